Context: an optimization exercise on an open-source flow, tuned for small area. The choices shown serve that exercise and are no tape-out recipe.
RTL that was checked went through simulation tests only; none was proved equivalent to the original.
Order is by start time. A run may have started before the one above it ended, and the first run may already hold edits.
Not every run is shown, and edits may drop behaviour that the tests do not exercise.
No functional check of the RTL was part of run 2.
No activity file was given, so power comes from the tool's default toggle rates.

[config.mk]
export PLATFORM = sky130hd
export DESIGN_NAME = evman_alu
export DESIGN_NICKNAME = evman_alu
export VERILOG_FILES = /design/flow/design.v
export SDC_FILE = /design/flow/constraint.sdc
export NUM_CORES = 4
export LEC_CHECK = 0
export CAP_MARGIN = 20
export CORE_MARGIN = 2
export CORE_UTILIZATION = 25
export PLACE_DENSITY = 0.45
export SLEW_MARGIN = 20
[run.sh]
#!/bin/bash
# synth_recipe.tcl (not shown) runs the flow's synth.tcl, then flattens the netlist and writes it again
# the make line also repeats each setting of config.mk as NAME=value (left out here)
make -C /OpenROAD-flow-scripts/flow DESIGN_CONFIG=/design/flow/config.mk WORK_HOME=/design/flow/orfs CLKGATE_MAP_FILE= SYNTH_SCRIPT=/design/flow/synth_recipe.tcl finish
[design.v]
module evman_alu_unit (
    input  wire        clk,
    input  wire        rst,
    input  wire [31:0] o,        
    input  wire        trig,
    input  wire [4:0]  code,     
    input  wire [31:0] t,
    input  wire        sat,
    output reg  [31:0] res,
    output reg         ov
);
    wire signed [31:0] so = o;
    wire signed [31:0] st = t;
    wire        t_big = |t[31:5];            
    wire signed [32:0] add_x = {so[31], so} + {st[31], st};
    wire signed [32:0] sub_x = {so[31], so} - {st[31], st};
    wire signed [32:0] neg_x = -{st[31], st};
    wire signed [32:0] abs_x = st[31] ? -{st[31], st} : {st[31], st};
    function [32:0] fit32;      
        input [32:0] x;
        input        s;
        begin
            if (x[32] != x[31])
                fit32 = {1'b1, s ? (x[32] ? 32'h8000_0000 : 32'h7FFF_FFFF) : x[31:0]};
            else
                fit32 = {1'b0, x[31:0]};
        end
    endfunction
    function [16:0] fit16;      
        input [16:0] x;
        input        s;
        begin
            if (x[16] != x[15])
                fit16 = {1'b1, s ? (x[16] ? 16'h8000 : 16'h7FFF) : x[15:0]};
            else
                fit16 = {1'b0, x[15:0]};
        end
    endfunction
    wire [16:0] add2_h = {o[31], o[31:16]} + {t[31], t[31:16]};
    wire [16:0] add2_l = {o[15], o[15:0]} + {t[15], t[15:0]};
    wire [16:0] sub2_h = {o[31], o[31:16]} - {t[31], t[31:16]};
    wire [16:0] sub2_l = {o[15], o[15:0]} - {t[15], t[15:0]};
    wire [16:0] neg2_h = -{t[31], t[31:16]};
    wire [16:0] neg2_l = -{t[15], t[15:0]};
    wire [16:0] add2_hf = fit16(add2_h, sat);
    wire [16:0] add2_lf = fit16(add2_l, sat);
    wire [16:0] sub2_hf = fit16(sub2_h, sat);
    wire [16:0] sub2_lf = fit16(sub2_l, sat);
    wire [16:0] neg2_hf = fit16(neg2_h, sat);
    wire [16:0] neg2_lf = fit16(neg2_l, sat);
    wire [31:0] shl_r = t_big ? 32'd0 : (o << t[4:0]);
    wire [31:0] shr_r = t_big ? 32'd0 : (o >> t[4:0]);
    wire signed [31:0] sar_s = so >>> t[4:0];
    wire [31:0] sar_r = t_big ? {32{o[31]}} : sar_s;
    wire [31:0] rol_r = (o << t[4:0]) | (o >> (6'd32 - {1'b0, t[4:0]}));
    wire [63:0] sls_w  = {{32{o[31]}}, o} << t[4:0];
    wire        sls_in = (sls_w[63:31] == {33{o[31]}});
    reg  [32:0] sls_r;       
    always @(*) begin
        if (o == 32'd0)
            sls_r = 33'd0;
        else if (!t_big && sls_in)
            sls_r = {1'b0, sls_w[31:0]};
        else if (sat)
            sls_r = {1'b1, o[31] ? 32'h8000_0000 : 32'h7FFF_FFFF};
        else
            sls_r = {1'b1, t_big ? 32'd0 : sls_w[31:0]};
    end
    reg [5:0] clz_r;
    integer i;
    always @(*) begin
        clz_r = 6'd32;
        for (i = 0; i < 32; i = i + 1)
            if (t[i]) clz_r = 6'd31 - i[5:0];
    end
    wire [31:0] ext_sh = o >> t[12:8];
    wire [31:0] ext_r  = (t[5:0] == 6'd0) ? 32'd0 :
                         (t[5]) ? ext_sh : (ext_sh & ((32'd1 << t[4:0]) - 32'd1));
    reg [31:0] r;
    reg        r_ov;
    always @(*) begin
        r_ov = 1'b0;
        case (code)
            5'h01: {r_ov, r} = fit32(add_x, sat);
            5'h02: {r_ov, r} = fit32(sub_x, sat);
            5'h03: r = o & t;
            5'h04: r = o | t;
            5'h05: r = o ^ t;
            5'h06: r = o & ~t;
            5'h07: r = t;
            5'h08: {r_ov, r} = fit32(neg_x, sat);
            5'h09: {r_ov, r} = fit32(abs_x, sat);
            5'h0A: r = ~t;
            5'h0B: r = shl_r;
            5'h0C: r = shr_r;
            5'h0D: r = sar_r;
            5'h0E: {r_ov, r} = sls_r;
            5'h0F: r = rol_r;
            5'h10: r = (so <= st) ? o : t;
            5'h11: r = (so >= st) ? o : t;
            5'h12: r = (o <= t) ? o : t;
            5'h13: r = (o >= t) ? o : t;
            5'h14: r = {31'd0, o == t};
            5'h15: r = {31'd0, o != t};
            5'h16: r = {31'd0, so < st};
            5'h17: r = {31'd0, so <= st};
            5'h18: r = {31'd0, o < t};
            5'h19: r = {31'd0, o <= t};
            5'h1A: begin r = {add2_hf[15:0], add2_lf[15:0]}; r_ov = add2_hf[16] | add2_lf[16]; end
            5'h1B: begin r = {sub2_hf[15:0], sub2_lf[15:0]}; r_ov = sub2_hf[16] | sub2_lf[16]; end
            5'h1C: begin r = {neg2_hf[15:0], neg2_lf[15:0]}; r_ov = neg2_hf[16] | neg2_lf[16]; end
            5'h1D: r = {26'd0, clz_r};
            5'h1E: r = {t[7:0], t[15:8], t[23:16], t[31:24]};
            5'h1F: r = ext_r;
            default: r = 32'd0;
        endcase
    end
    always @(posedge clk) begin
        if (rst) begin
            res <= 32'd0;
            ov  <= 1'b0;
        end else begin
            ov <= 1'b0;
            if (trig && code != 5'd0) begin
                res <= r;
                ov  <= r_ov;
            end
        end
    end
endmodule
module evman_alu (
    input  wire        clk,
    input  wire        rst,
    input  wire [63:0] alu_o,      
    input  wire [1:0]  trig,
    input  wire [9:0]  code,       
    input  wire [63:0] t,
    input  wire [1:0]  sat,
    output wire [63:0] res,        
    output wire [1:0]  ov
);
    genvar n;
    generate
        for (n = 0; n < 2; n = n + 1) begin : alu
            evman_alu_unit u_alu (
                .clk  (clk),
                .rst  (rst),
                .o    (alu_o[32*n +: 32]),
                .trig (trig[n]),
                .code (code[5*n +: 5]),
                .t    (t[32*n +: 32]),
                .sat  (sat[n]),
                .res  (res[32*n +: 32]),
                .ov   (ov[n])
            );
        end
    endgenerate
endmodule
[constraint.sdc]
create_clock -name core_clock -period 8.0 [get_ports {clk}]
set_input_delay 1.6000 -clock core_clock [delete_from_list [all_inputs] [get_ports {clk}]]
set_output_delay 1.6000 -clock core_clock [all_outputs]
set_load 0.01 [all_outputs]
==> results of run 1 <==
==> synth_stat cells (35+ instances only) <==
| library cell | n |
|---|---|
| nand2_1 | 687 |
| nor2_1 | 678 |
| a21oi_1 | 660 |
| clkbuf_1 | 557 |
| o21ai_0 | 517 |
| xnor2_1 | 302 |
| mux4_2 | 243 |
| mux2i_1 | 227 |
| ha_1 | 218 |
| inv_1 | 195 |
| nand3_1 | 186 |
| nor3_1 | 185 |
| a211oi_1 | 138 |
| o211ai_1 | 133 |
| nor4_1 | 117 |
| a31oi_1 | 97 |
| buf_1 | 96 |
| mux2_2 | 87 |
| o22ai_1 | 81 |
| a22oi_1 | 79 |
| a221oi_1 | 76 |
| a21o_1 | 74 |
| nand4_1 | 70 |
| nor2b_1 | 67 |
| dfxtp_1 | 66 |
| a2111oi_0 | 62 |
| nand2b_1 | 57 |
| o21bai_1 | 54 |
| and3_1 | 52 |
| o31ai_1 | 51 |
| or2_2 | 50 |
| and2_1 | 49 |
| o2111ai_1 | 46 |
| o21a_1 | 44 |
| or3_1 | 40 |
| a311oi_1 | 37 |
| o221ai_1 | 36 |
| buf_2 | 35 |
==> cells in the final DEF, fill, tap and decap left out, types with 136 or more instances in the layout <==
| cell type | netlist | final |
|---|---|---|
| buf_4 | 15 | 855 |
| nand2_1 | 687 | 687 |
| nor2_1 | 678 | 668 |
| a21oi_1 | 660 | 656 |
| o21ai_0 | 517 | 504 |
| xnor2_1 | 302 | 300 |
| mux4_2 | 243 | 243 |
| mux2i_1 | 227 | 227 |
| ha_1 | 218 | 217 |
| inv_1 | 195 | 193 |
| nand3_1 | 186 | 186 |
| clkdlybuf4s50_1 | 0 | 184 |
| nor3_1 | 185 | 177 |
| a211oi_1 | 138 | 136 |
==> registers in the layout (all words and copies together) (netlist names) <==
signal / flops
alu.u_alu.ov: 2
alu.u_alu.res: 64
==> stage by stage <==
step	power, W	std cells	util [%]
after CTS	0.00568	9863	30.3
after detailed placement	0.00507	9847	30.1
after global routing	0.00600	9883	30.3
after global placement	0.00511	9845	30.0
final	0.00600	9915	30.3
after floorplan	0.00273	6989	-
==> worst min-delay path by stage <==
| stage | start | end | slack [ns] |
|---|---|---|---|
| global route | alu[0].u_alu.res[26]$_SDFFE_PP0P_ | alu[0].u_alu.res[26]$_SDFFE_PP0P_ | 0.53 |
| CTS | alu[0].u_alu.res[21]$_SDFFE_PP0P_ | alu[0].u_alu.res[21]$_SDFFE_PP0P_ | 0.51 |
| floorplan | alu[0].u_alu.res[25]$_SDFFE_PP0P_ | alu[0].u_alu.res[25]$_SDFFE_PP0P_ | 0.52 |
| finish | alu[0].u_alu.res[21]$_SDFFE_PP0P_ | alu[0].u_alu.res[21]$_SDFFE_PP0P_ | 0.50 |
| detailed placement | alu[1].u_alu.res[12]$_SDFFE_PP0P_ | alu[1].u_alu.res[12]$_SDFFE_PP0P_ | 0.49 |
| global placement | alu[1].u_alu.res[6]$_SDFFE_PP0P_ | alu[1].u_alu.res[6]$_SDFFE_PP0P_ | 0.49 |
==> final cells by class <==
class	count	share of cell area, %
Antenna cell	48	0.211
Tap cell	2495	5.48
Timing Repair Buffer	1075	15.2
Clock buffer	10	0.420
Multi-Input combinational cell	5987	74.6
Sequential cell	66	2.32
Inverter	228	1.50
Clock inverter	6	0.242
==> cells by family (layout without fill, tap and decap cells) <==
group	after synthesis	after routing	share of synthesized area [%]
flip-flops	66	66	2.80
AND/OR/NAND/NOR	2387	2387	24.1
XOR/XNOR	330	330	6.13
multiplexers	557	557	18.5
adder cells (fa/ha/maj)	226	226	6.13
other	0	48	0
buffers and inverters	936	1319	7.73
AO/OA/AOI/OAI	2487	2487	34.6
==> power groups by stage <==
stage	clock (W)	sequential (W)	combinational (W)
6_report	0.000596	0.000405	0.00500
5_1_grt	0.000601	0.000403	0.00500
4_1_cts	0.000599	0.000403	0.00468
3_5_place_dp	0	0.000410	0.00466
3_3_place_gp	0	0.000410	0.00470
2_1_floorplan	0	0.000394	0.00234
==> worst reg2reg max path, cell delays in order (launching register included) <==
cell,delay [ns]
dfxtp_1,0.60
nor2_1,0.13
a311oi_1,0.27
==> per-layer routing <==
| metal | global-route usage, % | wire [um] | vias to the layer above |
|---|---|---|---|
| met2 | 63.5 | 182000 | 6221 |
| met5 | 0.844 | 431 | - |
| met4 | 20.2 | 25100 | 62 |
| li1 | - | - | 27300 |
| met3 | 21.8 | 73400 | 1068 |
| met1 | 66.6 | 206000 | 35700 |
==> flow_summary.yaml, run 1 <==
outcome:
  status: "timing/DRC/antenna clean"
synthesis:
  syn_avg_cell_area_um2: 6.75
  async_flop_share_pct: 0
  syn_nets: 7359
  yosysSeqAreaShare_pct: 2.80
  yosysTopAreaCellShare_pct: 11.6
  ys.warnings.count: 1
  netlist_instances: 6989
  synth-edff-count: 0
  yosys_register_bits: 66
  yosysTopAreaCell: "mux4_2"
  syn_area_um2: 47100
  yosys_most_used_dff: "dfxtp_1"
  ys_types: 96
  synth_top_cells_by_area: "mux4_2, a21oi_1, ha_1"
clock_network:
  cts_inserted_buffers: 9
  clk_latency_ns: 0.45
  cts_tree: "built"
  htreeDepth: 3
  cts.path.max_buffers: 2
  cts_sinks: 66
  postCtsHoldBufs: 0
  post_cts_resized: 0
  cts_post_setup_buffers_inserted: 0
  cts_root_buf: "clkbuf_16"
  clk_pin_slew_worst_paths_ns: 0.08
pwr:
  combPwrFrac_pct: 83.3
  power_switching_w: 0.00376
  p_int_w: 0.00225
  pwr_density_cell_nw_per_um2: 105
  leakage_nw: 21.2
  seq_power_share_pct: 6.7
  pwr-share-clk_pct: 9.9
  switching_share_pct: 62.6
  ir_drop_mv: 0.140
global_routing:
  grt.total_usage_pct: 48.3
  antenna_found_initial: 72
  grt_pass1_wl_mm: 628
  first_global_vias: 62700
  grt_overflow: 0
  grt_start_max_net_pins: 95
setup_path:
  crit_buf_inv: 3
  critPathRequiredTime_ns: 8.33
  startpoint: "t[25]"
  cp_max_fo: 16
  crit_end: "alu[0].u_alu.res[9]$_SDFFE_PP0P_"
  end_kind: "flip-flop"
  path_delay_family: "simple AND/OR/NAND/NOR gates"
  critPathLaunchType: "primary input"
  cp.arrival_ns: 8.06
  cp.depth: 15
  r2r_cells: 2
  rr_endpoint: "alu[1].u_alu.res[28]$_SDFFE_PP0P_"
  ff2ff_setup_slack_ns: 6.91
  worstPathCellList: "clkdlybuf4s50_1, inv_1, ha_1, or4_1, nor3_1, and3_1, nand4_1, nand2_1, o311ai_1, and2_1, or3_1, or2_2, buf_4, a22oi_1, a211oi_1"
  crit_slowest_cell: "clkdlybuf4s50_1"
  slowest_delay_ns: 0.89
  rr_startpoint: "alu[1].u_alu.res[28]$_SDFFE_PP0P_"
  critical_path_class: "in -> reg"
placement:
  hpwl_mm: 391
  gp_congestion: 1.17
  place_area_um2: 56400
  pre_cts_ws_ns: 0.00433
  port-buffer-count: 209
final_layout:
  fill_cells: 20900
  stdcell_area_um2: 56900
  nets: 7737
  ff_latch_area_um2: 1320
  multi_input_area_um2: 42500
  syn2layout_area_growth_pct: 20.7
  drive_above_1_share_pct: 19.0
routing:
  drc: 0
  vias: 70400
  initialDrtViolationCount: 13300
  wirelength_mm: 487
  drtPass1Iterations: 10
  drtAntennaViolNets: 0
  routedWlPerCell_um: 49.1
  viasPerCell: 7.10
die:
  die_w_um: 438
  io-pin-count: 210
  rows: 159
  core-area_um2: 188000
  start_util_pct: 25.1
  die_h_um: 438
  die-area_um2: 192000
timing:
  hold_viol_final: 0
  max_freq_mhz: 129
  finalSetupViolCount: 0
  worstMarginPinSlew_ns: 1.40
  slew_headroom_pct: 5.75
  min_period_over_period_pct: 96.6
  skew_ns: 0
  whs_ns: 0.505
  slew_viol_final: 0
  fin_crit_ns: 7.73
  rsz0062_at_grt: "false"
  fin_ws_ns: 0.272
  finalSetupTns_ns: 0
run:
  cap_violations: 0
worst_hold_path:
  min_path_cells: 2
  hp-class: "reg -> reg"
==> inputs of run 2 (changes only) <==
==> design.v (replaced) <==
module evman_alu_unit (
    input  wire        clk,
    input  wire        rst,
    input  wire [31:0] o,
    input  wire        trig,
    input  wire [4:0]  code,
    input  wire [31:0] t,
    input  wire        sat,
    output reg  [31:0] res,
    output reg         ov
);
    wire c_add  = code == 5'h01;
    wire c_sub  = code == 5'h02;
    wire c_and  = code == 5'h03;
    wire c_or   = code == 5'h04;
    wire c_xor  = code == 5'h05;
    wire c_andn = code == 5'h06;
    wire c_pass = code == 5'h07;
    wire c_neg  = code == 5'h08;
    wire c_abs  = code == 5'h09;
    wire c_not  = code == 5'h0A;
    wire c_shl  = code == 5'h0B;
    wire c_shr  = code == 5'h0C;
    wire c_sar  = code == 5'h0D;
    wire c_sls  = code == 5'h0E;
    wire c_rol  = code == 5'h0F;
    wire c_min  = code == 5'h10 || code == 5'h12;
    wire c_max  = code == 5'h11 || code == 5'h13;
    wire c_uns  = code == 5'h12 || code == 5'h13 || code == 5'h18 || code == 5'h19;
    wire c_eq   = code == 5'h14;
    wire c_ne   = code == 5'h15;
    wire c_lt   = code == 5'h16 || code == 5'h18;
    wire c_le   = code == 5'h17 || code == 5'h19;
    wire c_add2 = code == 5'h1A;
    wire c_sub2 = code == 5'h1B;
    wire c_neg2 = code == 5'h1C;
    wire c_clz  = code == 5'h1D;
    wire c_bsw  = code == 5'h1E;
    wire c_ext  = code == 5'h1F;
    wire c_cmp   = c_eq | c_ne | c_lt | c_le;
    wire c_pair  = c_add2 | c_sub2 | c_neg2;
    wire c_arith = c_add | c_sub | c_neg | c_abs | c_pair;
    wire use_o = ~(c_neg | c_abs | c_neg2);
    wire inv   = c_sub | c_neg | (c_abs & t[31]) | c_sub2 | c_neg2 | c_min | c_max | c_cmp;
    wire [31:0] a = o & {32{use_o}};
    wire [31:0] b = t ^ {32{inv}};
    wire ak = c_pair ? inv : 1'b1;
    wire bk = c_pair ? inv : 1'b0;
    wire [33:0] sum = {a[31], a[31:16], ak, a[15:0]} + {b[31], b[31:16], bk, b[15:0]} + {33'd0, inv};
    wire [31:0] s   = {sum[32:17], sum[15:0]};
    wire s32  = sum[33];
    wire lo17 = a[15] ^ b[15] ^ sum[16];
    wire ov32 = s32 ^ s[31];
    wire ovlo = lo17 ^ s[15];
    wire ar_ov = c_arith & ov32 | c_pair & ovlo;
    wire lt = s32 ^ (c_uns & (o[31] ^ t[31]));
    wire eq = ~|s;
    wire cmp_r = (c_eq & eq) | (c_ne & ~eq) | (c_lt & lt) | (c_le & (lt | eq));
    wire sel_o = c_min ? lt : ~lt;
    wire mm    = c_min | c_max;
    wire k00 = c_not;
    wire k01 = c_or | c_xor | c_pass | (mm & ~sel_o);
    wire k10 = c_or | c_xor | c_andn | c_not | (mm & sel_o);
    wire k11 = c_and | c_or | c_pass | mm;
    wire [31:0] lf = (o & t & {32{k11}}) | (o & ~t & {32{k10}}) |
                     (~o & t & {32{k01}}) | (~o & ~t & {32{k00}});
    wire [4:0] k = t[4:0];
    wire [4:0] p = t[12:8];
    wire t_big = |t[31:5];
    wire c_left  = c_shl | c_sls | c_rol;
    wire c_right = c_shr | c_sar;
    wire [4:0] ramt = c_ext ? p : k;
    wire [4:0] amt  = c_left ? k : (5'd0 - ramt);
    wire [31:0] r0 = amt[0] ? {o[30:0], o[31]} : o;
    wire [31:0] r1 = amt[1] ? {r0[29:0], r0[31:30]} : r0;
    wire [31:0] r2 = amt[2] ? {r1[27:0], r1[31:28]} : r1;
    wire [31:0] r3 = amt[3] ? {r2[23:0], r2[31:24]} : r2;
    wire [31:0] rot = amt[4] ? {r3[15:0], r3[31:16]} : r3;
    wire [5:0] kp = {1'b0, k} + {1'b0, p};
    wire [5:0] xr = 6'd32 - {1'b0, ramt};
    wire ext_full = t[5] | kp[5];
    reg  [5:0] x;
    always @(*) begin
        x = 6'd0;
        if (c_shl | c_sls) x = t_big ? 6'd32 : {1'b0, k};
        if (c_right)       x = t_big ? 6'd0 : xr;
        if (c_ext)         x = ext_full ? xr : {1'b0, k};
    end
    wire minv = c_left;
    reg [31:0] th;
    integer i;
    always @(*)
        for (i = 0; i < 32; i = i + 1)
            th[i] = i < x;
    wire [31:0] mask = th ^ {32{minv}};
    wire fill = c_sar & o[31];
    wire [31:0] sh = (rot & mask) | ({32{fill}} & ~mask);
    reg [30:0] top;
    always @(*)
        for (i = 0; i < 31; i = i + 1)
            top[i] = th[30 - i];
    wire mis = |((o[30:0] ^ {31{o[31]}}) & top);
    wire nz  = |o;
    wire sls_ov = c_sls & (mis | (t_big & nz));
    reg [5:0] clz_r;
    always @(*) begin
        clz_r = 6'd32;
        for (i = 0; i < 32; i = i + 1)
            if (t[i]) clz_r = 6'd31 - i[5:0];
    end
    wire [31:0] bsw = {t[7:0], t[15:8], t[23:16], t[31:24]};
    wire [31:0] nrm = (s & {32{c_arith}}) | lf | sh | (bsw & {32{c_bsw}}) |
                      {26'd0, clz_r & {6{c_clz}}} | {31'd0, cmp_r};
    wire f_hi = sat & ((c_arith & ov32) | sls_ov);
    wire f_lo = sat & (c_pair ? ovlo : (ar_ov | sls_ov));
    wire sgn  = c_sls ? o[31] : s32;
    wire lsg  = c_pair ? lo17 : sgn;
    wire [31:0] r = {f_hi ? {sgn, {15{~sgn}}} : nrm[31:16],
                     f_lo ? (c_pair ? {lsg, {15{~lsg}}} : {16{~sgn}}) : nrm[15:0]};
    wire r_ov = ar_ov | sls_ov;
    wire en = trig & (code != 5'd0);
    always @(posedge clk) begin
        if (rst) begin
            res <= 32'd0;
            ov  <= 1'b0;
        end else begin
            ov <= en & r_ov;
            if (en) res <= r;
        end
    end
endmodule
module evman_alu (
    input  wire        clk,
    input  wire        rst,
    input  wire [63:0] alu_o,
    input  wire [1:0]  trig,
    input  wire [9:0]  code,
    input  wire [63:0] t,
    input  wire [1:0]  sat,
    output wire [63:0] res,
    output wire [1:0]  ov
);
    genvar n;
    generate
        for (n = 0; n < 2; n = n + 1) begin : alu
            evman_alu_unit u_alu (
                .clk  (clk),
                .rst  (rst),
                .o    (alu_o[32*n +: 32]),
                .trig (trig[n]),
                .code (code[5*n +: 5]),
                .t    (t[32*n +: 32]),
                .sat  (sat[n]),
                .res  (res[32*n +: 32]),
                .ov   (ov[n])
            );
        end
    endgenerate
endmodule
--- a/config.mk
+++ b/config.mk
@@ -5,6 +5,7 @@
 export SDC_FILE = /design/flow/constraint.sdc
 export NUM_CORES = 4
 export LEC_CHECK = 0
+export ABC_AREA = 1
 export CAP_MARGIN = 20
 export CORE_MARGIN = 2
 export CORE_UTILIZATION = 25
==> run 2 against run 1 <==
Effect of this change: still clean; sequential share of layout area grew 3.3 points; hold slack got worse by 0.028 ns; utilization fell by 0.42 points; maximum frequency rose by 6.7%; die area fell by 58%; non-clock buffer count down 778; critical path depth is 14 higher; cell area fell by 59%; synthesized cell count down 46%; via count shrank 60%; critical path type unchanged; highest routed layer unchanged.
==> flow_summary.yaml, run 2 <==
outcome:
  status: "timing/DRC/antenna clean"
final_layout:
  layout_common_cells: "nand2_1, o21ai_0, nor2_1, inv_1, nand3_1"
  largest_reg_flops: 64
  drive_above_1_share_pct: 5.13
  final_common_cell: "nand2_1"
  layout_top_registers: "alu.u_alu.res (64), alu.u_alu.ov (2)"
  top_register: "alu.u_alu.res"
  stdcell_area_um2: 23600
  diodes: 0
  nets: 4122
  syn2layout_area_growth_pct: 18.8
  fill_cells: 9223
die:
  rows: 103
  die_h_um: 286
  io-pin-count: 210
  die-area_um2: 81600
  start_util_pct: 25.2
  die_w_um: 286
  core-area_um2: 78700
setup_path:
  critical_path_class: "in -> reg"
  rr_startpoint: "alu[1].u_alu.res[0]$_SDFFE_PP0P_"
  crit_slowest_cell: "clkdlybuf4s50_1"
  critPathRequiredTime_ns: 8.29
  crit_buf_inv: 4
  critPathLaunchType: "primary input"
  ff2ff_setup_slack_ns: 7.05
  rr_endpoint: "alu[1].u_alu.res[0]$_SDFFE_PP0P_"
  path_delay_family: "compound AO/OA/AOI/OAI gates"
  slowest_delay_ns: 0.64
  path_common_cell: "nand2_1"
  r2r_cells: 2
  cp_max_fo: 31
  cp.arrival_ns: 7.54
  end_kind: "flip-flop"
synthesis:
  async_flop_share_pct: 0
  yosys_most_used_dff: "dfxtp_1"
  synth-edff-count: 0
  yosysTopAreaCell: "nand2_1"
  synth_most_common_cell: "nand2_1"
  syn_area_um2: 19800
  ys_top_cells_by_count: "nand2_1, o21ai_0, nor2_1, inv_1, nand3_1"
  ys.warnings.count: 1
  netlist_instances: 3757
  ys_types: 60
  syn_avg_cell_area_um2: 5.28
  yosysTopAreaCellShare_pct: 18.6
  syn_nets: 3985
  yosysSeqAreaShare_pct: 6.66
  yosys_register_bits: 66
  synth_top_cells_by_area: "nand2_1, o21ai_0, xor2_1"
routing:
  drtAntennaViolNets: 0
  drc: 0
  initialDrtViolationCount: 3669
  routedWlPerCell_um: 27.0
  viasPerCell: 5.63
  drtPass1Iterations: 8
  wirelength_mm: 134
  vias: 27900
timing:
  worstMarginPinSlew_ns: 0.983
  max_freq_mhz: 138
  finalSetupViolCount: 0
  finalSetupTns_ns: 0
  fin_crit_ns: 7.24
  rsz0062_at_grt: "false"
  min_period_over_period_pct: 90.5
  hold_viol_final: 0
  skew_ns: 0
  slew_headroom_pct: 33.8
  slew_viol_final: 0
clock_network:
  cts.path.max_buffers: 2
  clk_pin_slew_worst_paths_ns: 0.08
  postCtsHoldBufs: 0
  cts_inserted_buffers: 9
  cts_post_setup_buffers_inserted: 0
  post_cts_resized: 0
  htreeDepth: 3
  cts_root_buf: "clkbuf_16"
  cts_tree: "built"
  cts_sinks: 66
  clk_latency_ns: 0.35
worst_hold_path:
  hold-path-endpoint: "alu[1].u_alu.res[31]$_SDFFE_PP0P_"
  min_path_cells: 2
  worstHoldStart: "alu[1].u_alu.res[31]$_SDFFE_PP0P_"
  hp-class: "reg -> reg"
placement:
  hpwl_mm: 109
  place_area_um2: 23200
  port-buffer-count: 209
  gp_congestion: 1.10
pwr:
  pwr-share-clk_pct: 13.1
  pwr_density_cell_nw_per_um2: 152
  seq_power_share_pct: 11.8
  switching_share_pct: 59.7
  p_int_w: 0.00144
  leakage_nw: 10.7
  combPwrFrac_pct: 75.1
  ir_drop_mv: 0.0942
  power_switching_w: 0.00213
global_routing:
  grt_overflow: 0
  grt.total_usage_pct: 31.5
  first_global_vias: 26300
  grt_pass1_wl_mm: 188
  antenna_found_initial: 1
  grt_start_max_net_pins: 66
run:
  cap_violations: 0
==> run 2: worst max path at each step <==
stage / from / end / cells past startpoint
after floorplan: code[3] / alu[0].u_alu.res[10]$_SDFFE_PP0P_ / 32
after global placement: code[3] / alu[0].u_alu.res[3]$_SDFFE_PP0P_ / 28
after detailed placement: code[3] / alu[0].u_alu.res[8]$_SDFFE_PP0P_ / 29
after CTS: code[3] / alu[0].u_alu.res[8]$_SDFFE_PP0P_ / 29
after global routing: code[3] / alu[0].u_alu.res[8]$_SDFFE_PP0P_ / 29
final: code[3] / alu[0].u_alu.res[8]$_SDFFE_PP0P_ / 29
==> run 2: cells by family (layout without fill, tap and decap cells) <==
family	count (synthesis)	in the layout	share of synthesized area, %
and+or+nand+nor	1816	1816	38.5
adders and majority gates	84	84	5.37
xor gates and xnor gates	199	199	8.79
buffers and inverters	569	711	11.4
AOI/OAI and AO/OA	1010	1010	28.6
muxes	13	13	0.656
DFF	66	66	6.66
==> run 2: power groups by stage <==
| stage | clock network [W] | registers [W] | logic (W) |
|---|---|---|---|
| global route | 0.000483 | 0.000421 | 0.00287 |
| floorplan | 0 | 0.000408 | 0.00153 |
| CTS | 0.000471 | 0.000420 | 0.00261 |
| detailed placement | 0 | 0.000427 | 0.00259 |
| global placement | 0 | 0.000428 | 0.00262 |
| finish | 0.000468 | 0.000422 | 0.00269 |
==> run 2: cell type report <==
cell class                      count  area, um^2  area share (%)
Multi-Input combinational cell   3122       16400            69.4
Timing Repair Buffer              297        2740            11.6
Inverter                          398        1500            6.35
Sequential cell                    66        1320            5.61
Tap cell                         1050        1310            5.58
Clock buffer                        9         225           0.956
Clock inverter                      7         101           0.430
==> run 2: worst min-delay path, stage by stage (launching register included) <==
cell	delay, ns
dfxtp_1	0.32
nand2_1	0.06
a21oi_1	0.06
==> run 2: stage by stage <==
stage	hold WS (ns)	utilization [%]	power [W]	cells	worst slack, ns
floorplan	0.482	-	0.00194	3757	2.31
global placement	0.467	29.5	0.00305	4933	0.519
detailed placement	0.466	29.5	0.00302	4933	0.537
CTS	0.478	29.9	0.00350	4949	0.892
global route	0.505	29.9	0.00377	4949	0.165
finish	0.476	29.9	0.00358	4949	0.756
==> run 2: per-layer routing <==
layer	up-vias	routed length, um	GRT usage (%)
met5	-	5	0
met4	2	10600	20.7
met3	442	11600	5.00
met2	1680	58700	50.6
met1	12900	52800	38.8
li1	12900	-	-
==> inputs of run 3 (changes only) <==
==> design.v (replaced) <==
module evman_alu_unit (
    input  wire        clk,
    input  wire        rst,
    input  wire [31:0] o,
    input  wire        trig,
    input  wire [4:0]  code,
    input  wire [31:0] t,
    input  wire        sat,
    output reg  [31:0] res,
    output reg         ov
);
    integer i, l;
    wire c_add  = code == 5'h01;
    wire c_sub  = code == 5'h02;
    wire c_and  = code == 5'h03;
    wire c_or   = code == 5'h04;
    wire c_xor  = code == 5'h05;
    wire c_andn = code == 5'h06;
    wire c_pass = code == 5'h07;
    wire c_neg  = code == 5'h08;
    wire c_abs  = code == 5'h09;
    wire c_not  = code == 5'h0A;
    wire c_shl  = code == 5'h0B;
    wire c_shr  = code == 5'h0C;
    wire c_sar  = code == 5'h0D;
    wire c_sls  = code == 5'h0E;
    wire c_rol  = code == 5'h0F;
    wire c_min  = code == 5'h10 || code == 5'h12;
    wire c_max  = code == 5'h11 || code == 5'h13;
    wire c_uns  = code == 5'h12 || code == 5'h13 || code == 5'h18 || code == 5'h19;
    wire c_eq   = code == 5'h14;
    wire c_ne   = code == 5'h15;
    wire c_lt   = code == 5'h16 || code == 5'h18;
    wire c_le   = code == 5'h17 || code == 5'h19;
    wire c_add2 = code == 5'h1A;
    wire c_sub2 = code == 5'h1B;
    wire c_neg2 = code == 5'h1C;
    wire c_clz  = code == 5'h1D;
    wire c_bsw  = code == 5'h1E;
    wire c_ext  = code == 5'h1F;
    wire c_mm    = c_min | c_max;
    wire c_cmp   = c_eq | c_ne | c_lt | c_le;
    wire c_pair  = c_add2 | c_sub2 | c_neg2;
    wire c_ar32  = c_add | c_sub | c_neg | c_abs;
    wire c_arith = c_ar32 | c_pair;
    wire en   = trig & (code != 5'd0);
    wire go   = en & ~rst;
    wire hold = ~en & ~rst;
    wire use_o = ~(c_neg | c_abs | c_neg2 | c_pass | c_not);
    wire cin   = c_sub | c_neg | (c_abs & t[31]) | c_sub2 | c_neg2 | c_mm | c_cmp;
    wire inv   = cin | c_not | c_andn;
    wire [31:0] a = o & {32{use_o}};
    wire [31:0] b = t ^ {32{inv}};
    wire [31:0] p = a ^ b;
    wire [31:0] h = a & b;
    wire [31:0] g = h & {32{~c_xor}};     
    reg [31:0] gg, pp;
    reg        g15;                       
    always @(*) begin
        gg = g;
        pp = p;
        gg[0] = g[0] | (p[0] & cin);
        for (l = 1; l <= 5; l = l + 1) begin
            for (i = 0; i < 32; i = i + 1)
                if (((i + 1) % (1 << l)) == 0) begin
                    gg[i] = gg[i] | (pp[i] & gg[i - (1 << (l - 1))]);
                    pp[i] = pp[i] & pp[i - (1 << (l - 1))];
                end
            if (l == 4) begin
                g15    = gg[15];
                gg[15] = c_pair ? cin : gg[15];
            end
        end
        for (l = 4; l >= 1; l = l - 1)
            for (i = 0; i < 32; i = i + 1)
                if (((i + 1) % (1 << l)) == (1 << (l - 1)) && i >= (1 << l)) begin
                    gg[i] = gg[i] | (pp[i] & gg[i - (1 << (l - 1))]);
                    pp[i] = pp[i] & pp[i - (1 << (l - 1))];
                end
    end
    wire [31:0] c   = {gg[30:0], cin};
    wire        c32 = gg[31];
    wire [31:0] s   = p ^ c;
    wire s32  = p[31] ^ c32;              
    wire ov32 = c32 ^ c[31];
    wire lo17 = p[15] ^ g15;              
    wire ovlo = g15 ^ c[15];
    wire lt = c_uns ? ~c32 : s32;
    wire eq = &p;
    wire cmp_r = (c_eq & eq) | (c_ne & ~eq) | (c_lt & lt) | (c_le & (lt | eq));
    wire sel_o = c_mm & (c_min ? lt : ~lt);
    wire sel_t = c_mm & ~sel_o;
    wire [4:0] k = t[4:0];
    wire [4:0] pe = t[12:8];
    wire t_big = |t[31:5];
    wire c_left = c_shl | c_sls | c_rol;
    wire c_rsh  = c_shr | c_sar;
    wire [4:0] nk = 5'd0 - k;
    wire [4:0] np = 5'd0 - pe;
    wire [4:0] amt = c_left ? k : c_rsh ? nk : c_ext ? np : 5'd0;
    wire [4:0] as = amt & {5{go}};
    wire [4:0] an = ~amt & {5{go}};
    wire [31:0] r0 = ({o[30:0], o[31]} & {32{as[0]}}) | (o & {32{an[0]}});
    wire [31:0] r1 = ({r0[29:0], r0[31:30]} & {32{as[1]}}) | (r0 & {32{an[1]}});
    wire [31:0] r2 = ({r1[27:0], r1[31:28]} & {32{as[2]}}) | (r1 & {32{an[2]}});
    wire [31:0] r3 = ({r2[23:0], r2[31:24]} & {32{as[3]}}) | (r2 & {32{an[3]}});
    wire [31:0] rot = ({r3[15:0], r3[31:16]} & {32{as[4]}}) | (r3 & {32{an[4]}});
    wire [5:0] kp = {1'b0, k} + {1'b0, pe};
    wire ext_full = t[5] | kp[5];
    reg [4:0] xl;
    always @(*) begin
        xl = 5'd0;
        if (c_shl | c_sls)  xl = k;
        if (c_rsh & ~t_big) xl = nk;
        if (c_ext)          xl = ext_full ? np : k;
    end
    reg [31:0] lt_x;
    always @(*)
        for (i = 0; i < 32; i = i + 1)
            lt_x[i] = i < xl;
    wire [30:0] xo = o[30:0] ^ {31{o[31]}};
    reg  [30:0] top;
    always @(*)
        for (i = 0; i < 31; i = i + 1)
            top[i] = lt_x[30 - i];
    wire mis = |(xo & top);
    wire nz  = |o;
    wire sls_ov = c_sls & (mis | (t_big & nz));
    wire f_sls = sat & sls_ov;
    wire x5 = ((c_shl | c_sls) & t_big) | f_sls | (c_rsh & ~t_big & (k == 5'd0)) |
              (c_ext & ext_full & (pe == 5'd0)) | c_or | sel_o;
    wire minv = c_left;
    wire [31:0] mask = ({32{x5}} | lt_x) ^ {32{minv}};
    wire fill = c_sar & o[31] & go;
    wire [31:0] sh = (rot & mask) | ({32{fill}} & ~mask);
    reg [5:0] clz_r;
    always @(*) begin
        clz_r = 6'd32;
        for (i = 0; i < 32; i = i + 1)
            if (t[i]) clz_r = 6'd31 - i[5:0];
    end
    wire f_hi = sat & ((c_arith & ov32) | sls_ov);
    wire f_lo = sat & (c_pair ? ovlo : ((c_ar32 & ov32) | sls_ov));
    wire sgn  = c_sls ? o[31] : s32;
    wire sv31 = sgn;
    wire sv16 = ~sgn;                                    
    wire sv15 = c_pair ? lo17 : ~sgn;
    wire sv0  = c_pair ? ~lo17 : ~sgn;                   
    wire [31:0] satv = {f_hi & sv31, {15{f_hi & sv16}}, f_lo & sv15, {15{f_lo & sv0}}} & {32{go}};
    wire kS_hi = go & (c_arith | c_xor | c_pass | c_not) & ~f_hi;
    wire kS_lo = go & (c_arith | c_xor | c_pass | c_not) & ~f_lo;
    wire kH = go & (c_and | c_andn);
    wire kT = go & (c_or | sel_t);
    wire kB = go & c_bsw;
    wire [31:0] bsw = {t[7:0], t[15:8], t[23:16], t[31:24]};
    wire [31:0] r = (s & {{16{kS_hi}}, {16{kS_lo}}}) | (h & {32{kH}}) | sh |
                    (t & {32{kT}}) | (bsw & {32{kB}}) | (res & {32{hold}}) | satv |
                    {26'd0, clz_r & {6{go & c_clz}}} | {31'd0, go & cmp_r};
    wire r_ov = go & ((c_ar32 & ov32) | (c_pair & (ov32 | ovlo)) | sls_ov);
    always @(posedge clk) begin
        res <= r;
        ov  <= r_ov;
    end
endmodule
module evman_alu (
    input  wire        clk,
    input  wire        rst,
    input  wire [63:0] alu_o,
    input  wire [1:0]  trig,
    input  wire [9:0]  code,
    input  wire [63:0] t,
    input  wire [1:0]  sat,
    output wire [63:0] res,
    output wire [1:0]  ov
);
    genvar n;
    generate
        for (n = 0; n < 2; n = n + 1) begin : alu
            evman_alu_unit u_alu (
                .clk  (clk),
                .rst  (rst),
                .o    (alu_o[32*n +: 32]),
                .trig (trig[n]),
                .code (code[5*n +: 5]),
                .t    (t[32*n +: 32]),
                .sat  (sat[n]),
                .res  (res[32*n +: 32]),
                .ov   (ov[n])
            );
        end
    endgenerate
endmodule
--- a/config.mk
+++ b/config.mk
@@ -5,9 +5,8 @@
 export SDC_FILE = /design/flow/constraint.sdc
 export NUM_CORES = 4
 export LEC_CHECK = 0
-export ABC_AREA = 1
 export CAP_MARGIN = 20
 export CORE_MARGIN = 2
-export CORE_UTILIZATION = 25
-export PLACE_DENSITY = 0.45
+export CORE_UTILIZATION = 40
+export PLACE_DENSITY = 0.6
 export SLEW_MARGIN = 20
==> run 3 against run 2 <==
Effect of this change: combinational power shrank 34%; synthesized area down 11%; largest power group unchanged; clock power is 13% lower; first-iteration DRC count shrank 19%; highest routed layer unchanged; flip-flop and latch count unchanged; clock skew unchanged; wire length shrank 25%; sequential share of layout area grew 0.61 points; critical path depth fell by 1.
==> flow_summary.yaml, run 3 <==
timing:
  rsz0062_at_grt: "false"
  fin_crit_ns: 7.59
  slew_headroom_pct: 19.3
  worstMarginPinSlew_ns: 1.18
  min_period_over_period_pct: 94.8
  hold_viol_final: 0
  finalSetupTns_ns: 0
  skew_ns: 0
  slew_viol_final: 0
  max_freq_mhz: 132
  whs_ns: 0.629
  finalSetupViolCount: 0
clock_network:
  cts.path.max_buffers: 2
  cts_post_setup_buffers_inserted: 0
  cts_tree: "built"
  clk_latency_ns: 0.36
  post_cts_resized: 0
  cts_inserted_buffers: 9
  htreeDepth: 3
  postCtsHoldBufs: 0
  cts_sinks: 66
  cts_root_buf: "clkbuf_16"
  clk_pin_slew_worst_paths_ns: 0.07
die:
  die_w_um: 214
  rows: 76
  io-pin-count: 210
  die_h_um: 214
  die-area_um2: 45800
  start_util_pct: 40.7
  core-area_um2: 43300
synthesis:
  yosys_register_bits: 66
  ys.warnings.count: 1
  syn_nets: 2746
  syn_avg_cell_area_um2: 7.11
  ys_top_cells_by_count: "nand2_1, mux2i_1, a21oi_1, xnor2_1, nor2_1"
  synth_most_common_cell: "nand2_1"
  syn_area_um2: 17600
  yosysSeqAreaShare_pct: 7.49
  ys_types: 103
  async_flop_share_pct: 0
  synth-edff-count: 0
  yosys_most_used_dff: "dfxtp_1"
  synth_top_cells_by_area: "mux2i_1, ha_1, dfxtp_1"
  yosysTopAreaCellShare_pct: 9.94
  netlist_instances: 2480
  yosysTopAreaCell: "mux2i_1"
setup_path:
  path_delay_family: "compound AO/OA/AOI/OAI gates"
  critical_path_class: "in -> reg"
  slowest_delay_ns: 0.72
  end_kind: "flip-flop"
  cp_max_fo: 32
  crit_slowest_cell: "clkdlybuf4s50_1"
  cp.arrival_ns: 7.84
  path_common_cell: "ha_1"
  critPathRequiredTime_ns: 8.25
  crit_buf_inv: 4
  critPathLaunchType: "primary input"
placement:
  gp_congestion: 1.05
  port-buffer-count: 209
  hpwl_mm: 76.7
pwr:
  leakage_nw: 8.35
  pwr_density_cell_nw_per_um2: 125
  ir_drop_mv: 0.108
routing:
  vias: 22600
  wirelength_mm: 101
  initialDrtViolationCount: 2984
  drtAntennaViolNets: 0
  routedWlPerCell_um: 31.0
  viasPerCell: 6.96
  drc: 0
  drtPass1Iterations: 10
final_layout:
  drive_above_1_share_pct: 10.2
  utilization_pct: 49.1
  top_register: "alu.u_alu.res"
  nets: 2916
  layout_common_cells: "nand2_1, clkdlybuf4s50_1, mux2i_1, buf_4, a21oi_1"
  final_common_cell: "nand2_1"
  largest_reg_flops: 64
  syn2layout_area_growth_pct: 20.5
  layout_top_registers: "alu.u_alu.res (64), alu.u_alu.ov (2)"
worst_hold_path:
  hp-class: "reg -> reg"
global_routing:
  antenna_found_initial: 4
  grt.total_usage_pct: 41.9
  first_global_vias: 21500
  grt_pass1_wl_mm: 145
  grt_start_max_net_pins: 43
  grt_overflow: 0
run:
  cap_violations: 0
outcome:
  status: "timing/DRC/antenna clean"
[run 3: final timing paths]
| check | start | endpoint | slack (ns) | depth (start not counted) |
|---|---|---|---|---|
| worst max-delay path | code[4] | alu[0].u_alu.res[0]$_DFF_P_ | 0.41 | 28 |
| worst max register to register | alu[0].u_alu.res[10]$_DFF_P_ | alu[0].u_alu.res[10]$_DFF_P_ | 6.10 | 4 |
| worst min register to register | alu[1].u_alu.res[23]$_DFF_P_ | alu[1].u_alu.res[23]$_DFF_P_ | 0.63 | 3 |
| worst min-delay path | alu[1].u_alu.res[23]$_DFF_P_ | alu[1].u_alu.res[23]$_DFF_P_ | 0.63 | 3 |
[run 3: layout make-up]
cell class / instances / area, um^2
multi-input combinational: 2142 / 15300
timing repair buffer: 375 / 3400
fill: 4357 / 22000
antenna: 4 / 10.0
clock inverter: 7 / 53.8
sequential: 66 / 1320
tap: 585 / 732
inverter: 56 / 210
clock buffer: 9 / 225
[run 3: logic make-up (layout without fill, tap and decap cells)]
logic type | Yosys count | after routing | share of synthesized area [%]
xor gates and xnor gates | 178 | 178 | 8.96
AOI/OAI and AO/OA | 803 | 803 | 33.4
adders and majority gates | 122 | 122 | 8.66
other | 0 | 4 | 0
and+or+nand+nor | 854 | 854 | 24.4
DFF | 66 | 66 | 7.49
buffers and inverters | 272 | 447 | 6.52
muxes | 185 | 185 | 10.6
[run 3: where the power goes]
group / switching, W / internal [W] / leakage, nW
clock network: 0.000194 / 0.000213 / 0.128
logic: 0.00103 / 0.000748 / 7.68
registers: 0.0000925 / 0.000386 / 0.541
total: 0.00131 / 0.00135 / 8.35
[run 3: worst reg2reg max path: cells and delay by family, from the launching register on]
kind / cells / cell delay, ns
DFF: 1 / 0.50
AOI/OAI and AO/OA: 2 / 1.03
and+or+nand+nor: 2 / 0.25
[run 3: layer usage]
metal,vias up,GRT usage (%),part of all wire [%]
li1,9878,-,-
met1,10600,45.5,35
met2,1657,68.9,45
met3,483,9.02,9.5
met4,4,37.0,10
met5,-,0,0.027
[run 3: through the flow]
stage	total power, W	area (um^2)	cells	worst slack [ns]
after floorplan	0.00146	17600	2480	0.511
after global placement	0.00218	20900	3224	0.235
after detailed placement	0.00219	21000	3224	0.171
after CTS	0.00259	21200	3240	0.510
after global routing	0.00277	21200	3240	0.101
final	0.00266	21200	3244	0.413
==> inputs of run 4 (changes only) <==
--- a/design.v
+++ b/design.v
@@ -54,29 +54,28 @@
     wire [31:0] p = a ^ b;
     wire [31:0] h = a & b;
     wire [31:0] g = h & {32{~c_xor}};     
-    reg [31:0] gg, pp;
+    reg [31:0] gg, pp, gn, pn;
     reg        g15;                       
     always @(*) begin
         gg = g;
         pp = p;
         gg[0] = g[0] | (p[0] & cin);
-        for (l = 1; l <= 5; l = l + 1) begin
+        g15 = 1'b0;
+        for (l = 0; l < 5; l = l + 1) begin
+            gn = gg;
+            pn = pp;
             for (i = 0; i < 32; i = i + 1)
-                if (((i + 1) % (1 << l)) == 0) begin
-                    gg[i] = gg[i] | (pp[i] & gg[i - (1 << (l - 1))]);
-                    pp[i] = pp[i] & pp[i - (1 << (l - 1))];
+                if ((i >> l) & 1) begin
+                    gn[i] = gg[i] | (pp[i] & gg[((i >> l) << l) - 1]);
+                    pn[i] = pp[i] & pp[((i >> l) << l) - 1];
                 end
-            if (l == 4) begin
+            gg = gn;
+            pp = pn;
+            if (l == 3) begin
                 g15    = gg[15];
                 gg[15] = c_pair ? cin : gg[15];
             end
         end
-        for (l = 4; l >= 1; l = l - 1)
-            for (i = 0; i < 32; i = i + 1)
-                if (((i + 1) % (1 << l)) == (1 << (l - 1)) && i >= (1 << l)) begin
-                    gg[i] = gg[i] | (pp[i] & gg[i - (1 << (l - 1))]);
-                    pp[i] = pp[i] & pp[i - (1 << (l - 1))];
-                end
     end
     wire [31:0] c   = {gg[30:0], cin};
     wire        c32 = gg[31];
@@ -98,8 +97,10 @@
     wire [4:0] nk = 5'd0 - k;
     wire [4:0] np = 5'd0 - pe;
     wire [4:0] amt = c_left ? k : c_rsh ? nk : c_ext ? np : 5'd0;
-    wire [4:0] as = amt & {5{go}};
-    wire [4:0] an = ~amt & {5{go}};
+    wire f_sls;
+    wire go4 = go & ~f_sls;
+    wire [4:0] as = amt & {go4, go, go, go, go};
+    wire [4:0] an = ~amt & {go4, go, go, go, go};
     wire [31:0] r0 = ({o[30:0], o[31]} & {32{as[0]}}) | (o & {32{an[0]}});
     wire [31:0] r1 = ({r0[29:0], r0[31:30]} & {32{as[1]}}) | (r0 & {32{an[1]}});
     wire [31:0] r2 = ({r1[27:0], r1[31:28]} & {32{as[2]}}) | (r1 & {32{an[2]}});
@@ -118,27 +119,48 @@
     always @(*)
         for (i = 0; i < 32; i = i + 1)
             lt_x[i] = i < xl;
-    wire [30:0] xo = o[30:0] ^ {31{o[31]}};
     reg  [30:0] top;
     always @(*)
         for (i = 0; i < 31; i = i + 1)
             top[i] = lt_x[30 - i];
-    wire mis = |(xo & top);
+    wire mis = o[31] ? ~&(o[30:0] | ~top) : |(o[30:0] & top);
     wire nz  = |o;
     wire sls_ov = c_sls & (mis | (t_big & nz));
-    wire f_sls = sat & sls_ov;
-    wire x5 = ((c_shl | c_sls) & t_big) | f_sls | (c_rsh & ~t_big & (k == 5'd0)) |
+    assign f_sls = sat & sls_ov;
+    wire x5 = ((c_shl | c_sls) & t_big) | (c_rsh & ~t_big & (k == 5'd0)) |
               (c_ext & ext_full & (pe == 5'd0)) | c_or | sel_o;
     wire minv = c_left;
     wire [31:0] mask = ({32{x5}} | lt_x) ^ {32{minv}};
     wire fill = c_sar & o[31] & go;
     wire [31:0] sh = (rot & mask) | ({32{fill}} & ~mask);
-    reg [5:0] clz_r;
-    always @(*) begin
-        clz_r = 6'd32;
-        for (i = 0; i < 32; i = i + 1)
-            if (t[i]) clz_r = 6'd31 - i[5:0];
-    end
+    wire [15:0] z1, c1;
+    wire [7:0]  z2;
+    wire [15:0] c2;
+    wire [3:0]  z3;
+    wire [11:0] c3;
+    wire [1:0]  z4;
+    wire [7:0]  c4;
+    genvar j;
+    generate
+        for (j = 0; j < 16; j = j + 1) begin : cz1
+            assign z1[j] = ~(t[2*j+1] | t[2*j]);
+            assign c1[j] = ~t[2*j+1];
+        end
+        for (j = 0; j < 8; j = j + 1) begin : cz2
+            assign z2[j] = z1[2*j+1] & z1[2*j];
+            assign c2[2*j+1:2*j] = z1[2*j+1] ? {1'b1, c1[2*j]} : {1'b0, c1[2*j+1]};
+        end
+        for (j = 0; j < 4; j = j + 1) begin : cz3
+            assign z3[j] = z2[2*j+1] & z2[2*j];
+            assign c3[3*j+2:3*j] = z2[2*j+1] ? {1'b1, c2[4*j+1:4*j]} : {1'b0, c2[4*j+3:4*j+2]};
+        end
+        for (j = 0; j < 2; j = j + 1) begin : cz4
+            assign z4[j] = z3[2*j+1] & z3[2*j];
+            assign c4[4*j+3:4*j] = z3[2*j+1] ? {1'b1, c3[6*j+2:6*j]} : {1'b0, c3[6*j+5:6*j+3]};
+        end
+    endgenerate
+    wire [4:0] c5 = z4[1] ? {1'b1, c4[3:0]} : {1'b0, c4[7:4]};
+    wire [5:0] clz_r = (z4[1] & z4[0]) ? 6'd32 : {1'b0, c5};
     wire f_hi = sat & ((c_arith & ov32) | sls_ov);
     wire f_lo = sat & (c_pair ? ovlo : ((c_ar32 & ov32) | sls_ov));
     wire sgn  = c_sls ? o[31] : s32;
==> flow/run.sh (new file) <==
#!/bin/bash
# Own layout flow: the standard synthesis, its combinational logic re-mapped for area by
# Yosys/ABC (remap.tcl, registers untouched), then the standard ORFS layout with the
# smallest buffer cell on the ports. Each step's output goes to its own log here.
set -euo pipefail
W=$PWD
RES=$W/orfs/results/$FLOW_PLATFORM/evman_alu/base
python3 flow/filter_lib.py "$FLOW_HOME/platforms/$FLOW_PLATFORM/lib/sky130_fd_sc_hd__tt_025C_1v80.lib" \
    "$W/remap.lib" "sky130_fd_sc_hd__probe_p_8 sky130_fd_sc_hd__probec_p_8 sky130_fd_sc_hd__lpflow_*" \
    > filter_lib.log 2>&1
bash standard.sh synth > synth.log 2>&1
cp $RES/1_2_yosys.v $W/standard_synth.v
printf 'set_driving_cell sky130_fd_sc_hd__buf_1\nset_load 5\n' > $W/remap.constr
REMAP_LIB=$W/remap.lib REMAP_IN=$W/standard_synth.v REMAP_TOP=$FLOW_TOP REMAP_ABC=$W/flow/remap.abc \
    REMAP_CONSTR=$W/remap.constr REMAP_OUT=$W/remapped.v \
    yosys -c flow/remap.tcl > remap.log 2>&1
cp $W/remapped.v $RES/1_2_yosys.v
bash standard.sh synth > synth_odb.log 2>&1
bash standard.sh "BUFFER_PORTS_ARGS=-buffer_cell sky130_fd_sc_hd__buf_1" GPL_KEEP_OVERFLOW=0 finish > layout.log 2>&1
==> flow/filter_lib.py (new file) <==
#!/usr/bin/env python3
"""Copy a liberty file without the cells whose names match the given glob patterns
(the platform's don't-use list), so ABC inside OpenROAD's restructure cannot pick them."""
import fnmatch, re, sys

src, dst, pats = sys.argv[1], sys.argv[2], sys.argv[3].split()
text = open(src).read()
out = []
pos = 0
for m in re.finditer(r'\n(\s*)cell\s*\(\s*"?([\w$]+)"?\s*\)\s*\{', text):
    if m.start() < pos:
        continue
    name = m.group(2)
    if not any(fnmatch.fnmatch(name, p) for p in pats):
        continue
    # find the matching closing brace
    depth, i = 0, m.end() - 1
    while True:
        c = text[i]
        if c == '{':
            depth += 1
        elif c == '}':
            depth -= 1
            if depth == 0:
                break
        i += 1
    out.append(text[pos:m.start()])
    pos = i + 1
out.append(text[pos:])
open(dst, 'w').write(''.join(out))
==> flow/remap.abc (new file) <==
strash
dch -f
amap
strash
dch -f
amap
strash
dch -f
amap
topo
stime -p
upsize -D 5000
dnsize -D 5000
==> flow/remap.tcl (new file) <==
# Yosys: re-map the combinational logic of the standard synthesis for area. The flip-flops
# (and so the register names and cell types) are kept as they are; every other cell is
# expanded into its library function and mapped again by ABC with remap.abc.
yosys read_liberty -ignore_miss_func $::env(REMAP_LIB)
yosys read_verilog $::env(REMAP_IN)
yosys hierarchy -top $::env(REMAP_TOP)
yosys setattr -mod -set keep_hierarchy 1 sky130_fd_sc_hd__df* sky130_fd_sc_hd__edf* sky130_fd_sc_hd__sdf* sky130_fd_sc_hd__dl*
yosys flatten
yosys opt_clean
yosys abc -liberty $::env(REMAP_LIB) -script $::env(REMAP_ABC) -constr $::env(REMAP_CONSTR)
yosys opt_clean -purge
yosys hilomap -singleton -hicell sky130_fd_sc_hd__conb_1 HI -locell sky130_fd_sc_hd__conb_1 LO
yosys splitnets
yosys opt_clean -purge
yosys delete sky130_fd_sc_hd__*
yosys read_liberty -lib $::env(REMAP_LIB)
yosys stat -liberty $::env(REMAP_LIB)
yosys write_verilog -noattr -nohex -nodec $::env(REMAP_OUT)
==> standard.sh (new file) <==
#!/bin/bash
# synth_recipe.tcl (not shown) runs the flow's synth.tcl, then flattens the netlist and writes it again
# the make line also repeats each setting of config.mk as NAME=value (left out here)
make -C /OpenROAD-flow-scripts/flow DESIGN_CONFIG=/design/flow/config.mk WORK_HOME=/design/flow/orfs CLKGATE_MAP_FILE= SYNTH_SCRIPT=/design/flow/synth_recipe.tcl "${@:-finish}"
==> config.mk (replaced) <==
export PLATFORM = sky130hd
export DESIGN_NAME = evman_alu
export DESIGN_NICKNAME = evman_alu
export VERILOG_FILES = /design/flow/design.v
export SDC_FILE = /design/flow/constraint.sdc
export NUM_CORES = 4
export LEC_CHECK = 0
export CAP_MARGIN = 10
export CORE_MARGIN = 2
export CORE_UTILIZATION = 45
export CTS_BUF_LIST = sky130_fd_sc_hd__clkbuf_4
export GPL_TIMING_DRIVEN = 1
export MIN_ROUTING_LAYER = met2
export PLACE_DENSITY = 0.7
export SLEW_MARGIN = 10
removed: run.sh
==> run 4 against run 3 <==
Effect of this change: the run now fails in 5_1_grt; synthesized area is 19% lower; synthesized cell count is 0.77% lower.
==> flow_summary.yaml, run 4 <==
die:
  die_w_um: 183
  io-pin-count: 210
  die_h_um: 183
  rows: 65
  start_util_pct: 45.6
outcome:
  status: "stopped before the end"
  haltStage: "5_1_grt"
  error_line: "[ERROR GRT-0116] Global routing finished with congestion. Check the congestion regions in the DRC Viewer."
placement:
  hpwl_mm: 73.9
  gp_congestion: 1.40
  port-buffer-count: 209
global_routing:
  grt_pass1_wl_mm: 155
  grt.total_usage_pct: 91.2
  grt_overflow: 465
  grt_start_max_net_pins: 37
  first_global_vias: 34700
clock_network:
  htreeDepth: 3
  cts_inserted_buffers: 9
  cts_root_buf: "clkbuf_4"
  cts.path.max_buffers: 2
synthesis:
  netlist_instances: 2461
  ys.warnings.count: 1
  syn_avg_cell_area_um2: 5.83
  syn_nets: 2605
  syn_area_um2: 14400
run 4: through the flow:
stage	cells	setup slack, ns	area, um^2	hold WS, ns	TNS, ns
2_1_floorplan	2461	1.19	14400	0.531	0
3_3_place_gp	3072	-1.87	15600	0.557	-90.50
3_5_place_dp	3099	-1.28	16100	0.534	-40.61
4_1_cts	3125	0.0123	16300	0.567	0
run 4: worst max-delay path by stage:
| stage | slack (ns) | to |
|---|---|---|
| 4_1_cts | 0.01 | alu[0].u_alu.res[4]$_DFF_P_ |
| 3_5_place_dp | -1.28 | alu[0].u_alu.res[4]$_DFF_P_ |
| 3_3_place_gp | -1.87 | alu[1].u_alu.res[1]$_DFF_P_ |
| 2_1_floorplan | 1.19 | alu[1].u_alu.res[28]$_DFF_P_ |
run 4: timing repair:
action                                  CTS
setup buffers                            10
gates cloned                              2
hold buffers                              0
pin swaps                                 6
resized for setup                        19
hold endpoints to repair                  0
endpoints found under the setup margin   40
run 4: power by group through the flow:
stage	Combinational [W]	Sequential, W	Clock [W]
after floorplan	0.000762	0.000444	0
after global placement	0.00122	0.000450	0
after detailed placement	0.00125	0.000450	0
after CTS	0.00127	0.000443	0.000208
run 4: metal layers:
layer  overflow  global-route usage [%]
met5         39                    82.5
met4         59                    80.3
met3        287                    98.6
met2         80                    91.5
met1          -                       -
==> inputs of run 5 (changes only) <==
--- a/design.v
+++ b/design.v
@@ -53,7 +53,7 @@
     wire [31:0] b = t ^ {32{inv}};
     wire [31:0] p = a ^ b;
     wire [31:0] h = a & b;
-    wire [31:0] g = h & {32{~c_xor}};     
+    wire [31:0] g = h & {32{~(c_xor | c_or)}};     
     reg [31:0] gg, pp, gn, pn;
     reg        g15;                       
     always @(*) begin
@@ -128,7 +128,7 @@
     wire sls_ov = c_sls & (mis | (t_big & nz));
     assign f_sls = sat & sls_ov;
     wire x5 = ((c_shl | c_sls) & t_big) | (c_rsh & ~t_big & (k == 5'd0)) |
-              (c_ext & ext_full & (pe == 5'd0)) | c_or | sel_o;
+              (c_ext & ext_full & (pe == 5'd0)) | sel_o;
     wire minv = c_left;
     wire [31:0] mask = ({32{x5}} | lt_x) ^ {32{minv}};
     wire fill = c_sar & o[31] & go;
@@ -169,10 +169,10 @@
     wire sv15 = c_pair ? lo17 : ~sgn;
     wire sv0  = c_pair ? ~lo17 : ~sgn;                   
     wire [31:0] satv = {f_hi & sv31, {15{f_hi & sv16}}, f_lo & sv15, {15{f_lo & sv0}}} & {32{go}};
-    wire kS_hi = go & (c_arith | c_xor | c_pass | c_not) & ~f_hi;
-    wire kS_lo = go & (c_arith | c_xor | c_pass | c_not) & ~f_lo;
-    wire kH = go & (c_and | c_andn);
-    wire kT = go & (c_or | sel_t);
+    wire kS_hi = go & (c_arith | c_xor | c_or | c_pass | c_not) & ~f_hi;
+    wire kS_lo = go & (c_arith | c_xor | c_or | c_pass | c_not) & ~f_lo;
+    wire kH = go & (c_and | c_andn | c_or);
+    wire kT = go & sel_t;
     wire kB = go & c_bsw;
     wire [31:0] bsw = {t[7:0], t[15:8], t[23:16], t[31:24]};
     wire [31:0] r = (s & {{16{kS_hi}}, {16{kS_lo}}}) | (h & {32{kH}}) | sh |
--- a/config.mk
+++ b/config.mk
@@ -7,9 +7,8 @@
 export LEC_CHECK = 0
 export CAP_MARGIN = 10
 export CORE_MARGIN = 2
-export CORE_UTILIZATION = 45
-export CTS_BUF_LIST = sky130_fd_sc_hd__clkbuf_4
+export CORE_UTILIZATION = 42
 export GPL_TIMING_DRIVEN = 1
-export MIN_ROUTING_LAYER = met2
-export PLACE_DENSITY = 0.7
+export PLACE_DENSITY = 0.65
+export SETUP_SLACK_MARGIN = 0.5
 export SLEW_MARGIN = 10
==> run 5 against run 4 <==
Effect of this change: now clean on timing, DRC and antenna; synthesized cell count is 0.53% lower; synthesized area is 0.46% lower.
==> flow_summary.yaml, run 5 <==
die:
  rows: 67
  start_util_pct: 42.6
  core-area_um2: 33500
  io-pin-count: 210
  die-area_um2: 35500
  die_h_um: 188
  die_w_um: 188
synthesis:
  syn_nets: 2592
  ys.warnings.count: 1
  netlist_instances: 2448
  syn_avg_cell_area_um2: 5.84
  syn_area_um2: 14300
routing:
  vias: 23900
  routed.top_layer: "met5"
  drt-met1-wl_mm: 31.3
  drc: 0
  drtAntennaViolNets: 0
  wl_met2_mm: 40.3
  initialDrtViolationCount: 3867
  wl_met3_mm: 12.9
  wirelength_mm: 96.4
  drtPass1Iterations: 9
  routedWlPerCell_um: 30.3
  viasPerCell: 7.50
clock_network:
  clk_latency_ns: 0.37
  htreeDepth: 3
  cts.path.max_buffers: 2
  clk_pin_slew_worst_paths_ns: 0.07
  cts_root_buf: "clkbuf_16"
  cts_inserted_buffers: 9
  cts_tree: "built"
  postCtsHoldBufs: 0
  cts_sinks: 66
pwr:
  ir_drop_mv: 0.109
  leakage_nw: 5.35
  p_total_w: 0.00222
  pwr_density_cell_nw_per_um2: 129
final_layout:
  multi_input_area_um2: 12600
  nets: 2874
  syn2layout_area_growth_pct: 21.0
  layout_common_cells: "nor2_1, o22ai_1, nand2_1, o21ai_0, clkinv_1"
  utilization_pct: 51.6
  final_common_cell: "nor2_1"
  final_cells: 3184
  top_register: "alu.u_alu.res"
  ff_latch_area_um2: 1320
  largest_reg_flops: 64
  layout_top_registers: "alu.u_alu.res (64), alu.u_alu.ov (2)"
  fill_cells: 3573
  drive_above_1_share_pct: 10.5
setup_path:
  cp_max_fo: 22
  critPathLaunchType: "primary input"
  critical_path_class: "in -> reg"
  critPathRequiredTime_ns: 8.31
  end_kind: "flip-flop"
  cp.arrival_ns: 7.85
placement:
  port-buffer-count: 209
  gp_congestion: 1.19
  dp.cells: 3124
  hpwl_mm: 72.6
timing:
  fin_crit_ns: 7.53
  rsz0062_at_grt: "true"
  max_freq_mhz: 133
  finalSetupTns_ns: 0
  hold_viol_final: 0
  whs_ns: 0.512
  worstMarginPinSlew_ns: 1.20
  slew_headroom_pct: 19.7
  slew_viol_final: 0
  min_period_over_period_pct: 94.2
  finalSetupViolCount: 0
  skew_ns: 0
global_routing:
  grt_pass1_wl_mm: 138
  grt_overflow: 0
  grt_start_max_net_pins: 37
  first_global_vias: 21400
  antenna_found_initial: 4
  grt.total_usage_pct: 51.6
run:
  cap_violations: 0
outcome:
  status: "timing/DRC/antenna clean"
worst_hold_path:
  hp-class: "reg -> reg"
==> run 5: what timing repair did <==
| item | CTS | global route |
|---|---|---|
| gates resized for setup | 67 | 114 |
| pin swaps | 10 | 20 |
| setup buffers | 13 | 27 |
| setup endpoints to repair | 65 | 64 |
| cloned | 1 | 1 |
==> run 5: path summary, 6_finish.rpt <==
kind | cells past startpoint | slack (ns) | endpoint | start
worst max-delay path | 27 | 0.47 | alu[1].u_alu.res[7]$_DFF_P_ | t[43]
worst min-delay path | 2 | 0.51 | alu[1].u_alu.res[7]$_DFF_P_ | alu[1].u_alu.res[7]$_DFF_P_
worst max register to register | 4 | 5.86 | alu[0].u_alu.res[2]$_DFF_P_ | alu[0].u_alu.res[2]$_DFF_P_
worst min register to register | 2 | 0.51 | alu[1].u_alu.res[7]$_DFF_P_ | alu[1].u_alu.res[7]$_DFF_P_
==> run 5: cell type report <==
class,count,share of cell area (%)
Sequential cell,66,7.64
Inverter,265,6.35
Clock inverter,7,0.398
Clock buffer,9,1.30
Antenna cell,1,0.0145
Timing Repair Buffer,269,8.23
Multi-Input combinational cell,2119,72.8
Tap cell,448,3.24
==> run 5: routing by layer <==
| layer | GRT usage (%) | vias to the layer above |
|---|---|---|
| met5 | 0.137 | - |
| met1 | 57.0 | 10600 |
| met4 | 46.5 | 2 |
| met2 | 80.2 | 2348 |
| met3 | 15.3 | 738 |
| li1 | - | 10200 |
==> run 5: worst max-delay path: stages <==
cell and delay (ns):
buf_1 0.31, clkinv_2 0.26, a222oi_1 0.38, nor3_1 0.12, a21oi_2 0.24, clkinv_1 0.21, a21oi_4 0.28, nor2_1 0.11
a221oi_4 0.18, buf_4 0.22, buf_4 0.15, nor2_1 0.07, nor2_1 0.28, clkinv_1 0.18, a21oi_1 0.18, nor3_1 0.07
a211oi_1 0.33, o211ai_1 0.19, a211oi_1 0.26, o211a_1 0.34, nor2_1 0.07, nor2b_1 0.16, nand2_2 0.36, clkinv_4 0.31
nor4_1 0.65, a221oi_1 0.16, nand3_1 0.13
==> run 5: where the power goes <==
group          leakage [nW]  switching [W]  total [W]  internal [W]
Sequential            0.543      0.0000573   0.000438      0.000380
Combinational          4.66       0.000951    0.00135      0.000394
Clock                 0.142       0.000199   0.000440      0.000241
==> run 5: through the flow <==
stage	setup WS (ns)	cell area [um^2]
6_report	0.467	17300
4_1_cts	0.502	16600
5_1_grt	0.409	17300
3_3_place_gp	-2.72	15600
2_1_floorplan	1.34	14300
3_5_place_dp	-1.96	16000
==> inputs of run 6 (changes only) <==
--- a/config.mk
+++ b/config.mk
@@ -10,5 +10,5 @@
 export CORE_UTILIZATION = 42
 export GPL_TIMING_DRIVEN = 1
 export PLACE_DENSITY = 0.65
-export SETUP_SLACK_MARGIN = 0.5
+export SETUP_SLACK_MARGIN = 0.35
 export SLEW_MARGIN = 10
==> run 6 against run 5 <==
Effect of this change: die area is the same; final cell count shrank 0.13%; global-route usage grew 0.21 points; register-to-register slack lost 0.06 ns; synthesized cell count is the same; clock skew is the same; critical path depth grew 4; total power shrank 0.85%; critical path type unchanged; critical endpoint is now alu[1].u_alu.res[0]$_DFF_P_; largest cell class unchanged; highest routed layer is now met4.
==> flow_summary.yaml, run 6 <==
outcome:
  status: "timing/DRC/antenna clean"
clock_network:
  htreeDepth: 3
  cts_root_buf: "clkbuf_16"
  clk_latency_ns: 0.37
  cts.path.max_buffers: 2
  cts_sinks: 66
  cts_tree: "built"
  cts_inserted_buffers: 9
  clk_pin_slew_worst_paths_ns: 0.07
  postCtsHoldBufs: 0
final_layout:
  multi_input_area_um2: 12400
  layout_common_cells: "nor2_1, o22ai_1, nand2_1, o21ai_0, clkinv_1"
  largest_reg_flops: 64
  ff_latch_area_um2: 1320
  drive_above_1_share_pct: 9.49
  top_register: "alu.u_alu.res"
  syn2layout_area_growth_pct: 19.7
  fill_cells: 3594
  nets: 2868
  final_common_cell: "nor2_1"
  layout_top_registers: "alu.u_alu.res (64), alu.u_alu.ov (2)"
  utilization_pct: 51.0
placement:
  hpwl_mm: 72.6
  port-buffer-count: 209
  pre_cts_ws_ns: -1.96
  gp_congestion: 1.19
pwr:
  combPwrFrac_pct: 60.3
  seq_power_share_pct: 19.9
  leakage_nw: 5.28
  switching_share_pct: 54.2
  power_switching_w: 0.00120
  p_int_w: 0.00101
  pwr-share-clk_pct: 19.9
  pwr_density_cell_nw_per_um2: 129
  ir_drop_mv: 0.107
routing:
  wirelength_mm: 95.8
  drtPass1Iterations: 19
  drtAntennaViolNets: 0
  routedWlPerCell_um: 30.1
  drc: 0
  initialDrtViolationCount: 3920
  vias: 23800
  viasPerCell: 7.47
setup_path:
  critPathRequiredTime_ns: 8.24
  path_common_cell: "nor2_1"
  cp.arrival_ns: 7.95
  critical_path_class: "in -> reg"
  cp_max_fo: 7
  slowest_delay_ns: 0.43
  end_kind: "flip-flop"
  critPathLaunchType: "primary input"
  crit_slowest_cell: "a2111oi_0"
die:
  start_util_pct: 42.6
  core-area_um2: 33500
  rows: 67
  io-pin-count: 210
  die_h_um: 188
  die-area_um2: 35500
  die_w_um: 188
timing:
  slew_headroom_pct: 21.0
  rsz0062_at_grt: "true"
  fin_crit_ns: 7.71
  hold_viol_final: 0
  max_freq_mhz: 130
  whs_ns: 0.514
  finalSetupViolCount: 0
  skew_ns: 0
  fin_ws_ns: 0.288
  min_period_over_period_pct: 96.4
  worstMarginPinSlew_ns: 1.18
  slew_viol_final: 0
run:
  cap_violations: 0
synthesis:
  syn_nets: 2592
  syn_area_um2: 14300
  netlist_instances: 2448
  ys.warnings.count: 1
  syn_avg_cell_area_um2: 5.84
global_routing:
  grt_overflow: 0
  first_global_vias: 21400
  grt.total_usage_pct: 51.8
  antenna_found_initial: 2
  grt_start_max_net_pins: 37
  grt_pass1_wl_mm: 139
worst_hold_path:
  hp-class: "reg -> reg"
[run 6: stage by stage]
step | cells | instance area, um^2 | TNS [ns] | power, W
floorplan | 2448 | 14300 | 0 | 0.00116
global placement | 3105 | 15600 | -111.39 | 0.00160
detailed placement | 3124 | 16000 | -66.86 | 0.00162
CTS | 3151 | 16600 | 0 | 0.00207
global route | 3177 | 17100 | 0 | 0.00228
finish | 3180 | 17100 | 0 | 0.00220
[run 6: routing by layer]
layer	GRT usage, %	part of all wire, %	vias up	wire (um)
met4	47.0	12	0	11700
met1	56.7	33	10500	31200
li1	-	-	10100	-
met2	80.1	41	2376	39700
met3	16.5	14	738	13200
met5	0	0	-	0
[run 6: cell type report]
| cell class | count | area share [%] |
|---|---|---|
| Antenna cell | 3 | 0.0439 |
| Clock buffer | 9 | 1.32 |
| Clock inverter | 7 | 0.402 |
| Inverter | 265 | 6.30 |
| Multi-Input combinational cell | 2118 | 72.8 |
| Sequential cell | 66 | 7.72 |
| Tap cell | 448 | 3.28 |
| Timing Repair Buffer | 264 | 8.16 |
[run 6: critical path, delay by kind of cell]
| kind | cells | cell delay (ns) |
|---|---|---|
| AOI/OAI and AO/OA | 11 | 2.95 |
| buffers and inverters | 4 | 0.98 |
| and+or+nand+nor | 16 | 2.40 |
[run 6: worst paths after layout]
kind / cells past startpoint / endpoint / start / slack (ns)
setup / recovery: 31 / alu[1].u_alu.res[0]$_DFF_P_ / t[41] / 0.29
hold / removal: 2 / alu[1].u_alu.res[7]$_DFF_P_ / alu[1].u_alu.res[7]$_DFF_P_ / 0.51
setup reg to reg: 4 / alu[0].u_alu.res[2]$_DFF_P_ / alu[0].u_alu.res[2]$_DFF_P_ / 5.80
hold reg to reg: 2 / alu[1].u_alu.res[7]$_DFF_P_ / alu[1].u_alu.res[7]$_DFF_P_ / 0.51
[run 6: power by group through the flow]
stage | Combinational (W) | Clock [W] | Sequential, W
final | 0.00133 | 0.000438 | 0.000438
after floorplan | 0.000721 | 0 | 0.000435
after detailed placement | 0.00118 | 0 | 0.000436
after global routing | 0.00139 | 0.000447 | 0.000435
after global placement | 0.00116 | 0 | 0.000437
after CTS | 0.00121 | 0.000434 | 0.000429
[run 6: timing repair]
action	4_1_cts	5_1_grt
cloned	1	0
setup buffers	10	25
setup endpoints to repair	65	64
pin swaps	8	15
gates resized for setup	52	89
==> inputs of run 7 (changes only) <==
--- a/config.mk
+++ b/config.mk
@@ -10,5 +10,5 @@
 export CORE_UTILIZATION = 42
 export GPL_TIMING_DRIVEN = 1
 export PLACE_DENSITY = 0.65
-export SETUP_SLACK_MARGIN = 0.35
+export SETUP_SLACK_MARGIN = 0.25
 export SLEW_MARGIN = 10
==> run 7 against run 6 <==
Effect of this change: clock skew unchanged; synthesized cell count unchanged; clock power about the same; largest power group unchanged; worst setup slack got worse by 0.094 ns; critical path depth decreased by 2; largest cell class unchanged; die area unchanged; still clean; hold slack improved by 0.0019 ns.
==> flow_summary.yaml, run 7 <==
pwr:
  combPwrFrac_pct: 60.0
  seq_power_share_pct: 19.9
  ir_drop_mv: 0.107
  pwr_density_cell_nw_per_um2: 129
  power_switching_w: 0.00119
  p_int_w: 0.00100
  pwr-share-clk_pct: 20.1
  leakage_nw: 5.22
  switching_share_pct: 54.3
final_layout:
  final_cells: 3167
  layout_top_registers: "alu.u_alu.res (64), alu.u_alu.ov (2)"
  nets: 2856
  drive_above_1_share_pct: 8.76
  final_common_cell: "nor2_1"
  layout_common_cells: "nor2_1, o22ai_1, nand2_1, o21ai_0, clkinv_1"
  fill_cells: 3608
  largest_reg_flops: 64
  ff_latch_area_um2: 1320
  multi_input_area_um2: 12400
  top_register: "alu.u_alu.res"
  stdcell_area_um2: 17000
  syn2layout_area_growth_pct: 18.9
  utilization_pct: 50.7
routing:
  drtPass1Iterations: 7
  vias: 23500
  drtAntennaViolNets: 0
  wirelength_mm: 95.2
  viasPerCell: 7.43
  drc: 0
  routedWlPerCell_um: 30.1
  initialDrtViolationCount: 3873
synthesis:
  ys.warnings.count: 1
  netlist_instances: 2448
  syn_avg_cell_area_um2: 5.84
  syn_area_um2: 14300
  syn_nets: 2592
die:
  die-area_um2: 35500
  io-pin-count: 210
  rows: 67
  core-area_um2: 33500
  die_h_um: 188
  start_util_pct: 42.6
  die_w_um: 188
clock_network:
  postCtsHoldBufs: 0
  cts_sinks: 66
  cts_tree: "built"
  clk_latency_ns: 0.37
  htreeDepth: 3
  cts_inserted_buffers: 9
  cts_root_buf: "clkbuf_16"
  clk_pin_slew_worst_paths_ns: 0.07
  cts.path.max_buffers: 2
setup_path:
  crit_end: "alu[0].u_alu.res[5]$_DFF_P_"
  cp.depth: 29
  critical_path_class: "in -> reg"
  r2r_cells: 4
  path_common_cell: "inv_2"
  cp_max_fo: 15
  critPathLaunchType: "primary input"
  critPathRequiredTime_ns: 8.20
  path_delay_family: "compound AO/OA/AOI/OAI gates"
  cp.arrival_ns: 8.00
  rr_endpoint: "alu[0].u_alu.res[2]$_DFF_P_"
  startpoint: "t[9]"
  slowest_delay_ns: 0.70
  crit_slowest_cell: "a222oi_1"
  end_kind: "flip-flop"
  rr_startpoint: "alu[0].u_alu.res[2]$_DFF_P_"
  crit_buf_inv: 8
  ff2ff_setup_slack_ns: 5.85
placement:
  hpwl_mm: 72.6
  pre_cts_ws_ns: -1.96
  place_area_um2: 16000
  port-buffer-count: 209
  gp_congestion: 1.19
  dp.cells: 3124
outcome:
  status: "timing/DRC/antenna clean"
timing:
  skew_ns: 0
  hold_viol_final: 0
  min_period_over_period_pct: 97.6
  worstMarginPinSlew_ns: 1.26
  finalSetupViolCount: 0
  rsz0062_at_grt: "true"
  fin_crit_ns: 7.81
  slew_viol_final: 0
  slew_headroom_pct: 15.3
  max_freq_mhz: 128
  fin_ws_ns: 0.194
  finalSetupTns_ns: 0
worst_hold_path:
  min_path_cells: 2
  hp-class: "reg -> reg"
run:
  cap_violations: 0
global_routing:
  antenna_found_initial: 5
  grt_overflow: 0
  grt_start_max_net_pins: 37
  grt.total_usage_pct: 51.6
  grt_pass1_wl_mm: 138
  first_global_vias: 21400
==> run 7: power groups by stage <==
stage	combinational [W]	clock (W)	sequential, W
after detailed placement	0.00118	0	0.000436
after CTS	0.00120	0.000434	0.000429
after global placement	0.00116	0	0.000437
after global routing	0.00138	0.000447	0.000435
after floorplan	0.000721	0	0.000435
final	0.00132	0.000441	0.000437
==> run 7: what timing repair did <==
action | 4_1_cts | 5_1_grt
pin swaps | 5 | 14
setup buffers | 6 | 17
setup endpoints to repair | 64 | 64
resized for setup | 43 | 87
cloned | 1 | 0
==> run 7: layout make-up <==
cell class / count / share of cell area, %
multi-input combinational: 2118 / 73.2
sequential: 66 / 7.78
timing repair buffer: 252 / 7.68
inverter: 265 / 6.33
tap: 448 / 3.30
clock buffer: 9 / 1.33
clock inverter: 7 / 0.405
antenna: 2 / 0.0295
==> run 7: routing by layer <==
metal / routed length (um) / track usage [%] / vias up
li1: - / - / 10100
met1: 30900 / 56.1 / 10500
met5: 48 / 0.549 / -
met2: 39500 / 79.0 / 2232
met4: 12100 / 49.1 / 6
met3: 12700 / 16.4 / 732
==> run 7: worst min path at each step <==
stage	from	endpoint	slack [ns]
4_1_cts	alu[1].u_alu.res[7]$_DFF_P_	alu[1].u_alu.res[7]$_DFF_P_	0.51
5_1_grt	alu[1].u_alu.res[7]$_DFF_P_	alu[1].u_alu.res[7]$_DFF_P_	0.53
3_5_place_dp	alu[1].u_alu.res[7]$_DFF_P_	alu[1].u_alu.res[7]$_DFF_P_	0.49
2_1_floorplan	alu[1].u_alu.res[30]$_DFF_P_	alu[1].u_alu.res[30]$_DFF_P_	0.52
3_3_place_gp	alu[1].u_alu.res[7]$_DFF_P_	alu[1].u_alu.res[7]$_DFF_P_	0.48
6_report	alu[1].u_alu.res[7]$_DFF_P_	alu[1].u_alu.res[7]$_DFF_P_	0.52
==> run 7: worst reg2reg max path: stages (launching register included) <==
cell       delay (ns)
dfxtp_1          0.34
a2111oi_0        0.52
o221ai_1         0.36
a2111oi_2        0.50
o21ai_1          0.25
==> run 7: per-stage QoR <==
stage               total power, W  hold WS [ns]
floorplan                  0.00116         0.522
global placement           0.00160         0.481
detailed placement         0.00162         0.494
CTS                        0.00207         0.512
global route               0.00227         0.531
finish                     0.00219         0.516

-- separate check: timing with driven ports --
No port has a modelled driver above. Below, the same layouts with a new extraction and two added sets of constraints. Step 1 sets driving cells, clkbuf_16 on the clock port and buf_2 on the other inputs (assumed; they add their load-dependent delay and slew). Step 2 times the ports against the registers' clock, not the clock port: input delays grow and output delays shrink by t, the midpoint of the rising clock arrivals with the driver on. Three values: no drivers, after step 1, after step 2; two values: the first two.
run	shift t [ns]	setup WS [ns]	hold slack, ns	clock arrival spread, ns
run 1	0.530	0.272 / 0.322 / -0.208	0.505 / 0.505 / 0.505	0.016 / 0.016
run 2	0.416	0.756 / 0.789 / 0.373	0.476 / 0.476 / 0.476	0.021 / 0.022
run 3	0.402	0.413 / 0.438 / 0.036	0.629 / 0.629 / 0.629	0.013 / 0.013
run 5	0.417	0.467 / 0.489 / 0.072	0.512 / 0.512 / 0.512	0.015 / 0.015
run 6	0.415	0.288 / 0.301 / -0.114	0.514 / 0.514 / 0.514	0.016 / 0.016
run 7	0.413	0.194 / 0.213 / -0.200	0.516 / 0.516 / 0.516	0.015 / 0.014
Met with ideal ports but missed after step 2: setup timing in run 1, run 6 and run 7. For run 1, which loses most, drivers alone change the setup slack by +0.050 ns; drivers and shift together by -0.480 ns.
